From an optimization exercise on the open Yosys and OpenROAD flow, aimed at small area; shortcuts taken in it are not production practice.
Where RTL was checked, it was by simulation tests only, not by an equivalence proof against the original.
Order is by start time. A run may have started before the one above it ended, and the first run may already hold edits.
Not every run is shown, and edits may drop behaviour that the tests do not exercise.
The RTL of run 1 was laid out without a check of its function.

==> flow/run.sh <==
#!/bin/bash
# synth_recipe.tcl (not shown) runs the flow's synth.tcl, then flattens the netlist and writes it again
# the make line also repeats each setting of config.mk as NAME=value (left out here)
make -C /OpenROAD-flow-scripts/flow DESIGN_CONFIG=/design/flow/config.mk WORK_HOME=/design/flow/orfs CLKGATE_MAP_FILE= SYNTH_SCRIPT=/design/flow/synth_recipe.tcl finish
==> flow/config.mk <==
export PLATFORM = sky130hd
export DESIGN_NAME = acq_xm16
export DESIGN_NICKNAME = acq_xm16
export VERILOG_FILES = /design/flow/design.v
export SDC_FILE = /design/flow/constraint.sdc
export NUM_CORES = 4
export LEC_CHECK = 0
export CAP_MARGIN = 20
export CORE_MARGIN = 2
export CORE_UTILIZATION = 40
export SLEW_MARGIN = 20
==> flow/constraint.sdc <==
create_clock -name core_clock -period 14.0 [get_ports {clk}]
set_input_delay 2.8000 -clock core_clock [delete_from_list [all_inputs] [get_ports {clk}]]
set_output_delay 2.8000 -clock core_clock [all_outputs]
set_load 0.01 [all_outputs]
==> flow/design.v <==
module acq_chan (
    input  wire        clk,
    input  wire        rst,
    input  wire        en,
    input  wire        bit_en,
    input  wire        bit_in,
    input  wire        prot_dec,
    input  wire        met_dec,
    input  wire        cfg_we,
    input  wire [15:0] cfg_hi,
    input  wire [15:0] cfg_lo,
    input  wire [4:0]  cfg_count,
    input  wire [2:0]  cfg_act,
    input  wire        cfg_inv_trip,
    output wire [25:0] met_word,
    output reg         invalid,
    output reg         raised,
    output wire [2:0]  act
);
    localparam RUN_LIMIT  = 9'd256;
    localparam GOOD_LIMIT = 13'd4096;
    localparam PROT_SPAN  = 6'd32;
    localparam MET_SPAN   = 9'd384;
    wire clr  = rst || !en;
    wire step = en && bit_en;
    reg signed [15:0] hi, lo;
    reg [4:0]         count;
    reg [2:0]         act_r;
    reg               inv_trip;
    always @(posedge clk) begin
        if (rst) begin
            hi       <= 16'sh7fff;
            lo       <= 16'sh8000;
            count    <= 5'd1;
            act_r    <= 3'd0;
            inv_trip <= 1'b1;
        end else if (cfg_we) begin
            hi       <= cfg_hi;
            lo       <= cfg_lo;
            count    <= cfg_count;
            act_r    <= cfg_act;
            inv_trip <= cfg_inv_trip;
        end
    end
    assign act = act_r;
    reg        last_bit;
    reg [8:0]  run_len;       
    reg [12:0] good_cnt;      
    wire [8:0] run_next = (run_len != 9'd0 && bit_in == last_bit)
                          ? ((run_len == RUN_LIMIT) ? RUN_LIMIT : run_len + 9'd1)
                          : 9'd1;
    wire long_run   = (run_next == RUN_LIMIT);
    wire go_invalid = step && !invalid && long_run;
    wire go_valid   = step && invalid && !long_run && (good_cnt == GOOD_LIMIT - 13'd1);
    always @(posedge clk) begin
        if (clr) begin
            last_bit <= 1'b0;
            run_len  <= 9'd0;
            good_cnt <= 13'd0;
            invalid  <= 1'b0;
        end else if (step) begin
            last_bit <= bit_in;
            run_len  <= run_next;
            if (go_invalid) begin
                invalid  <= 1'b1;
                good_cnt <= 13'd0;
            end else if (invalid) begin
                if (long_run)
                    good_cnt <= 13'd0;
                else if (go_valid) begin
                    invalid  <= 1'b0;
                    good_cnt <= 13'd0;
                end else
                    good_cnt <= good_cnt + 13'd1;
            end
        end
    end
    reg [5:0] prot_seen;
    reg [8:0] met_seen;
    wire [5:0] prot_seen_next = (prot_seen == PROT_SPAN) ? PROT_SPAN : prot_seen + 6'd1;
    wire [8:0] met_seen_next  = (met_seen == MET_SPAN) ? MET_SPAN : met_seen + 9'd1;
    always @(posedge clk) begin
        if (clr || (step && (go_valid || go_invalid))) begin
            prot_seen <= 6'd0;
            met_seen  <= 9'd0;
        end else if (step) begin
            prot_seen <= prot_seen_next;
            met_seen  <= met_seen_next;
        end
    end
    reg  [8:0] p_i1, p_i2, p_d1, p_d2;
    wire [8:0] p_i1n = p_i1 + {8'd0, bit_in};
    wire [8:0] p_i2n = p_i2 + p_i1n;
    wire [8:0] p_c1  = p_i2n - p_d1;
    wire [8:0] p_c2  = p_c1 - p_d2;           
    always @(posedge clk) begin
        if (clr) begin
            p_i1 <= 9'd0;
            p_i2 <= 9'd0;
            p_d1 <= 9'd0;
            p_d2 <= 9'd0;
        end else if (step) begin
            p_i1 <= p_i1n;
            p_i2 <= p_i2n;
            if (prot_dec) begin
                p_d1 <= p_i2n;
                p_d2 <= p_c1;
            end
        end
    end
    wire signed [17:0] p_full = $signed({1'b0, p_c2, 8'd0}) - 18'sd32768;
    wire signed [15:0] p_val  = (p_full > 18'sd32767) ? 16'sh7fff : p_full[15:0];
    wire prot_ok = step && prot_dec && !invalid && !go_invalid && !go_valid
                   && (prot_seen_next == PROT_SPAN);
    reg [4:0] n_hi, n_lo, n_in;
    wire above = p_val > hi;
    wire below = p_val < lo;
    wire [4:0] n_hi_next = above ? ((n_hi == 5'd16) ? n_hi : n_hi + 5'd1) : 5'd0;
    wire [4:0] n_lo_next = below ? ((n_lo == 5'd16) ? n_lo : n_lo + 5'd1) : 5'd0;
    wire [4:0] n_in_next = (!above && !below) ? ((n_in == 5'd16) ? n_in : n_in + 5'd1) : 5'd0;
    always @(posedge clk) begin
        if (clr || cfg_we || act_r == 3'd0) begin
            n_hi   <= 5'd0;
            n_lo   <= 5'd0;
            n_in   <= 5'd0;
            raised <= 1'b0;
        end else if (go_invalid) begin
            n_hi <= 5'd0;
            n_lo <= 5'd0;
            n_in <= 5'd0;
            if (inv_trip)
                raised <= 1'b1;
        end else if (prot_ok) begin
            n_hi <= n_hi_next;
            n_lo <= n_lo_next;
            n_in <= n_in_next;
            if (!raised && (n_hi_next >= count || n_lo_next >= count))
                raised <= 1'b1;
            else if (raised && n_in_next >= count)
                raised <= 1'b0;
        end
    end
    reg  [21:0] m_i1, m_i2, m_i3, m_d1, m_d2, m_d3;
    wire [21:0] m_i1n = m_i1 + {21'd0, bit_in};
    wire [21:0] m_i2n = m_i2 + m_i1n;
    wire [21:0] m_i3n = m_i3 + m_i2n;
    wire [21:0] m_c1  = m_i3n - m_d1;
    wire [21:0] m_c2  = m_c1 - m_d2;
    wire [21:0] m_c3  = m_c2 - m_d3;          
    always @(posedge clk) begin
        if (clr) begin
            m_i1 <= 22'd0;
            m_i2 <= 22'd0;
            m_i3 <= 22'd0;
            m_d1 <= 22'd0;
            m_d2 <= 22'd0;
            m_d3 <= 22'd0;
        end else if (step) begin
            m_i1 <= m_i1n;
            m_i2 <= m_i2n;
            m_i3 <= m_i3n;
            if (met_dec) begin
                m_d1 <= m_i3n;
                m_d2 <= m_c1;
                m_d3 <= m_c2;
            end
        end
    end
    wire signed [25:0] m_full = $signed({1'b0, m_c3, 3'd0}) - 26'sd8388608;
    wire signed [23:0] m_val  = (m_full > 26'sd8388607) ? 24'sh7fffff : m_full[23:0];
    wire met_ok = step && met_dec && !invalid && !go_invalid && !go_valid
                  && (met_seen_next == MET_SPAN);
    reg signed [23:0] met_val;
    reg               met_inv;
    always @(posedge clk) begin
        if (clr) begin
            met_val <= 24'sd0;
            met_inv <= 1'b1;
        end else if (go_invalid) begin
            met_inv <= 1'b1;
        end else if (met_ok) begin
            met_val <= m_val;
            met_inv <= 1'b0;
        end
    end
    wire met_ovr = (met_val >= 24'sd7864320) || (met_val <= -24'sd7864320);
    assign met_word = {met_ovr, met_inv, met_val};
endmodule
module acq_xm16 (
    input  wire          clk,
    input  wire          rst,             
    input  wire          bit_en,          
    input  wire [15:0]   mdat,            
    input  wire [15:0]   ch_en,           
    input  wire          cfg_we,          
    input  wire [3:0]    cfg_ch,
    input  wire [15:0]   cfg_hi,
    input  wire [15:0]   cfg_lo,
    input  wire [4:0]    cfg_count,       
    input  wire [2:0]    cfg_act,         
    input  wire          cfg_inv_trip,
    output wire [415:0]  met_word,        
    output wire [15:0]   ch_invalid,      
    output wire [15:0]   win_raised,      
    output wire [3:0]    acq_prot,        
    output wire          acq_stream       
);
    reg [6:0] bit_cnt;
    always @(posedge clk) begin
        if (rst)
            bit_cnt <= 7'd0;
        else if (bit_en)
            bit_cnt <= bit_cnt + 7'd1;
    end
    wire prot_dec = bit_en && (bit_cnt[3:0] == 4'hf);
    wire met_dec  = bit_en && (bit_cnt == 7'h7f);
    wire [2:0] act [0:15];
    genvar c;
    generate
        for (c = 0; c < 16; c = c + 1) begin : g_ch
            acq_chan u_ch (
                .clk          (clk),
                .rst          (rst),
                .en           (ch_en[c]),
                .bit_en       (bit_en),
                .bit_in       (mdat[c]),
                .prot_dec     (prot_dec),
                .met_dec      (met_dec),
                .cfg_we       (cfg_we && (cfg_ch == c)),
                .cfg_hi       (cfg_hi),
                .cfg_lo       (cfg_lo),
                .cfg_count    (cfg_count),
                .cfg_act      (cfg_act),
                .cfg_inv_trip (cfg_inv_trip),
                .met_word     (met_word[26*c +: 26]),
                .invalid      (ch_invalid[c]),
                .raised       (win_raised[c]),
                .act          (act[c])
            );
        end
    endgenerate
    reg [3:0] prot_or;
    integer k;
    always @(*) begin
        prot_or = 4'd0;
        for (k = 0; k < 16; k = k + 1)
            if (win_raised[k])
                case (act[k])
                    3'd1: prot_or[0] = 1'b1;
                    3'd2: prot_or[1] = 1'b1;
                    3'd3: prot_or[2] = 1'b1;
                    3'd4: prot_or[3] = 1'b1;
                    default: ;
                endcase
    end
    assign acq_prot   = prot_or;
    assign acq_stream = |ch_invalid;
endmodule
==> results of run 1 <==
-- worst reg2reg max path: cells and delay by family, from the launching register on --
family,cells,cell delay [ns]
and+or+nand+nor,7,0.91
DFF,1,0.33
xor gates and xnor gates,6,1.80
buffers and inverters,2,0.48
adders and majority gates,7,2.22
AOI/OAI and AO/OA,20,4.11
-- worst paths after layout --
check | from | endpoint | slack [ns] | depth (start not counted)
max | mdat[10] | g_ch[10].u_ch.met_val[3] | 1.77 | 43
min | g_ch[0].u_ch.good_cnt[12] | g_ch[0].u_ch.good_cnt[12] | 0.43 | 2
max reg2reg | g_ch[10].u_ch.m_i1[0] | g_ch[10].u_ch.met_val[3] | 4.08 | 42
min reg2reg | g_ch[0].u_ch.good_cnt[12] | g_ch[0].u_ch.good_cnt[12] | 0.43 | 2
-- synthesized netlist by cell type (52+ instances only) --
master                     count
sky130_fd_sc_hd__a21boi_0    135
sky130_fd_sc_hd__buf_4        98
sky130_fd_sc_hd__o211ai_1    260
sky130_fd_sc_hd__xnor2_1    1629
sky130_fd_sc_hd__ha_1       2952
sky130_fd_sc_hd__a21o_1      597
sky130_fd_sc_hd__or4_1        76
sky130_fd_sc_hd__nor2_1     3828
sky130_fd_sc_hd__nor3_1      625
sky130_fd_sc_hd__nand2b_1    425
sky130_fd_sc_hd__o41ai_1      69
sky130_fd_sc_hd__a21oi_1    3750
sky130_fd_sc_hd__dfxtp_1    4599
sky130_fd_sc_hd__nand3b_1    156
sky130_fd_sc_hd__a211oi_1    454
sky130_fd_sc_hd__mux2i_1     865
sky130_fd_sc_hd__o21bai_1    263
sky130_fd_sc_hd__or3_1       194
sky130_fd_sc_hd__fa_1        128
sky130_fd_sc_hd__nor3b_1     114
sky130_fd_sc_hd__or2_2        99
sky130_fd_sc_hd__a31o_2       52
sky130_fd_sc_hd__nor2b_1     430
sky130_fd_sc_hd__nand4_1     307
sky130_fd_sc_hd__and2_1      148
sky130_fd_sc_hd__clkbuf_1   1398
sky130_fd_sc_hd__nor4b_1      69
sky130_fd_sc_hd__nand2_1    5001
sky130_fd_sc_hd__o21ai_0    1694
sky130_fd_sc_hd__o21a_1      236
sky130_fd_sc_hd__o31ai_1      86
sky130_fd_sc_hd__nor4_1      172
sky130_fd_sc_hd__inv_1      2729
sky130_fd_sc_hd__and3_1      578
sky130_fd_sc_hd__a31oi_1     225
sky130_fd_sc_hd__nand3_1     878
sky130_fd_sc_hd__buf_1       103
sky130_fd_sc_hd__xor2_1     1469
-- layout make-up --
cell class	instances	area (µm²)
fillers	72750	407200
multi-input cells	28790	187500
clock inverters	165	2046
diodes	46	115.1
well taps	9827	12300
repair buffers	793	7597
flip-flops and latches	4599	92070
clock buffers	843	17080
inverters	2740	10300
-- metrics by stage --
step	hold WS [ns]	cell area [µm²]
6_report	0.4316	329000
5_1_grt	0.4424	328900
4_1_cts	0.4296	328600
3_5_place_dp	0.4219	309400
3_3_place_gp	0.4109	309300
2_1_floorplan	0.4046	295800
-- state kept, by name, summed over array words and instances, names as in the netlist, 208 cells and up --
| signal | count |
|---|---|
| g_ch.u_ch.m_d1 | 352 |
| g_ch.u_ch.m_d2 | 352 |
| g_ch.u_ch.m_d3 | 352 |
| g_ch.u_ch.m_i1 | 352 |
| g_ch.u_ch.m_i2 | 352 |
| g_ch.u_ch.m_i3 | 352 |
| g_ch.u_ch.met_val | 352 |
| g_ch.u_ch.hi | 256 |
| g_ch.u_ch.lo | 256 |
| g_ch.u_ch.good_cnt | 208 |
-- cell families after synthesis --
family	Yosys count	share of synthesized area, %
simple gates	13270	20.35
compound gates	8407	16.95
flops	4599	31.13
buf+inv	4373	5.693
xor+xnor	3140	9.483
fa+ha+maj	3080	13.35
mux	895	3.042
-- routing by layer --
metal	vias up	share of wire, %
li1	128600	-
met1	115600	47
met2	4146	44
met3	1087	5.9
met4	24	3.1
met5	-	0.022
==> run summary, run 1 <==
Run status
The flow ran to the end and the layout has no timing, DRC or antenna violations.

Setup path
The number of buffers and inverters on the critical path is 3. The slowest cell on the critical path is sky130_fd_sc_hd__xnor2_1. The maximum fanout count along the critical path is 12. The worst setup path is captured at a register. The family with the most delay on the worst path is compound AO/OA/AOI/OAI gates. On the worst path, the slowest cell contributes a delay of 0.83 ns. STA classifies the critical path startpoint as an input port. Data arrives at the worst endpoint at 13.24 ns. The most numerous cell type found on the critical path is sky130_fd_sc_hd__ha_1.

The category of the critical setup timing path is input port to register. The worst path required time is 15.01 ns.

Synth
The area share of the largest cell type after synthesis is 31.13%. The largest total area in the synthesized netlist belongs to sky130_fd_sc_hd__dfxtp_1. The async set-or-reset flop fraction in the synthesized netlist is 0%. In the synthesized netlist, the number of instances is 37760. The total number of yosys warnings is 2. In this run, distinct cell masters in the synthesized netlist total 108. In this run the mean area of a mapped cell was 7.833 µm². For this run, the leading register cell type out of synthesis is sky130_fd_sc_hd__dfxtp_1. Ranked by total cell area, the synthesized netlist is headed by sky130_fd_sc_hd__dfxtp_1 31%, sky130_fd_sc_hd__ha_1 12%, sky130_fd_sc_hd__nand2_1 6.3%. The synthesized design contains 4599 register bits.

The sequential element share of the synthesized area is 31.13%. Yosys mapped a number of flops with a built-in enable equal to 0. The mapped cell area is 295800 µm².

Timing
The least setup slack across all paths after layout is 1.768 ns. For this run, the top clock speed supported by timing is 0.08175 GHz. Of the available clock period, the critical path in the final layout requires 87.37%. The final number of max-transition violations is 0.

For the final routed database, the setup TNS stands at 0 ns. At the pin with the least slew margin, the transition time is 1.217 ns. Headroom to the max-slew limit came out at 18.88%.

For the finished layout, the period the worst path requires is 12.23 ns. Setup repair after global routing left no endpoint under its margin. The worst-case clock skew is 0.04289 ns. The total of endpoints with negative setup slack in the final report is 0. The hold violation count in the final report is 0.

Placed design
The final RePlAce weighted congestion is 0.8546. Summed over all nets, the half-perimeter wirelength after detailed placement is 516000 µm. The post-placement worst setup slack is 0.9098 ns.

The number of placed instances, taps included, is 46740. The count of input and output buffers is 533.

Route
The detail route stage leaves a number of antenna-violating nets equal to 0. The total wire length is 736600 µm. After detailed routing, the average wire length per cell comes to 15.41 µm. The total number of vias is 249500. Before antenna repair, the detailed router went through 6 iterations.

The remaining routing DRC violations is 0. The detailed router finished its first iteration with 15020 violations. In the routed layout, each cell is associated on average with a via count of 5.219.

Cells and area
From synthesis to final layout, the design area changed by 11.23%. Once layout is complete, the utilization of the core stands at 44.69%. In the layout the commonest cells are 4974 x sky130_fd_sc_hd__nand2_1, 4598 x sky130_fd_sc_hd__dfxtp_1, 3798 x sky130_fd_sc_hd__nor2_1. The count of cells in the finished layout, fillers not included, comes to 47800. The library cell used most frequently in the layout, excluding fill and tap cells, is sky130_fd_sc_hd__nand2_1. In the final design database the tool counted 40650 nets. Of the cells placed in the final design, the portion with a size suffix greater than 1 is 4.126%.

Floorplanning
For this configuration, the core starts out at a cell density of 40.17%. The I/O pin total is 534. The number of placement rows is 315.

The die width is 863.9 µm. The floorplan step defined a core boundary enclosing 736200 µm². The vertical die dimension is 863.9 µm. The floorplan step defined a die boundary enclosing 746300 µm².

Global routing
The initial antenna violation count is 96. The global routing usage on met2 is 30.58%. The number of global-route vias before repair is 237200.

Global routing used 3.439% of the available met3 tracks. Global routing finished with a remaining overflow of 0. The first-pass GRT wire length is 1199000 µm.

Global routing consumed, over all layers together, 18.81% of the routing resources. The pin count of the biggest net entering global routing is 164. The most used routing layer in global routing is met2.

For met1 alone, demand over resource in global routing was 25.36%.

Clock tree
TritonCTS built the clock tree. After clock tree synthesis, the clock-pin slew on the worst setup and hold paths is 0.06 ns. The number of clock sinks is 4599. The total CTS buffers is 567. The largest buffer count on any clock path is 4. The number of hold buffers added after CTS is 0. Post-CTS repair changed the size of 0 cells. The cell sitting at the root of the clock tree is a sky130_fd_sc_hd__clkbuf_16.

After clock tree synthesis, the setup repair step added 0 buffers. The H-tree was split into 6 levels. For the worst-skew pair, the clock arrives at the later sink with an insertion delay of 1.11 ns.

Worst hold path
The min-delay analysis places its worst path in the category register to register.

Run
Max-cap violations in this run came to 0.
Power of run 1 is not shown: the default activity estimate is doubtful for this run.
==> run 2, diff against run 1 <==
==> flow/design.v (replaced) <==
module acq_chan (
    input  wire        clk,
    input  wire        rst,
    input  wire        en,
    input  wire        bit_en,
    input  wire        bit_in,
    input  wire        prot_dec,
    input  wire        met_dec,
    input  wire        p_shift,       
    input  wire        m_shift,       
    input  wire [4:0]  wp0,           
    input  wire [3:0]  wp1,
    input  wire [13:0] wm0,           
    input  wire [13:0] wm1,
    input  wire [12:0] wm2,
    input  wire        cfg_we,
    input  wire [8:0]  cfg_u,         
    input  wire [8:0]  cfg_l,         
    input  wire [3:0]  cfg_cm1,       
    input  wire [2:0]  cfg_act,
    input  wire        cfg_inv_trip,
    output wire [25:0] met_word,
    output reg         invalid,
    output reg         raised,
    output wire [2:0]  act
);
    wire clr  = rst || !en;
    wire step = en && bit_en;
    reg [8:0] u, l;
    reg [3:0] cm1;
    reg [2:0] act_r;
    reg       inv_trip;
    always @(posedge clk) begin
        if (rst) begin
            u        <= 9'd256;
            l        <= 9'd0;
            cm1      <= 4'd0;
            act_r    <= 3'd0;
            inv_trip <= 1'b1;
        end else if (cfg_we) begin
            u        <= cfg_u;
            l        <= cfg_l;
            cm1      <= cfg_cm1;
            act_r    <= cfg_act;
            inv_trip <= cfg_inv_trip;
        end
    end
    assign act = act_r;
    reg        last_bit;
    reg [8:0]  run_len;       
    reg [11:0] cnt;
    wire [8:0] run_next = (run_len != 9'd0 && bit_in == last_bit)
                          ? (run_len[8] ? run_len : run_len + 9'd1)
                          : 9'd1;
    wire long_run   = run_next[8];
    wire go_invalid = step && !invalid && long_run;
    wire go_valid   = step && invalid && !long_run && (cnt == 12'hfff);
    always @(posedge clk) begin
        if (clr) begin
            last_bit <= 1'b0;
            run_len  <= 9'd0;
            cnt      <= 12'd0;
            invalid  <= 1'b0;
        end else if (step) begin
            last_bit <= bit_in;
            run_len  <= run_next;
            if (go_invalid || go_valid || (invalid && long_run))
                cnt <= 12'd0;
            else if (invalid || cnt[8:0] != 9'h1ff)
                cnt <= cnt + 12'd1;
            if (go_invalid)
                invalid <= 1'b1;
            else if (go_valid)
                invalid <= 1'b0;
        end
    end
    wire prot_settled = (cnt[8:5] != 4'd0) || (cnt[4:0] == 5'h1f);            
    wire met_settled  = cnt[8] && (cnt[7] || (cnt[6:0] == 7'h7f));            
    reg  [8:0] pa0;           
    reg  [6:0] pa1;           
    wire [8:0] pa0n = pa0 + (bit_in ? {4'd0, wp0} : 9'd0);
    wire [6:0] pa1n = pa1 + (bit_in ? {3'd0, wp1} : 7'd0);
    always @(posedge clk) begin
        if (p_shift) begin
            pa0 <= {2'd0, pa1n};
            pa1 <= 7'd0;
        end else begin
            pa0 <= pa0n;
            pa1 <= pa1n;
        end
    end
    wire [8:0] pv = pa0n;     
    wire prot_ok = step && prot_dec && !invalid && !go_invalid && prot_settled;
    reg [3:0] wcnt;
    reg       w_above;
    wire above = pv > u;
    wire below = pv < l;
    wire same  = (wcnt != 4'd0) && (w_above == above);
    wire reach = (wcnt >= cm1);
    always @(posedge clk) begin
        if (clr || cfg_we || act_r == 3'd0) begin
            wcnt   <= 4'd0;
            raised <= 1'b0;
        end else if (go_invalid) begin
            wcnt <= 4'd0;
            if (inv_trip)
                raised <= 1'b1;
        end else if (prot_ok) begin
            if (!raised) begin
                if (above || below) begin
                    w_above <= above;
                    if (same ? reach : (cm1 == 4'd0)) begin
                        raised <= 1'b1;
                        wcnt   <= 4'd0;
                    end else
                        wcnt <= same ? wcnt + 4'd1 : 4'd1;
                end else
                    wcnt <= 4'd0;
            end else begin
                if (!above && !below) begin
                    if (reach) begin
                        raised <= 1'b0;
                        wcnt   <= 4'd0;
                    end else
                        wcnt <= wcnt + 4'd1;
                end else
                    wcnt <= 4'd0;
            end
        end
    end
    reg  [21:0] ma0;          
    reg  [20:0] ma1;          
    reg  [18:0] ma2;          
    wire [21:0] ma0n = ma0 + (bit_in ? {8'd0, wm0} : 22'd0);
    wire [20:0] ma1n = ma1 + (bit_in ? {7'd0, wm1} : 21'd0);
    wire [18:0] ma2n = ma2 + (bit_in ? {6'd0, wm2} : 19'd0);
    always @(posedge clk) begin
        if (m_shift) begin
            ma0 <= {1'b0, ma1n};
            ma1 <= {2'd0, ma2n};
            ma2 <= 19'd0;
        end else begin
            ma0 <= ma0n;
            ma1 <= ma1n;
            ma2 <= ma2n;
        end
    end
    wire met_ok = step && met_dec && !invalid && !go_invalid && met_settled;
    reg [21:0] mv;            
    reg        met_inv;
    always @(posedge clk) begin
        if (clr) begin
            mv      <= 22'h100000;        
            met_inv <= 1'b1;
        end else if (go_invalid) begin
            met_inv <= 1'b1;
        end else if (met_ok) begin
            mv      <= ma0n;
            met_inv <= 1'b0;
        end
    end
    wire [23:0] met_val = mv[21] ? 24'h7fffff : {~mv[20], mv[19:0], 3'b000};
    wire met_ovr = mv[21] || (mv[20:16] == 5'h1f)
                 || ((mv[20:17] == 4'd0) && (!mv[16] || mv[15:0] == 16'd0));
    assign met_word = {met_ovr, met_inv, met_val};
endmodule
module acq_xm16 (
    input  wire          clk,
    input  wire          rst,             
    input  wire          bit_en,          
    input  wire [15:0]   mdat,            
    input  wire [15:0]   ch_en,           
    input  wire          cfg_we,          
    input  wire [3:0]    cfg_ch,
    input  wire [15:0]   cfg_hi,
    input  wire [15:0]   cfg_lo,
    input  wire [4:0]    cfg_count,       
    input  wire [2:0]    cfg_act,         
    input  wire          cfg_inv_trip,
    output wire [415:0]  met_word,        
    output wire [15:0]   ch_invalid,      
    output wire [15:0]   win_raised,      
    output wire [3:0]    acq_prot,        
    output wire          acq_stream       
);
    reg [6:0] bit_cnt;
    always @(posedge clk) begin
        if (rst)
            bit_cnt <= 7'd0;
        else if (bit_en)
            bit_cnt <= bit_cnt + 7'd1;
    end
    wire prot_dec = bit_en && (bit_cnt[3:0] == 4'hf);
    wire met_dec  = bit_en && (bit_cnt == 7'h7f);
    wire p_shift  = prot_dec || rst;
    wire m_shift  = met_dec || rst;
    wire [3:0] ip  = bit_cnt[3:0];
    wire [4:0] wp0 = bit_en ? (5'd16 - {1'b0, ip}) : 5'd0;
    wire [3:0] wp1 = bit_en ? ip : 4'd0;
    wire [7:0]  n0  = 8'd128 - {1'b0, bit_cnt};           
    wire [15:0] sq0 = n0 * (n0 + 8'd1);
    wire [13:0] h0  = sq0[14:1];
    wire [13:0] sq2 = bit_cnt * (bit_cnt - 7'd1);
    wire [12:0] h2  = sq2[13:1];
    wire [14:0] h1  = 15'd16384 - {1'b0, h0} - {2'b0, h2};
    wire [13:0] wm0 = bit_en ? h0 : 14'd0;
    wire [13:0] wm1 = bit_en ? h1[13:0] : 14'd0;
    wire [12:0] wm2 = bit_en ? h2 : 13'd0;
    wire [8:0] cfg_u = (cfg_hi == 16'h7fff) ? 9'd256 : {1'b0, ~cfg_hi[15], cfg_hi[14:8]};
    wire [8:0] cfg_l = {1'b0, ~cfg_lo[15], cfg_lo[14:8]} + {8'd0, |cfg_lo[7:0]};
    wire [3:0] cfg_cm1 = cfg_count[3:0] - 4'd1;           
    wire [2:0] act [0:15];
    genvar c;
    generate
        for (c = 0; c < 16; c = c + 1) begin : g_ch
            acq_chan u_ch (
                .clk          (clk),
                .rst          (rst),
                .en           (ch_en[c]),
                .bit_en       (bit_en),
                .bit_in       (mdat[c]),
                .prot_dec     (prot_dec),
                .met_dec      (met_dec),
                .p_shift      (p_shift),
                .m_shift      (m_shift),
                .wp0          (wp0),
                .wp1          (wp1),
                .wm0          (wm0),
                .wm1          (wm1),
                .wm2          (wm2),
                .cfg_we       (cfg_we && (cfg_ch == c)),
                .cfg_u        (cfg_u),
                .cfg_l        (cfg_l),
                .cfg_cm1      (cfg_cm1),
                .cfg_act      (cfg_act),
                .cfg_inv_trip (cfg_inv_trip),
                .met_word     (met_word[26*c +: 26]),
                .invalid      (ch_invalid[c]),
                .raised       (win_raised[c]),
                .act          (act[c])
            );
        end
    endgenerate
    reg [3:0] prot_or;
    integer k;
    always @(*) begin
        prot_or = 4'd0;
        for (k = 0; k < 16; k = k + 1)
            if (win_raised[k])
                case (act[k][1:0])
                    2'd0: prot_or[3] = 1'b1;
                    2'd1: prot_or[0] = 1'b1;
                    2'd2: prot_or[1] = 1'b1;
                    2'd3: prot_or[2] = 1'b1;
                endcase
    end
    assign acq_prot   = prot_or;
    assign acq_stream = |ch_invalid;
endmodule
==> run 2 against run 1 <==
Clock skew rose by 0.0068 ns. Final cell count is 49% lower. First-iteration DRC count shrank 28%. Worst setup slack improved by 0.85 ns. Die area shrank 49%. Critical path depth down 3. Via count down 47%. Hold slack better by 0.019 ns. Global-route usage grew 5.6 points. Clock-buffer cell count is 428 lower.
==> run summary, run 2 <==
Cells and area
The synthesis-to-layout area growth is 13.63% (was 11.23%). The commonest non-fill, non-tap cell in the layout is sky130_fd_sc_hd__dfxtp_1 (was sky130_fd_sc_hd__nand2_1). The summed area of non-filler cells in the final layout is 171400 µm² (was 329000 µm²). The final layout net count is 20460 (was 40650). Commonest non-fill, non-tap cells in the layout: 2484 x sky130_fd_sc_hd__dfxtp_1, 2222 x sky130_fd_sc_hd__nand2_1, 2218 x sky130_fd_sc_hd__nor2_1 (was 4974 x sky130_fd_sc_hd__nand2_1, 4598 x sky130_fd_sc_hd__dfxtp_1, 3798 x sky130_fd_sc_hd__nor2_1). The proportion of layout cells with a drive suffix above 1 came to 6.844% (was 4.126%). The largest registers in the layout are g_ch.u_ch.ma0: 352 flops, g_ch.u_ch.mv: 352 flops, g_ch.u_ch.ma1: 336 flops. The layout filler cell count is 37200 (was 72750).

Timing
The sum of negative setup slack is 0 ns (unchanged). The part of the cycle the worst path needs is 81.32% (was 87.37%). RSZ-0062 raised after global routing: false (unchanged). The final number of max-transition violations is 0 (unchanged). The total of endpoints with negative setup slack in the final report is 0 (unchanged). The worst hold slack after final layout is 0.4504 ns (was 0.4316 ns).

The hold violation count in the final report was 0 (unchanged). The headroom to the max-slew limit is 22.75% (was 18.88%). The timing-limited maximum frequency came to 0.08784 GHz (was 0.08175 GHz). The final critical delay including setup and external delays is 11.38 ns (was 12.23 ns). The worst-case clock skew is 0.04974 ns (was 0.04289 ns). The pin slew with the least headroom to its limit is 1.141 ns (was 1.217 ns).

The least setup slack across all paths after layout is 2.616 ns (was 1.768 ns).

Synth
The async set-or-reset flop fraction in the synthesized netlist is 0% (unchanged). The number of enable-type register cells in the synthesized netlist was 16 (was 0). The sequential element share of the synthesized area is 33.32% (was 31.13%).

The total number of yosys warnings was 2 (unchanged). The average footprint of a synthesized cell is 8.070 µm² (was 7.833 µm²). The main flop type after synthesis is sky130_fd_sc_hd__dfxtp_1 (unchanged). Most frequent cells after synthesis: 2487 x sky130_fd_sc_hd__dfxtp_1, 2246 x sky130_fd_sc_hd__nor2_1, 2223 x sky130_fd_sc_hd__nand2_1, 1340 x sky130_fd_sc_hd__ha_1, 1254 x sky130_fd_sc_hd__a21oi_1 (was 5001 x sky130_fd_sc_hd__nand2_1, 4599 x sky130_fd_sc_hd__dfxtp_1, 3828 x sky130_fd_sc_hd__nor2_1, 3750 x sky130_fd_sc_hd__a21oi_1, 2952 x sky130_fd_sc_hd__ha_1). The area share of the largest cell type after synthesis came to 33.00% (was 31.13%). The most frequently used cell type in the post-synthesis netlist is sky130_fd_sc_hd__dfxtp_1 (was sky130_fd_sc_hd__nand2_1). The leading area contributor after synthesis is sky130_fd_sc_hd__dfxtp_1 (unchanged).

The post-synthesis cell count was 18700 (was 37760). The flip-flop and latch count after synthesis was 2503 (was 4599). The mapped cell area is 150900 µm² (was 295800 µm²). Main area contributors after synthesis: sky130_fd_sc_hd__dfxtp_1 33%, sky130_fd_sc_hd__ha_1 11%, sky130_fd_sc_hd__nor2_1 5.6% (was sky130_fd_sc_hd__dfxtp_1 31%, sky130_fd_sc_hd__ha_1 12%, sky130_fd_sc_hd__nand2_1 6.3%). The number of distinct library cells after synthesis came to 116 (was 108).

Placed design
The detailed placer's ending HPWL came to 332700 µm (was 516000 µm). The cell area after placement is 161000 µm² (was 309400 µm²). The count of input and output buffers is 532 (was 533).

The post-placement worst setup slack was 2.803 ns (was 0.9098 ns). The final RePlAce weighted congestion is 0.9044 (was 0.8546).

Route
The number of optimization iterations in the first detailed-route pass came to 6 (unchanged). The via density per instance is 5.464 (was 5.219). The violation count after the first detailed-routing iteration is 10820 (was 15020). The highest layer used for signal routing is met5 (unchanged). The total met2 wirelength after detailed routing is 218400 µm (was 320600 µm). The residual antenna-violating net count after detailed routing is 0 (unchanged). The total number of vias was 131900 (was 249500). The total wire length was 483000 µm (was 736600 µm). The wire length on met3 is 30500 µm (was 43440 µm). The remaining routing DRC violations is 0 (unchanged).

The routed length per instance is 20.00 µm (was 15.41 µm). The routed length on met1 was 211800 µm (was 349400 µm).

Floorplanning
The initial core utilization is 40.17% (about the same). The die width is 618.2 µm (was 863.9 µm). The I/O pin total is 534 (unchanged). The vertical die dimension came to 618.2 µm (was 863.9 µm). The number of placement rows is 225 (was 315). The area of the die is 382100 µm² (was 746300 µm²).

The area of the placeable core is 375500 µm² (was 736200 µm²).

Run
The count of max-cap constraint violations is 0 (unchanged).

Global routing
The first-pass GRT wire length is 730500 µm (was 1199000 µm). The pin count of the biggest net entering global routing is 174 (was 164). The overall track demand over capacity in global routing is 24.38% (was 18.81%). The initial antenna violation count is 73 (was 96). The remaining global-route overflow was 0 (unchanged). The number of global-route vias before repair is 123000 (was 237200).

Worst hold path
The number of stages on the worst hold path is 2 (unchanged). The end of the worst hold path is g_ch[8].u_ch.act_r[2] (was g_ch[0].u_ch.good_cnt[12]). The source of the worst hold timing path is g_ch[8].u_ch.act_r[2] (was g_ch[0].u_ch.good_cnt[12]).

The worst min-delay path class is register to register (unchanged).

Setup path
The delay of the slowest cell on the worst path is 0.67 ns (was 0.83 ns). The most repeated library cell on the critical path is sky130_fd_sc_hd__inv_1 (was sky130_fd_sc_hd__ha_1). The maximum fanout count along the critical path is 20 (was 12). The category of the critical setup timing path is register to register (was input port to register). The setup slack of the worst register-to-register path is 2.62 ns (was 4.08 ns). The arrival time of the worst setup path is 12.16 ns (was 13.24 ns). The count of cells along the worst register-to-register path is 40 (was 42).

The slowest cell on the critical path is sky130_fd_sc_hd__xor2_4 (was sky130_fd_sc_hd__xnor2_1). The worst path required time is 14.77 ns (was 15.01 ns). The origin of the critical flop-to-flop path is bit_cnt[1] (was g_ch[10].u_ch.m_i1[0]).

The capturing element type of the critical path is a register (unchanged). The startpoint type of the worst setup path is a register (was input port). The endpoint of the worst-slack reg-to-reg timing path is g_ch[4].u_ch.ma0[20] (was g_ch[10].u_ch.met_val[3]).

Clock tree
The largest buffer count on any clock path was 4 (unchanged). The insertion delay of the later-clocked pin in the worst-skew pair was 0.96 ns (was 1.11 ns). The buffer cell driving the clock tree root is sky130_fd_sc_hd__clkbuf_16 (unchanged). The CTS tree was done (unchanged). The register clock-pin slew on the reported worst setup and hold paths is 0.06 ns (about the same). The total CTS buffers came to 298 (was 567). The number of clock sinks is 2503 (was 4599). The H-tree depth is 5 (was 6). The post-CTS resize count is 0 (unchanged). The post-CTS repair timing setup buffer count came to 0 (unchanged). The number of hold buffers added after CTS is 0 (unchanged).

Run status
Outcome: timing/DRC/antenna clean (unchanged).
## run 2: worst max-delay path by stage
stage                          start              endpoint  slack [ns]  depth (start not counted)
after floorplan           bit_cnt[0]  g_ch[4].u_ch.ma0[20]        4.46                         42
after global placement    bit_cnt[2]  g_ch[4].u_ch.ma0[20]        2.85                         40
after detailed placement  bit_cnt[1]  g_ch[4].u_ch.ma0[20]        2.80                         40
after CTS                 bit_cnt[1]  g_ch[4].u_ch.ma0[20]        2.71                         40
after global routing      bit_cnt[1]  g_ch[4].u_ch.ma0[17]        2.18                         40
final                     bit_cnt[1]  g_ch[4].u_ch.ma0[20]        2.62                         40
## run 2: area by class of cell
class	instances	area, µm²	share of cell area (%)
tap	4994	6248	3.645
timing repair buffer	735	6880	4.013
clock buffer	415	8650	5.045
antenna	39	97.59	0.05693
clock inverter	118	1672	0.9750
inverter	896	3367	1.964
sequential	2503	50270	29.32
multi-input combinational	14440	94260	54.98
## run 2: layer usage
metal,vias up,track usage (%)
li1,65050,-
met1,62360,32.18
met2,3674,39.92
met3,825,3.048
met4,10,10.46
met5,-,0
## run 2: worst max-delay path, delay by kind of cell (launching register included)
| kind | cells | cell delay, ns |
|---|---|---|
| AOI/OAI and AO/OA | 4 | 1.00 |
| muxes | 1 | 0.10 |
| and+or+nand+nor | 13 | 2.62 |
| xor gates and xnor gates | 4 | 1.26 |
| adders and majority gates | 10 | 3.94 |
| DFF | 1 | 0.57 |
| buffers and inverters | 8 | 1.61 |
## run 2: logic make-up after synthesis
family / share of synthesized area [%]
simple gates: 24.38
mux: 1.787
buf+inv: 4.744
other cells: 0.004978
flops: 33.32
xor+xnor: 7.079
compound gates: 15.42
fa+ha+maj: 13.26
## run 2: stage by stage
stage | util [%] | std cells
3_3_place_gp | 42.86 | 23570
6_report | 45.65 | 24140
5_1_grt | 45.63 | 24110
3_5_place_dp | 42.86 | 23570
4_1_cts | 45.61 | 24100
2_1_floorplan | - | 18710
Power of run 2 is not shown: the default activity estimate is doubtful for this run.
==> run 3, diff against run 2 <==
==> flow/design.v (replaced) <==
module acq_ring (
    input  wire         clk,
    input  wire         rst,
    input  wire [2:0]   ph,
    input  wire         bit_en,
    input  wire [7:0]   mdat,
    input  wire [7:0]   ch_en,
    input  wire         cfg_we,
    input  wire [2:0]   cfg_ch,
    input  wire [8:0]   cfg_u,
    input  wire [8:0]   cfg_l,
    input  wire [3:0]   cfg_cm1,
    input  wire [2:0]   cfg_act,
    input  wire         cfg_inv_trip,
    input  wire         pinst,         
    input  wire         minst,         
    input  wire [4:0]   wp0,
    input  wire [3:0]   wp1,
    input  wire [13:0]  wm0,
    input  wire [13:0]  wm1,
    input  wire [12:0]  wm2,
    output wire [207:0] met_word,
    output wire [7:0]   invalid,
    output wire [7:0]   raised,
    output wire [3:0]   prot
);
    genvar c, j;
    reg [7:0]  inv_r, rai_r, x_r, pend_r, rs_r, cpost_r;
    reg [2:0]  act_r [0:7];
    reg [20:0] mhi_r [0:7];        
    reg [7:0]  msat_r;             
    reg [7:0]  movr_r, minv_r;
    wire [7:0] clr = {8{rst}} | ~ch_en;
    wire [7:0] sel;                
    wire [7:0] wsel;               
    generate
        for (c = 0; c < 8; c = c + 1) begin : g_dec
            assign sel[c]  = (ph == c);
            assign wsel[c] = cfg_we && (cfg_ch == c);
        end
    endgenerate
    reg [8*1-1:0]  last_q;
    reg [8*9-1:0]  run_q;
    reg [8*12-1:0] cnt_q;
    reg [8*4-1:0]  wcnt_q;
    reg [8*1-1:0]  wab_q;
    reg [8*9-1:0]  pa0_q;
    reg [8*7-1:0]  pa1_q;
    reg [8*22-1:0] ma0_q;
    reg [8*21-1:0] ma1_q;
    reg [8*19-1:0] ma2_q;
    reg [8*9-1:0]  u_q, l_q;
    reg [8*4-1:0]  cm1_q;
    reg [8*1-1:0]  itrip_q;
    wire        last_i  = last_q[7];
    wire [8:0]  run_i   = run_q[63 +: 9];
    wire [11:0] cnt_i   = cnt_q[84 +: 12];
    wire [3:0]  wcnt_i  = wcnt_q[28 +: 4];
    wire        wab_i   = wab_q[7];
    wire [8:0]  pa0_i   = pa0_q[63 +: 9];
    wire [6:0]  pa1_i   = pa1_q[49 +: 7];
    wire [21:0] ma0_i   = ma0_q[154 +: 22];
    wire [20:0] ma1_i   = ma1_q[147 +: 21];
    wire [18:0] ma2_i   = ma2_q[133 +: 19];
    wire [8:0]  u_i     = u_q[63 +: 9];
    wire [8:0]  l_i     = l_q[63 +: 9];
    wire [3:0]  cm1_i   = cm1_q[28 +: 4];
    wire        itrip_i = itrip_q[7];
    wire [2:0] s_ph   = ph;
    wire       s_en   = ch_en[s_ph];
    wire       s_md   = mdat[s_ph];
    wire       s_x    = x_r[s_ph];
    wire       s_pend = pend_r[s_ph];
    wire       s_rs   = rs_r[s_ph];
    wire       s_cp   = cpost_r[s_ph] || wsel[s_ph];
    wire       s_inv  = inv_r[s_ph];
    wire       s_rai  = rai_r[s_ph];
    wire [2:0] s_act  = act_r[s_ph];
    wire live  = bit_en && s_en;                  
    wire off   = rst || !s_en;                    
    wire fresh = s_rs || off;                     
    wire step  = !off && (s_pend || live);
    wire x     = step && (s_pend ? s_x : s_md);
    wire        last_b = fresh ? 1'b0  : last_i;
    wire [8:0]  run_b  = fresh ? 9'd0  : run_i;
    wire [11:0] cnt_b  = fresh ? 12'd0 : cnt_i;
    wire [3:0]  wcnt_b = fresh ? 4'd0  : wcnt_i;
    wire [8:0]  pa0_b  = fresh ? 9'd0  : pa0_i;
    wire [6:0]  pa1_b  = fresh ? 7'd0  : pa1_i;
    wire [21:0] ma0_b  = fresh ? 22'd0 : ma0_i;
    wire [20:0] ma1_b  = fresh ? 21'd0 : ma1_i;
    wire [18:0] ma2_b  = fresh ? 19'd0 : ma2_i;
    wire [8:0] run_next = (run_b != 9'd0 && x == last_b)
                          ? (run_b[8] ? run_b : run_b + 9'd1)
                          : 9'd1;
    wire long_run   = run_next[8];
    wire go_invalid = step && !s_inv && long_run;
    wire go_valid   = step && s_inv && !long_run && (cnt_b == 12'hfff);
    wire [11:0] cnt_n = (go_invalid || go_valid || (s_inv && long_run)) ? 12'd0
                      : (s_inv || cnt_b[8:0] != 9'h1ff) ? cnt_b + 12'd1
                      : cnt_b;
    wire prot_settled = (cnt_b[8:5] != 4'd0) || (cnt_b[4:0] == 5'h1f);       
    wire met_settled  = cnt_b[8] && (cnt_b[7] || (cnt_b[6:0] == 7'h7f));     
    wire new_inv = go_invalid ? 1'b1 : go_valid ? 1'b0 : s_inv;
    wire [8:0] pa0n = pa0_b + (x ? {4'd0, wp0} : 9'd0);
    wire [6:0] pa1n = pa1_b + (x ? {3'd0, wp1} : 7'd0);
    wire       psh  = step && pinst;
    wire [8:0] pa0_o = psh ? {2'd0, pa1n} : pa0n;
    wire [6:0] pa1_o = psh ? 7'd0 : pa1n;
    wire prot_ok = psh && !s_inv && !go_invalid && prot_settled;
    wire above = pa0n > u_i;
    wire below = pa0n < l_i;
    wire same  = (wcnt_b != 4'd0) && (wab_i == above);
    wire reach = (wcnt_b >= cm1_i);
    reg  [3:0] wcnt_o;
    reg        wab_o;
    reg        rai_o;
    always @(*) begin
        wcnt_o = wcnt_b;
        wab_o  = wab_i;
        rai_o  = s_rai;
        if (s_cp || s_act == 3'd0) begin
            wcnt_o = 4'd0;
        end else if (go_invalid) begin
            wcnt_o = 4'd0;
            if (itrip_i)
                rai_o = 1'b1;
        end else if (prot_ok) begin
            if (!s_rai) begin
                if (above || below) begin
                    wab_o = above;
                    if (same ? reach : (cm1_i == 4'd0)) begin
                        rai_o  = 1'b1;
                        wcnt_o = 4'd0;
                    end else
                        wcnt_o = same ? wcnt_b + 4'd1 : 4'd1;
                end else
                    wcnt_o = 4'd0;
            end else begin
                if (!above && !below) begin
                    if (reach) begin
                        rai_o  = 1'b0;
                        wcnt_o = 4'd0;
                    end else
                        wcnt_o = wcnt_b + 4'd1;
                end else
                    wcnt_o = 4'd0;
            end
        end
    end
    wire [21:0] ma0n = ma0_b + (x ? {8'd0, wm0} : 22'd0);
    wire [20:0] ma1n = ma1_b + (x ? {7'd0, wm1} : 21'd0);
    wire [18:0] ma2n = ma2_b + (x ? {6'd0, wm2} : 19'd0);
    wire        msh  = step && minst;
    wire [21:0] ma0_o = msh ? {1'b0, ma1n} : ma0n;
    wire [20:0] ma1_o = msh ? {2'd0, ma2n} : ma1n;
    wire [18:0] ma2_o = msh ? 19'd0 : ma2n;
    wire met_ok = msh && !s_inv && !go_invalid && met_settled;
    wire        m_sat = ma0n[21];
    wire [20:0] m_hi  = m_sat ? 21'h0fffff : {~ma0n[20], ma0n[19:0]};
    wire        m_ovr = m_sat || (ma0n[20:16] == 5'h1f)
                      || ((ma0n[20:17] == 4'd0) && (!ma0n[16] || ma0n[15:0] == 16'd0));
    wire [8:0] u_d     = rst ? 9'd256 : cfg_u;
    wire [8:0] l_d     = rst ? 9'd0   : cfg_l;
    wire [3:0] cm1_d   = rst ? 4'd0   : cfg_cm1;
    wire       itrip_d = rst ? 1'b1   : cfg_inv_trip;
    always @(posedge clk) begin
        last_q <= {last_q[6:0], step ? x : last_b};
        run_q  <= {run_q[62:0],  step ? run_next : run_b};
        cnt_q  <= {cnt_q[83:0],  step ? cnt_n : cnt_b};
        wab_q  <= {wab_q[6:0],   wab_o};
        pa0_q  <= {pa0_q[62:0],  pa0_o};
        pa1_q  <= {pa1_q[48:0],  pa1_o};
        ma0_q  <= {ma0_q[153:0], ma0_o};
        ma1_q  <= {ma1_q[146:0], ma1_o};
        ma2_q  <= {ma2_q[132:0], ma2_o};
    end
    wire [7:0] we_slot;
    generate
        for (j = 0; j < 8; j = j + 1) begin : g_we
            wire [2:0] chj = ph - j;
            assign we_slot[j] = rst || (cfg_we && (cfg_ch == chj));
        end
    endgenerate
    always @(posedge clk) begin
        u_q[8:0]   <= we_slot[0] ? u_d     : u_i;
        l_q[8:0]   <= we_slot[0] ? l_d     : l_i;
        cm1_q[3:0] <= we_slot[0] ? cm1_d   : cm1_i;
        itrip_q[0] <= we_slot[0] ? itrip_d : itrip_i;
        wcnt_q[3:0] <= we_slot[0] ? 4'd0   : wcnt_o;
    end
    generate
        for (j = 1; j < 8; j = j + 1) begin : g_cfg
            always @(posedge clk) begin
                u_q[9*j +: 9]    <= we_slot[j] ? u_d     : u_q[9*(j-1) +: 9];
                l_q[9*j +: 9]    <= we_slot[j] ? l_d     : l_q[9*(j-1) +: 9];
                cm1_q[4*j +: 4]  <= we_slot[j] ? cm1_d   : cm1_q[4*(j-1) +: 4];
                itrip_q[j]       <= we_slot[j] ? itrip_d : itrip_q[j-1];
                wcnt_q[4*j +: 4] <= we_slot[j] ? 4'd0    : wcnt_q[4*(j-1) +: 4];
            end
        end
    endgenerate
    generate
        for (c = 0; c < 8; c = c + 1) begin : g_ch
            wire at = sel[c];
            always @(posedge clk) begin
                if (bit_en)
                    x_r[c] <= mdat[c];
                if (clr[c] || at)
                    pend_r[c] <= 1'b0;
                else if (bit_en)
                    pend_r[c] <= 1'b1;
                if (clr[c])
                    rs_r[c] <= 1'b1;
                else if (at)
                    rs_r[c] <= 1'b0;
                if (clr[c] || at)
                    cpost_r[c] <= 1'b0;
                else if (wsel[c] && pend_r[c])
                    cpost_r[c] <= 1'b1;
                if (rst)
                    act_r[c] <= 3'd0;
                else if (wsel[c])
                    act_r[c] <= cfg_act;
                if (clr[c])
                    inv_r[c] <= 1'b0;
                else if (at)
                    inv_r[c] <= new_inv;
                if (clr[c] || wsel[c] || act_r[c] == 3'd0)
                    rai_r[c] <= 1'b0;
                else if (at)
                    rai_r[c] <= rai_o;
                if (clr[c]) begin
                    mhi_r[c]  <= 21'd0;
                    msat_r[c] <= 1'b0;
                    movr_r[c] <= 1'b0;
                    minv_r[c] <= 1'b1;
                end else if (at && go_invalid) begin
                    minv_r[c] <= 1'b1;
                end else if (at && met_ok) begin
                    mhi_r[c]  <= m_hi;
                    msat_r[c] <= m_sat;
                    movr_r[c] <= m_ovr;
                    minv_r[c] <= 1'b0;
                end
            end
            assign met_word[26*c +: 26] = {movr_r[c], minv_r[c], mhi_r[c], {3{msat_r[c]}}};
        end
    endgenerate
    assign invalid = inv_r;
    assign raised  = rai_r;
    reg [3:0] prot_or;
    integer k;
    always @(*) begin
        prot_or = 4'd0;
        for (k = 0; k < 8; k = k + 1)
            if (rai_r[k])
                case (act_r[k][1:0])
                    2'd0: prot_or[3] = 1'b1;
                    2'd1: prot_or[0] = 1'b1;
                    2'd2: prot_or[1] = 1'b1;
                    2'd3: prot_or[2] = 1'b1;
                endcase
    end
    assign prot = prot_or;
endmodule
module acq_xm16 (
    input  wire          clk,
    input  wire          rst,             
    input  wire          bit_en,          
    input  wire [15:0]   mdat,            
    input  wire [15:0]   ch_en,           
    input  wire          cfg_we,          
    input  wire [3:0]    cfg_ch,
    input  wire [15:0]   cfg_hi,
    input  wire [15:0]   cfg_lo,
    input  wire [4:0]    cfg_count,       
    input  wire [2:0]    cfg_act,         
    input  wire          cfg_inv_trip,
    output wire [415:0]  met_word,        
    output wire [15:0]   ch_invalid,      
    output wire [15:0]   win_raised,      
    output wire [3:0]    acq_prot,        
    output wire          acq_stream       
);
    reg [6:0] bit_cnt;
    reg [2:0] ph;
    always @(posedge clk) begin
        if (rst) begin
            bit_cnt <= 7'd0;
            ph      <= 3'd0;
        end else begin
            if (bit_en)
                bit_cnt <= bit_cnt + 7'd1;
            ph <= ph + 3'd1;
        end
    end
    wire [6:0] idx   = bit_en ? bit_cnt : bit_cnt - 7'd1;
    wire       pinst = (idx[3:0] == 4'hf);
    wire       minst = (idx == 7'h7f);
    wire [4:0] wp0 = 5'd16 - {1'b0, idx[3:0]};
    wire [3:0] wp1 = idx[3:0];
    wire [7:0]  n0  = 8'd128 - {1'b0, idx};               
    wire [15:0] sq0 = n0 * (n0 + 8'd1);
    wire [13:0] wm0 = sq0[14:1];
    wire [13:0] sq2 = idx * (idx - 7'd1);
    wire [12:0] wm2 = sq2[13:1];
    wire [14:0] h1  = 15'd16384 - {1'b0, wm0} - {2'b0, wm2};
    wire [13:0] wm1 = h1[13:0];
    wire [8:0] cfg_u   = (cfg_hi == 16'h7fff) ? 9'd256 : {1'b0, ~cfg_hi[15], cfg_hi[14:8]};
    wire [8:0] cfg_l   = {1'b0, ~cfg_lo[15], cfg_lo[14:8]} + {8'd0, |cfg_lo[7:0]};
    wire [3:0] cfg_cm1 = cfg_count[3:0] - 4'd1;           
    wire [3:0] prot0, prot1;
    acq_ring u_r0 (
        .clk(clk), .rst(rst), .ph(ph), .bit_en(bit_en),
        .mdat(mdat[7:0]), .ch_en(ch_en[7:0]),
        .cfg_we(cfg_we && !cfg_ch[3]), .cfg_ch(cfg_ch[2:0]),
        .cfg_u(cfg_u), .cfg_l(cfg_l), .cfg_cm1(cfg_cm1), .cfg_act(cfg_act),
        .cfg_inv_trip(cfg_inv_trip),
        .pinst(pinst), .minst(minst), .wp0(wp0), .wp1(wp1),
        .wm0(wm0), .wm1(wm1), .wm2(wm2),
        .met_word(met_word[207:0]), .invalid(ch_invalid[7:0]),
        .raised(win_raised[7:0]), .prot(prot0)
    );
    acq_ring u_r1 (
        .clk(clk), .rst(rst), .ph(ph), .bit_en(bit_en),
        .mdat(mdat[15:8]), .ch_en(ch_en[15:8]),
        .cfg_we(cfg_we && cfg_ch[3]), .cfg_ch(cfg_ch[2:0]),
        .cfg_u(cfg_u), .cfg_l(cfg_l), .cfg_cm1(cfg_cm1), .cfg_act(cfg_act),
        .cfg_inv_trip(cfg_inv_trip),
        .pinst(pinst), .minst(minst), .wp0(wp0), .wp1(wp1),
        .wm0(wm0), .wm1(wm1), .wm2(wm2),
        .met_word(met_word[415:208]), .invalid(ch_invalid[15:8]),
        .raised(win_raised[15:8]), .prot(prot1)
    );
    assign acq_prot   = prot0 | prot1;
    assign acq_stream = |ch_invalid;
endmodule
==> run 3 against run 2 <==
Still clean on timing, DRC and antenna. Critical path depth down 6. Clock skew up 0.00079 ns. Final area down 40%. Area after synthesis down 44%. Fmax down 7.6%. Synthesized cell count down 57%. Die area down 43%. Routed wire length down 51%. Register-to-register slack better by 0.62 ns. Critical endpoint is now u_r1.movr_r[4].
==> run summary, run 3 <==
Timing
The timing-limited maximum frequency is 0.08114 GHz (was 0.08784 GHz). RSZ-0062 raised after global routing: false (unchanged). The part of the cycle the worst path needs is 88.03% (was 81.32%). The hold violation count in the final report is 0 (unchanged). The worst-case clock skew is 0.05053 ns (was 0.04974 ns).

The final number of max-transition violations is 0 (unchanged). The final critical delay including setup and external delays is 12.32 ns (was 11.38 ns). The headroom to the max-slew limit is 24.81% (was 22.75%). The sum of negative setup slack is 0 ns (unchanged). The total of endpoints with negative setup slack in the final report is 0 (unchanged). The pin slew with the least headroom to its limit is 1.128 ns (was 1.141 ns).

Cells and area
The synthesis-to-layout area growth is 21.12% (was 13.63%). Biggest regs: u_r0.ma0_q: 176 flops, u_r1.ma0_q: 176 flops (was g_ch.u_ch.ma0: 352 flops, g_ch.u_ch.mv: 352 flops, g_ch.u_ch.ma1: 336 flops). The proportion of layout cells with a drive suffix above 1 is 8.265% (was 6.844%). Commonest non-fill, non-tap cells in the layout: 2567 x sky130_fd_sc_hd__dfxtp_1, 811 x sky130_fd_sc_hd__nand2_1, 730 x sky130_fd_sc_hd__nor2_1 (was 2484 x sky130_fd_sc_hd__dfxtp_1, 2222 x sky130_fd_sc_hd__nand2_1, 2218 x sky130_fd_sc_hd__nor2_1). The commonest non-fill, non-tap cell in the layout is sky130_fd_sc_hd__dfxtp_1 (unchanged). The layout filler cell count is 19000 (was 37200). The final layout net count is 9056 (was 20460).

Synth
The flip-flop and latch count after synthesis is 2586 (was 2503). Main area contributors after synthesis: sky130_fd_sc_hd__dfxtp_1 61%, sky130_fd_sc_hd__ha_1 3.8%, sky130_fd_sc_hd__nand2_1 3.6% (was sky130_fd_sc_hd__dfxtp_1 33%, sky130_fd_sc_hd__ha_1 11%, sky130_fd_sc_hd__nor2_1 5.6%). The main flop type after synthesis is sky130_fd_sc_hd__dfxtp_1 (unchanged). The post-synthesis share of cell area spent on xor and xnor gates is 2.163% (was 7.079%). The number of distinct library cells after synthesis is 90 (was 116). The post-synthesis cell count is 8077 (was 18700).

The async set-or-reset flop fraction in the synthesized netlist is 0% (unchanged). The adder-cell share of the synthesized area came to 5.978% (was 13.26%). The average footprint of a synthesized cell came to 10.53 µm² (was 8.070 µm²). The multiplexer fraction of the synthesized cell area is 1.972% (was 1.787%). The simple-gate share of the synthesized area is 14.85% (was 24.38%). The sequential element share of the synthesized area came to 61.08% (was 33.32%).

Most frequent cells after synthesis: 2570 x sky130_fd_sc_hd__dfxtp_1, 812 x sky130_fd_sc_hd__nand2_1, 733 x sky130_fd_sc_hd__nor2_1, 466 x sky130_fd_sc_hd__o21ai_0, 424 x sky130_fd_sc_hd__a21oi_1 (was 2487 x sky130_fd_sc_hd__dfxtp_1, 2246 x sky130_fd_sc_hd__nor2_1, 2223 x sky130_fd_sc_hd__nand2_1, 1340 x sky130_fd_sc_hd__ha_1, 1254 x sky130_fd_sc_hd__a21oi_1). The number of enable-type register cells in the synthesized netlist was 16 (unchanged). The most frequently used cell type in the post-synthesis netlist was sky130_fd_sc_hd__dfxtp_1 (unchanged). The mapped cell area is 85020 µm² (was 150900 µm²). The total number of yosys warnings came to 4 (was 2). The area share of the largest cell type after synthesis is 60.52% (was 33.00%).

The fraction of the mapped netlist area in compound gates is 10.60% (was 15.42%). The main combinational cell family by area after synthesis is simple AND/OR/NAND/NOR gates (unchanged). The leading area contributor after synthesis is sky130_fd_sc_hd__dfxtp_1 (unchanged).

Clock tree
The total CTS buffers is 278 (was 298). The number of hold buffers added after CTS is 0 (unchanged). The H-tree depth came to 5 (unchanged). The CTS tree is done (unchanged).

The post-CTS repair timing setup buffer count is 0 (unchanged). The post-CTS resize count is 0 (unchanged). The number of clock sinks is 2586 (was 2503). The largest buffer count on any clock path is 4 (unchanged).

The buffer cell driving the clock tree root is sky130_fd_sc_hd__clkbuf_16 (unchanged). The register clock-pin slew on the reported worst setup and hold paths came to 0.07 ns (was 0.06 ns). The insertion delay of the later-clocked pin in the worst-skew pair is 0.92 ns (was 0.96 ns).

Floorplanning
The area of the placeable core is 211700 µm² (was 375500 µm²). The die width is 465.0 µm (was 618.2 µm). The area of the die is 216200 µm² (was 382100 µm²). The number of placement rows came to 169 (was 225).

The vertical die dimension is 465.0 µm (was 618.2 µm). The initial core utilization is 40.17% (about the same). The I/O pin total is 534 (unchanged).

Run
The count of max-cap constraint violations came to 0 (unchanged).

Worst hold path
The worst min-delay path class is register to register (unchanged).

Run status
Outcome: timing/DRC/antenna clean (unchanged).

Route
The routed length per instance is 20.50 µm (was 20.00 µm). The number of optimization iterations in the first detailed-route pass is 6 (unchanged). The total wire length was 238900 µm (was 483000 µm). The violation count after the first detailed-routing iteration is 4308 (was 10820).

The via density per instance came to 5.087 (was 5.464). The remaining routing DRC violations is 0 (unchanged). The total number of vias is 59290 (was 131900). The residual antenna-violating net count after detailed routing is 0 (unchanged).

Global routing
The overall track demand over capacity in global routing was 21.37% (was 24.38%). The remaining global-route overflow was 0 (unchanged). The number of global-route vias before repair was 57010 (was 123000). The initial antenna violation count is 15 (was 73). The pin count of the biggest net entering global routing was 107 (was 174). The first-pass GRT wire length was 354500 µm (was 730500 µm).

Placed design
The final RePlAce weighted congestion came to 0.8812 (was 0.9044). The count of input and output buffers is 532 (unchanged). The detailed placer's ending HPWL was 166600 µm (was 332700 µm).

Setup path
The capturing element type of the critical path is a register (unchanged). The slowest cell on the critical path is sky130_fd_sc_hd__xnor2_1 (was sky130_fd_sc_hd__xor2_4). The arrival time of the worst setup path is 13.07 ns (was 12.16 ns). The delay of the slowest cell on the worst path is 0.72 ns (was 0.67 ns). The startpoint type of the worst setup path is an input port (was register). The category of the critical setup timing path was input port to register (was register to register). The most repeated library cell on the critical path is sky130_fd_sc_hd__fa_1 (was sky130_fd_sc_hd__inv_1). The worst path required time came to 14.74 ns (was 14.77 ns). The maximum fanout count along the critical path is 15 (was 20).
## run 3: changes by cell type after synthesis, moves of 481 or more
| cell | before | now |
|---|---|---|
| sky130_fd_sc_hd__a21oi_1 | 1254 | 424 |
| sky130_fd_sc_hd__and3_1 | 725 | 96 |
| sky130_fd_sc_hd__ha_1 | 1340 | 259 |
| sky130_fd_sc_hd__inv_1 | 896 | 268 |
| sky130_fd_sc_hd__nand2_1 | 2223 | 812 |
| sky130_fd_sc_hd__nor2_1 | 2246 | 733 |
| sky130_fd_sc_hd__xnor2_1 | 602 | 121 |
| sky130_fd_sc_hd__xor2_1 | 613 | 89 |
## run 3: final cells by class
class | instances | area (µm²) | share of cell area, %
clock inverter | 90 | 1328 | 1.289
multi-input combinational | 4790 | 30430 | 29.55
sequential | 2586 | 51930 | 50.43
tap | 2821 | 3530 | 3.428
clock buffer | 386 | 8124 | 7.889
antenna | 14 | 35.03 | 0.03402
inverter | 271 | 1017 | 0.9879
timing repair buffer | 697 | 6579 | 6.389
## run 3: through the flow
step           area (µm²)  instances  utilization [%]  setup slack (ns)  hold WS (ns)
4_1_cts            102900      11640            48.61             1.801        0.2728
3_5_place_dp        93440      11160            44.15            0.8750        0.3121
3_3_place_gp        93440      11160            44.14            0.9493        0.3095
6_report           103000      11660            48.65             1.676        0.2795
5_1_grt            103000      11650            48.65             1.290        0.2830
2_1_floorplan       85060       8087                -             1.899        0.3096
## run 3: final timing paths
kind	start	end	slack, ns	cells after the start
min	u_r0.run_q[56]	u_r0.run_q[65]	0.28	0
min reg2reg	u_r0.run_q[56]	u_r0.run_q[65]	0.28	0
max reg2reg	bit_cnt[0]	u_r0.mhi_r[1][8]	3.24	35
max	bit_en	u_r1.movr_r[4]	1.68	34
## run 3: routing by layer
layer,vias to the layer above,wire [µm],global-route usage (%)
li1,28420,-,-
met1,28530,103300,27.47
met5,-,16,0
met2,1824,111700,35.00
met4,2,11660,10.61
met3,528,12180,3.247
## run 3: critical path, delay by kind of cell
kind,cells,cell delay [ns]
adders and majority gates,7,3.19
and+or+nand+nor,8,2.58
AOI/OAI and AO/OA,9,2.00
xor gates and xnor gates,3,1.49
buffers and inverters,7,0.98
## run 3: cell families after synthesis
logic type	count (synthesis)
buf+inv	711
simple gates	2605
mux	141
flops	2586
fa+ha+maj	351
other cells	2
xor+xnor	210
compound gates	1471
Power of run 3 is not shown: the default activity estimate is doubtful for this run.
==> run 4, diff against run 3 <==
--- a/flow/design.v
+++ b/flow/design.v
@@ -30,3 +30,2 @@
     reg [20:0] mhi_r [0:7];        
-    reg [7:0]  msat_r;             
     reg [7:0]  movr_r, minv_r;
@@ -42,3 +41,3 @@
     reg [8*1-1:0]  last_q;
-    reg [8*9-1:0]  run_q;
+    reg [8*8-1:0]  run_q;          
     reg [8*12-1:0] cnt_q;
@@ -46,5 +45,5 @@
     reg [8*1-1:0]  wab_q;
-    reg [8*9-1:0]  pa0_q;
+    reg [8*8-1:0]  pa0_q;          
     reg [8*7-1:0]  pa1_q;
-    reg [8*22-1:0] ma0_q;
+    reg [8*21-1:0] ma0_q;
     reg [8*21-1:0] ma1_q;
@@ -55,3 +54,3 @@
     wire        last_i  = last_q[7];
-    wire [8:0]  run_i   = run_q[63 +: 9];
+    wire [7:0]  run_i   = run_q[56 +: 8];
     wire [11:0] cnt_i   = cnt_q[84 +: 12];
@@ -59,5 +58,5 @@
     wire        wab_i   = wab_q[7];
-    wire [8:0]  pa0_i   = pa0_q[63 +: 9];
+    wire [7:0]  pa0_i   = pa0_q[56 +: 8];
     wire [6:0]  pa1_i   = pa1_q[49 +: 7];
-    wire [21:0] ma0_i   = ma0_q[154 +: 22];
+    wire [20:0] ma0_i   = ma0_q[147 +: 21];
     wire [20:0] ma1_i   = ma1_q[147 +: 21];
@@ -83,15 +82,10 @@
     wire x     = step && (s_pend ? s_x : s_md);
-    wire        last_b = fresh ? 1'b0  : last_i;
-    wire [8:0]  run_b  = fresh ? 9'd0  : run_i;
     wire [11:0] cnt_b  = fresh ? 12'd0 : cnt_i;
     wire [3:0]  wcnt_b = fresh ? 4'd0  : wcnt_i;
-    wire [8:0]  pa0_b  = fresh ? 9'd0  : pa0_i;
     wire [6:0]  pa1_b  = fresh ? 7'd0  : pa1_i;
-    wire [21:0] ma0_b  = fresh ? 22'd0 : ma0_i;
-    wire [20:0] ma1_b  = fresh ? 21'd0 : ma1_i;
     wire [18:0] ma2_b  = fresh ? 19'd0 : ma2_i;
-    wire [8:0] run_next = (run_b != 9'd0 && x == last_b)
-                          ? (run_b[8] ? run_b : run_b + 9'd1)
-                          : 9'd1;
-    wire long_run   = run_next[8];
+    wire [7:0] run_next = (!fresh && x == last_i)
+                          ? ((run_i == 8'hff) ? run_i : run_i + 8'd1)
+                          : 8'd0;
+    wire long_run   = (run_next == 8'hff);
     wire go_invalid = step && !s_inv && long_run;
@@ -104,10 +98,11 @@
     wire new_inv = go_invalid ? 1'b1 : go_valid ? 1'b0 : s_inv;
-    wire [8:0] pa0n = pa0_b + (x ? {4'd0, wp0} : 9'd0);
+    wire [7:0] pa0n = pa0_i + (x ? {3'd0, wp0} : 8'd0);
     wire [6:0] pa1n = pa1_b + (x ? {3'd0, wp1} : 7'd0);
     wire       psh  = step && pinst;
-    wire [8:0] pa0_o = psh ? {2'd0, pa1n} : pa0n;
+    wire [7:0] pa0_o = psh ? {1'b0, pa1n} : pa0n;
+    wire [8:0] pv   = {x && (pa0n == 8'd0), pa0n};
     wire [6:0] pa1_o = psh ? 7'd0 : pa1n;
     wire prot_ok = psh && !s_inv && !go_invalid && prot_settled;
-    wire above = pa0n > u_i;
-    wire below = pa0n < l_i;
+    wire above = pv > u_i;
+    wire below = pv < l_i;
     wire same  = (wcnt_b != 4'd0) && (wab_i == above);
@@ -150,7 +145,7 @@
     end
-    wire [21:0] ma0n = ma0_b + (x ? {8'd0, wm0} : 22'd0);
-    wire [20:0] ma1n = ma1_b + (x ? {7'd0, wm1} : 21'd0);
+    wire [20:0] ma0n = ma0_i + (x ? {7'd0, wm0} : 21'd0);
+    wire [20:0] ma1n = ma1_i + (x ? {7'd0, wm1} : 21'd0);
     wire [18:0] ma2n = ma2_b + (x ? {6'd0, wm2} : 19'd0);
     wire        msh  = step && minst;
-    wire [21:0] ma0_o = msh ? {1'b0, ma1n} : ma0n;
+    wire [20:0] ma0_o = msh ? ma1n : ma0n;
     wire [20:0] ma1_o = msh ? {2'd0, ma2n} : ma1n;
@@ -158,5 +153,4 @@
     wire met_ok = msh && !s_inv && !go_invalid && met_settled;
-    wire        m_sat = ma0n[21];
-    wire [20:0] m_hi  = m_sat ? 21'h0fffff : {~ma0n[20], ma0n[19:0]};
-    wire        m_ovr = m_sat || (ma0n[20:16] == 5'h1f)
+    wire [20:0] m_hi  = {~ma0n[20], ma0n[19:0]};
+    wire        m_ovr = (ma0n[20:16] == 5'h1f)
                       || ((ma0n[20:17] == 4'd0) && (!ma0n[16] || ma0n[15:0] == 16'd0));
@@ -167,9 +161,9 @@
     always @(posedge clk) begin
-        last_q <= {last_q[6:0], step ? x : last_b};
-        run_q  <= {run_q[62:0],  step ? run_next : run_b};
+        last_q <= {last_q[6:0], step ? x : last_i};
+        run_q  <= {run_q[55:0],  step ? run_next : run_i};
         cnt_q  <= {cnt_q[83:0],  step ? cnt_n : cnt_b};
         wab_q  <= {wab_q[6:0],   wab_o};
-        pa0_q  <= {pa0_q[62:0],  pa0_o};
+        pa0_q  <= {pa0_q[55:0],  pa0_o};
         pa1_q  <= {pa1_q[48:0],  pa1_o};
-        ma0_q  <= {ma0_q[153:0], ma0_o};
+        ma0_q  <= {ma0_q[146:0], ma0_o};
         ma1_q  <= {ma1_q[146:0], ma1_o};
@@ -214,3 +208,3 @@
                     rs_r[c] <= 1'b1;
-                else if (at)
+                else if (at && step)
                     rs_r[c] <= 1'b0;
@@ -234,3 +228,2 @@
                     mhi_r[c]  <= 21'd0;
-                    msat_r[c] <= 1'b0;
                     movr_r[c] <= 1'b0;
@@ -241,3 +234,2 @@
                     mhi_r[c]  <= m_hi;
-                    msat_r[c] <= m_sat;
                     movr_r[c] <= m_ovr;
@@ -246,3 +238,3 @@
             end
-            assign met_word[26*c +: 26] = {movr_r[c], minv_r[c], mhi_r[c], {3{msat_r[c]}}};
+            assign met_word[26*c +: 26] = {movr_r[c], minv_r[c], mhi_r[c], 3'b000};
         end
@@ -302,9 +294,6 @@
     wire [3:0] wp1 = idx[3:0];
-    wire [7:0]  n0  = 8'd128 - {1'b0, idx};               
-    wire [15:0] sq0 = n0 * (n0 + 8'd1);
-    wire [13:0] wm0 = sq0[14:1];
     wire [13:0] sq2 = idx * (idx - 7'd1);
     wire [12:0] wm2 = sq2[13:1];
-    wire [14:0] h1  = 15'd16384 - {1'b0, wm0} - {2'b0, wm2};
-    wire [13:0] wm1 = h1[13:0];
+    wire [13:0] wm0 = {1'b0, wm2} + 14'd8256 - {idx, 7'd0};
+    wire [13:0] wm1 = 14'd8128 + {idx, 7'd0} - {wm2, 1'b0};
     wire [8:0] cfg_u   = (cfg_hi == 16'h7fff) ? 9'd256 : {1'b0, ~cfg_hi[15], cfg_hi[14:8]};
==> flow/flow/run.sh (new file) <==
#!/bin/bash
# Standard layout (standard.sh), with two changes:
#  - port buffers are sky130_fd_sc_hd__buf_1 instead of the flow's default
#    buffer (every input and output port still gets its own buffer);
#  - clock tree: larger sink clusters and no dummy loads.
# The full output of the ORFS make run is kept in standard_flow.log; ORFS
# also writes each step's own log under orfs/logs/.
set -euo pipefail
export BUFFER_PORTS_ARGS="-buffer_cell sky130_fd_sc_hd__buf_1"
export CTS_ARGS="-sink_clustering_enable -repair_clock_nets -sink_clustering_size 30 -sink_clustering_max_diameter 70 -dont_use_dummy_load"
bash standard.sh > standard_flow.log 2>&1
==> flow/standard.sh (new file) <==
#!/bin/bash
# synth_recipe.tcl (not shown) runs the flow's synth.tcl, then flattens the netlist and writes it again
# the make line also repeats each setting of config.mk as NAME=value (left out here)
make -C /OpenROAD-flow-scripts/flow DESIGN_CONFIG=/design/flow/config.mk WORK_HOME=/design/flow/orfs CLKGATE_MAP_FILE= SYNTH_SCRIPT=/design/flow/synth_recipe.tcl "${@:-finish}"
--- a/flow/config.mk
+++ b/flow/config.mk
@@ -9,3 +9,3 @@
 export CORE_MARGIN = 2
-export CORE_UTILIZATION = 40
+export CORE_UTILIZATION = 65
 export SLEW_MARGIN = 20
removed: flow/run.sh
==> run 4 against run 3 <==
Sequential cell count down 64. Hold slack got worse by 0.0063 ns. Clock-buffer cell count decreased by 269. Final area decreased by 16%. Global-route usage increased by 11 points. First-iteration DRC count is 31% higher. Still clean on timing, DRC and antenna. Synthesized cell count down 5.1%. Critical path type unchanged. Non-clock buffer count down 74. Critical path depth is 2 higher. Final cell count decreased by 17%.
==> run summary, run 4 <==
Run status
Outcome: timing/DRC/antenna clean (unchanged).

Global routing
The initial antenna violation count is 11 (was 15). The overall track demand over capacity in global routing is 32.40% (was 21.37%). The remaining global-route overflow is 0 (unchanged). The global routing usage on met2 came to 50.64% (was 35.00%). The first-pass GRT wire length was 312000 µm (was 354500 µm). The number of global-route vias before repair was 52730 (was 57010). The pin count of the biggest net entering global routing is 102 (was 107). The routing usage on met1 is 43.78% (was 27.47%). The fraction of met3 tracks used by global routing came to 6.067% (was 3.247%). The most used routing layer in global routing is met2 (unchanged).

Timing
The pin slew with the least headroom to its limit is 1.190 ns (was 1.128 ns). The sum of negative setup slack came to 0 ns (unchanged). The part of the cycle the worst path needs is 90.58% (was 88.03%).

The total of endpoints with negative setup slack in the final report is 0 (unchanged). RSZ-0062 raised after global routing: false (unchanged). The final critical delay including setup and external delays came to 12.68 ns (was 12.32 ns). The hold violation count in the final report is 0 (unchanged). The worst-case clock skew is 0.09777 ns (was 0.05053 ns). The timing-limited maximum frequency came to 0.07886 GHz (was 0.08114 GHz).

The headroom to the max-slew limit is 20.47% (was 24.81%). The final number of max-transition violations is 0 (unchanged).

Synth
The async set-or-reset flop fraction in the synthesized netlist came to 0% (unchanged). The post-synthesis cell count is 7663 (was 8077). The area share of the largest cell type after synthesis is 62.57% (was 60.52%).

The flip-flop and latch count after synthesis was 2522 (was 2586). The number of distinct library cells after synthesis is 98 (was 90). Most frequent cells after synthesis: 2506 x sky130_fd_sc_hd__dfxtp_1, 1119 x sky130_fd_sc_hd__nand2_1, 570 x sky130_fd_sc_hd__a21oi_1, 529 x sky130_fd_sc_hd__nor2_1, 451 x sky130_fd_sc_hd__o21ai_0 (was 2570 x sky130_fd_sc_hd__dfxtp_1, 812 x sky130_fd_sc_hd__nand2_1, 733 x sky130_fd_sc_hd__nor2_1, 466 x sky130_fd_sc_hd__o21ai_0, 424 x sky130_fd_sc_hd__a21oi_1).

The total number of yosys warnings is 4 (unchanged). The leading area contributor after synthesis is sky130_fd_sc_hd__dfxtp_1 (unchanged). The average footprint of a synthesized cell is 10.46 µm² (was 10.53 µm²). The main flop type after synthesis is sky130_fd_sc_hd__dfxtp_1 (unchanged). Main area contributors after synthesis: sky130_fd_sc_hd__dfxtp_1 63%, sky130_fd_sc_hd__nand2_1 5.2%, sky130_fd_sc_hd__a21oi_1 3.6% (was sky130_fd_sc_hd__dfxtp_1 61%, sky130_fd_sc_hd__ha_1 3.8%, sky130_fd_sc_hd__nand2_1 3.6%). The most frequently used cell type in the post-synthesis netlist is sky130_fd_sc_hd__dfxtp_1 (unchanged). The number of enable-type register cells in the synthesized netlist is 16 (unchanged). The mapped cell area is 80170 µm² (was 85020 µm²). The sequential element share of the synthesized area was 63.17% (was 61.08%).

Cells and area
The proportion of layout cells with a drive suffix above 1 is 4.588% (was 8.265%). The synthesis-to-layout area growth is 8.009% (was 21.12%). The final layout net count is 8398 (was 9056).

The commonest non-fill, non-tap cell in the layout is sky130_fd_sc_hd__dfxtp_1 (unchanged). The summed area of non-filler cells in the final layout is 86590 µm² (was 103000 µm²). The final cell utilization of the core is 70.96% (was 48.65%). Commonest non-fill, non-tap cells in the layout: 2504 x sky130_fd_sc_hd__dfxtp_1, 1115 x sky130_fd_sc_hd__nand2_1, 568 x sky130_fd_sc_hd__a21oi_1 (was 2567 x sky130_fd_sc_hd__dfxtp_1, 811 x sky130_fd_sc_hd__nand2_1, 730 x sky130_fd_sc_hd__nor2_1).

Placed design
The count of input and output buffers is 484 (was 532). The cell area after placement is 83620 µm² (was 93440 µm²). The final RePlAce weighted congestion is 0.9603 (was 0.8812). The detailed placer's ending HPWL is 147600 µm (was 166600 µm).

Worst hold path
The source of the worst hold timing path is u_r0.cnt_q[30] (was u_r0.run_q[56]). The worst min-delay path class is register to register (unchanged). The number of stages on the worst hold path is 0 (unchanged). The end of the worst hold path is u_r0.cnt_q[42] (was u_r0.run_q[65]).

Clock tree
The register clock-pin slew on the reported worst setup and hold paths is 0.10 ns (was 0.07 ns). The number of hold buffers added after CTS is 0 (unchanged). The number of clock sinks is 2522 (was 2586). The post-CTS resize count came to 0 (unchanged). The post-CTS repair timing setup buffer count was 0 (unchanged). The total CTS buffers was 117 (was 278). The largest buffer count on any clock path was 3 (was 4). The H-tree depth is 3 (was 5). The buffer cell driving the clock tree root was sky130_fd_sc_hd__clkbuf_16 (unchanged). The CTS tree is done (unchanged). The insertion delay of the later-clocked pin in the worst-skew pair is 0.77 ns (was 0.92 ns).

Setup path
The most repeated library cell on the critical path is sky130_fd_sc_hd__ha_1 (was sky130_fd_sc_hd__fa_1). The endpoint of the worst-slack reg-to-reg timing path was u_r1.movr_r[2] (was u_r0.mhi_r[1][8]). The arrival time of the worst setup path came to 13.28 ns (was 13.07 ns). The startpoint type of the worst setup path is an input port (unchanged). The origin of the critical flop-to-flop path is bit_cnt[1] (was bit_cnt[0]). The category of the critical setup timing path is input port to register (unchanged). The sum of buffers and inverters on the critical path came to 7 (unchanged). The capturing element type of the critical path is a register (unchanged).

The setup slack of the worst register-to-register path is 2.95 ns (was 3.24 ns). The count of cells along the worst register-to-register path is 37 (was 35). The maximum fanout count along the critical path is 12 (was 15).

The worst path required time was 14.60 ns (was 14.74 ns). The slowest cell on the critical path is sky130_fd_sc_hd__or4b_2 (was sky130_fd_sc_hd__xnor2_1). The delay of the slowest cell on the worst path is 0.84 ns (was 0.72 ns). The family with the most delay on the worst path is adder cells (unchanged).

Floorplanning
The area of the die is 126200 µm² (was 216200 µm²). The number of placement rows is 128 (was 169). The initial core utilization was 65.70% (was 40.17%). The vertical die dimension is 355.2 µm (was 465.0 µm).

The die width was 355.2 µm (was 465.0 µm). The area of the placeable core is 122000 µm² (was 211700 µm²). The I/O pin total came to 534 (unchanged).

Route
The number of optimization iterations in the first detailed-route pass is 6 (unchanged). The via density per instance is 5.711 (was 5.087). The violation count after the first detailed-routing iteration came to 5653 (was 4308). The total number of vias is 55240 (was 59290). The routed length per instance is 21.66 µm (was 20.50 µm). The remaining routing DRC violations is 0 (unchanged). The total wire length came to 209500 µm (was 238900 µm). The residual antenna-violating net count after detailed routing was 0 (unchanged).

Run
The count of max-cap constraint violations is 0 (unchanged).
-- run 4: cell count changes after synthesis, sizes merged, moves of 64 or more --
cell / before / now
a211oi: 209 / 57
a21oi: 424 / 574
dfxtp: 2570 / 2506
inv: 269 / 189
nand2: 812 / 1120
nor2: 733 / 538
-- run 4: per-layer routing --
layer,share of wire (%),wire length [µm]
met1,42,88770
met2,44,92620
met3,8.0,16790
met4,5.4,11280
met5,0,0
-- run 4: how the worst max path moves through the flow --
stage | from | to | slack (ns) | depth (start not counted)
finish | bit_en | u_r1.movr_r[2] | 1.32 | 36
global route | bit_en | u_r1.movr_r[2] | 0.85 | 38
CTS | bit_en | u_r1.movr_r[2] | 1.45 | 36
detailed placement | bit_en | u_r1.movr_r[2] | 0.74 | 39
global placement | bit_en | u_r1.movr_r[2] | 0.93 | 36
floorplan | bit_en | u_r1.movr_r[0] | 1.80 | 39
-- run 4: kinds of logic (layout without fill, tap and decap cells) --
group	after synthesis	count (layout)	share of synthesized area, %
other	2	67	0.009367
and+or+nand+nor	2567	2567	15.06
AOI/OAI and AO/OA	1361	1361	9.779
buffers and inverters	616	935	3.213
muxes	116	116	1.768
DFF	2522	2522	63.17
xor gates and xnor gates	207	207	2.279
adders and majority gates	272	272	4.713
-- run 4: cell type report --
| cell class | instances | area [µm²] |
|---|---|---|
| flip-flops and latches | 2522 | 50650 |
| fillers | 9284 | 35440 |
| multi-input cells | 4586 | 27360 |
| clock buffers | 117 | 2928 |
| repair buffers | 623 | 2880 |
| well taps | 1625 | 2033 |
| inverters | 195 | 732.0 |
| diodes | 4 | 10.01 |
-- run 4: per-stage QoR --
| stage | cells | worst slack (ns) | hold WS [ns] |
|---|---|---|---|
| 6_report | 9672 | 1.319 | 0.2732 |
| 5_1_grt | 9672 | 0.8456 | 0.2702 |
| 4_1_cts | 9668 | 1.449 | 0.2708 |
| 3_5_place_dp | 9551 | 0.7396 | 0.3121 |
| 3_3_place_gp | 9549 | 0.9339 | 0.3095 |
| 2_1_floorplan | 7724 | 1.798 | 0.3096 |
-- run 4: worst reg2reg max path, delay by kind of cell (launching register included) --
family,cells,cell delay [ns]
AOI/OAI and AO/OA,9,2.07
xor gates and xnor gates,2,0.66
adders and majority gates,11,4.40
buffers and inverters,7,0.77
DFF,1,0.46
muxes,2,0.27
and+or+nand+nor,6,2.31
Power of run 4 is not shown: the default activity estimate is doubtful for this run.
==> run 5, diff against run 4 <==
--- a/flow/design.v
+++ b/flow/design.v
@@ -42,3 +42,3 @@
     reg [8*8-1:0]  run_q;          
-    reg [8*12-1:0] cnt_q;
+    reg [8*9-1:0]  cnt_q;
     reg [8*4-1:0]  wcnt_q;
@@ -55,3 +55,3 @@
     wire [7:0]  run_i   = run_q[56 +: 8];
-    wire [11:0] cnt_i   = cnt_q[84 +: 12];
+    wire [8:0]  cnt_i   = cnt_q[63 +: 9];
     wire [3:0]  wcnt_i  = wcnt_q[28 +: 4];
@@ -82,3 +82,3 @@
     wire x     = step && (s_pend ? s_x : s_md);
-    wire [11:0] cnt_b  = fresh ? 12'd0 : cnt_i;
+    wire [8:0]  cnt_b  = fresh ? 9'd0  : cnt_i;
     wire [3:0]  wcnt_b = fresh ? 4'd0  : wcnt_i;
@@ -91,6 +91,7 @@
     wire go_invalid = step && !s_inv && long_run;
-    wire go_valid   = step && s_inv && !long_run && (cnt_b == 12'hfff);
+    wire [11:0] gcnt = s_inv ? {pa1_b[2:0], cnt_b} : {3'd0, cnt_b};
+    wire go_valid   = step && s_inv && !long_run && (gcnt == 12'hfff);
     wire [11:0] cnt_n = (go_invalid || go_valid || (s_inv && long_run)) ? 12'd0
-                      : (s_inv || cnt_b[8:0] != 9'h1ff) ? cnt_b + 12'd1
-                      : cnt_b;
+                      : (s_inv || cnt_b != 9'h1ff) ? gcnt + 12'd1
+                      : gcnt;
     wire prot_settled = (cnt_b[8:5] != 4'd0) || (cnt_b[4:0] == 5'h1f);       
@@ -103,3 +104,5 @@
     wire [8:0] pv   = {x && (pa0n == 8'd0), pa0n};
-    wire [6:0] pa1_o = psh ? 7'd0 : pa1n;
+    wire [6:0] pa1_o = (s_inv || go_invalid)
+                       ? {(psh || go_valid) ? 4'd0 : pa1n[6:3], step ? cnt_n[11:9] : pa1_b[2:0]}
+                       : psh ? 7'd0 : pa1n;
     wire prot_ok = psh && !s_inv && !go_invalid && prot_settled;
@@ -163,3 +166,3 @@
         run_q  <= {run_q[55:0],  step ? run_next : run_i};
-        cnt_q  <= {cnt_q[83:0],  step ? cnt_n : cnt_b};
+        cnt_q  <= {cnt_q[62:0],  step ? cnt_n[8:0] : cnt_b};
         wab_q  <= {wab_q[6:0],   wab_o};
==> run 5 against run 4 <==
Hold slack worse by 0.036 ns. Die area down 0.28%. Critical path depth up 8.
==> run summary, run 5 <==
Run status
Outcome: timing/DRC/antenna clean (unchanged).

Placed design
The final RePlAce weighted congestion came to 0.9277 (was 0.9603). The detailed placer's ending HPWL is 144600 µm (was 147600 µm). The cell count after placement is 9521 (was 9551). The count of input and output buffers was 484 (unchanged).

Clock tree
The post-CTS repair timing setup buffer count is 0 (unchanged). The H-tree depth was 3 (unchanged). The largest buffer count on any clock path was 3 (unchanged). The insertion delay of the later-clocked pin in the worst-skew pair is 0.76 ns (was 0.77 ns). The register clock-pin slew on the reported worst setup and hold paths is 0.09 ns (was 0.10 ns).

The CTS tree was done (unchanged). The number of clock sinks was 2474 (was 2522). The buffer cell driving the clock tree root is sky130_fd_sc_hd__clkbuf_16 (unchanged). The post-CTS resize count was 0 (unchanged).

The number of hold buffers added after CTS is 0 (unchanged). The total CTS buffers came to 115 (was 117).

Setup path
The maximum fanout count along the critical path is 19 (was 12). The delay of the slowest cell on the worst path is 0.70 ns (was 0.84 ns). The category of the critical setup timing path is input port to register (unchanged). The capturing element type of the critical path is a register (unchanged). The startpoint type of the worst setup path is an input port (unchanged).

The worst path required time is 14.64 ns (was 14.60 ns). The arrival time of the worst setup path came to 13.41 ns (was 13.28 ns). The most repeated library cell on the critical path was sky130_fd_sc_hd__inv_1 (was sky130_fd_sc_hd__ha_1). The slowest cell on the critical path is sky130_fd_sc_hd__or4b_2 (unchanged).

Synth
The number of enable-type register cells in the synthesized netlist came to 16 (unchanged). The main flop type after synthesis is sky130_fd_sc_hd__dfxtp_1 (unchanged). The leading area contributor after synthesis is sky130_fd_sc_hd__dfxtp_1 (unchanged).

The sequential element share of the synthesized area is 62.15% (was 63.17%). The number of distinct library cells after synthesis came to 107 (was 98). The average footprint of a synthesized cell is 10.43 µm² (was 10.46 µm²).

The mapped cell area is 79940 µm² (was 80170 µm²). Most frequent cells after synthesis: 2458 x sky130_fd_sc_hd__dfxtp_1, 1040 x sky130_fd_sc_hd__nand2_1, 568 x sky130_fd_sc_hd__nor2_1, 554 x sky130_fd_sc_hd__a21oi_1, 441 x sky130_fd_sc_hd__o21ai_0 (was 2506 x sky130_fd_sc_hd__dfxtp_1, 1119 x sky130_fd_sc_hd__nand2_1, 570 x sky130_fd_sc_hd__a21oi_1, 529 x sky130_fd_sc_hd__nor2_1, 451 x sky130_fd_sc_hd__o21ai_0). The most frequently used cell type in the post-synthesis netlist is sky130_fd_sc_hd__dfxtp_1 (unchanged). The flip-flop and latch count after synthesis was 2474 (was 2522). The area share of the largest cell type after synthesis is 61.55% (was 62.57%). The post-synthesis cell count was 7666 (was 7663).

The async set-or-reset flop fraction in the synthesized netlist came to 0% (unchanged). Main area contributors after synthesis: sky130_fd_sc_hd__dfxtp_1 62%, sky130_fd_sc_hd__nand2_1 4.9%, sky130_fd_sc_hd__ha_1 3.6% (was sky130_fd_sc_hd__dfxtp_1 63%, sky130_fd_sc_hd__nand2_1 5.2%, sky130_fd_sc_hd__a21oi_1 3.6%). The total number of yosys warnings is 4 (unchanged).

Global routing
The remaining global-route overflow is 0 (unchanged). The first-pass GRT wire length is 303700 µm (was 312000 µm). The most used routing layer in global routing is met2 (unchanged). The overall track demand over capacity in global routing is 31.44% (was 32.40%). The pin count of the biggest net entering global routing is 303 (was 102). The number of global-route vias before repair is 51170 (was 52730). The global routing usage on met2 is 50.11% (was 50.64%). The routing usage on met1 is 42.53% (was 43.78%). The fraction of met3 tracks used by global routing was 6.031% (was 6.067%). The initial antenna violation count is 11 (unchanged).

Route
The remaining routing DRC violations is 0 (unchanged). The violation count after the first detailed-routing iteration was 5335 (was 5653). The residual antenna-violating net count after detailed routing is 0 (unchanged). The number of optimization iterations in the first detailed-route pass came to 7 (was 6). The total number of vias is 54680 (was 55240).

The via density per instance is 5.671 (was 5.711). The routed length per instance came to 21.16 µm (was 21.66 µm). The total wire length is 204000 µm (was 209500 µm).

Cells and area
The final layout net count came to 8371 (was 8398). The commonest non-fill, non-tap cell in the layout is sky130_fd_sc_hd__dfxtp_1 (unchanged). Commonest non-fill, non-tap cells in the layout: 2455 x sky130_fd_sc_hd__dfxtp_1, 1040 x sky130_fd_sc_hd__nand2_1, 566 x sky130_fd_sc_hd__nor2_1 (was 2504 x sky130_fd_sc_hd__dfxtp_1, 1115 x sky130_fd_sc_hd__nand2_1, 568 x sky130_fd_sc_hd__a21oi_1).

The synthesis-to-layout area growth is 7.436% (was 8.009%). The proportion of layout cells with a drive suffix above 1 came to 4.619% (was 4.588%). The filler-free cell count of the finished design is 9642 (was 9672).

Floorplanning
The vertical die dimension was 354.7 µm (was 355.2 µm). The area of the die is 125800 µm² (was 126200 µm²). The number of placement rows is 128 (unchanged).

The initial core utilization is 65.59% (was 65.70%). The I/O pin total is 534 (unchanged). The area of the placeable core is 121900 µm² (was 122000 µm²). The die width came to 354.7 µm (was 355.2 µm).

Timing
The worst hold slack after final layout was 0.2368 ns (was 0.2732 ns). The sum of negative setup slack is 0 ns (unchanged). The total of endpoints with negative setup slack in the final report is 0 (unchanged). RSZ-0062 raised after global routing: false (unchanged). The final critical delay including setup and external delays was 12.77 ns (was 12.68 ns). The final number of max-transition violations was 0 (unchanged). The pin slew with the least headroom to its limit was 1.254 ns (was 1.190 ns).

The worst-case clock skew was 0.1074 ns (was 0.09777 ns). The part of the cycle the worst path needs is 91.24% (was 90.58%). The timing-limited maximum frequency is 0.07829 GHz (was 0.07886 GHz).

The hold violation count in the final report is 0 (unchanged). The headroom to the max-slew limit is 16.14% (was 20.47%).

Run
The count of max-cap constraint violations is 0 (unchanged).

Worst hold path
The worst min-delay path class is register to register (unchanged).
## run 5: cell count changes after synthesis, moves of 18 or more
cell,change
sky130_fd_sc_hd__nor2_1,+39
sky130_fd_sc_hd__and2_1,+22
sky130_fd_sc_hd__nand3b_1,+31
sky130_fd_sc_hd__xor2_1,-19
sky130_fd_sc_hd__inv_1,+25
sky130_fd_sc_hd__dfxtp_1,-48
sky130_fd_sc_hd__o21a_1,-18
sky130_fd_sc_hd__a211oi_2,+22
sky130_fd_sc_hd__a211oi_1,-22
sky130_fd_sc_hd__nand2_1,-79
## run 5: final timing paths
kind,slack [ns],endpoint,startpoint,cells past startpoint
min reg2reg,0.24,u_r1.cnt_q[12],u_r1.cnt_q[3],0
max,1.23,u_r1.movr_r[2],bit_en,44
min,0.24,u_r1.cnt_q[12],u_r1.cnt_q[3],0
max reg2reg,3.17,u_r1.movr_r[2],bit_cnt[1],44
## run 5: metal layers
layer	vias to the layer above	wire (µm)
met5	-	64
met2	1900	93070
li1	26080	-
met4	12	8768
met3	462	16010
met1	26230	86080
## run 5: cell families (layout without fill, tap and decap cells)
kind of cell,count (synthesis),count (layout),synth area share (%)
mux,134,134,2.033
simple gates,2585,2585,15.34
xor+xnor,189,189,2.089
fa+ha+maj,277,277,4.805
other cells,2,69,0.009394
flops,2474,2474,62.15
compound gates,1348,1348,9.948
buf+inv,657,941,3.619
## run 5: area by class of cell
cell class                 instances  area, µm²
fill                            9254      35990
multi-input combinational       4596      27680
timing repair buffer             610       2780
tap                             1625       2033
inverter                         216      810.8
antenna                            6      15.01
sequential                      2474      49690
clock buffer                     115       2878
## run 5: critical path: cells and delay by family
family                     cells  cell delay, ns
AOI/OAI and AO/OA              8            1.65
xor gates and xnor gates       2            0.85
adders and majority gates     10            3.91
buffers and inverters         12            1.76
muxes                          1            0.17
and+or+nand+nor               11            2.22
## run 5: through the flow
| step | setup slack (ns) | util, % | area (µm²) |
|---|---|---|---|
| floorplan | 1.767 | - | 80170 |
| global placement | 0.7197 | 68.09 | 82990 |
| detailed placement | 0.5803 | 68.09 | 82990 |
| CTS | 1.315 | 70.46 | 85870 |
| global route | 0.5305 | 70.46 | 85880 |
| finish | 1.227 | 70.47 | 85890 |
Power of run 5 is not shown: the default activity estimate is doubtful for this run.

re-timing with driven ports:
No port has a modelled driver above. Below, the same layouts with a new extraction and two added sets of constraints. Step 1: set_driving_cell puts a clkbuf_16 on clk and a buf_2 on each other input, an assumption about the parent block. Step 2 times the ports against the registers' clock, not the clock port: input delays grow and output delays shrink by t, the midpoint of the rising clock arrivals with the driver on. Three values: no drivers, after step 1, after step 2; two values: the first two.
run	t (ns)	setup slack, ns	worst hold slack (ns)	clock arrival spread, ns	worst register clock-pin slew, ns
run 1	1.216	1.768 / 1.846 / 0.631	0.432 / 0.432 / 0.432	0.058 / 0.057	0.06 / 0.06
run 2	1.047	2.616 / 2.616 / 2.616	0.450 / 0.450 / 0.450	0.057 / 0.057	0.07 / 0.07
run 3	0.992	1.676 / 1.625 / 0.632	0.279 / 0.279 / 0.279	0.051 / 0.051	0.07 / 0.07
run 4	0.804	1.319 / 1.375 / 0.571	0.273 / 0.273 / 0.273	0.098 / 0.098	0.11 / 0.11
run 5	0.786	1.227 / 1.155 / 0.369	0.237 / 0.237 / 0.237	0.108 / 0.108	0.11 / 0.11
After both steps setup and hold are still met in every run listed. For run 1, which loses most, drivers alone change the setup slack by +0.078 ns; drivers and shift together by -1.137 ns.
